From an optimization exercise on the open Yosys and OpenROAD flow, aimed at small area; shortcuts taken in it are not production practice. In this exercise RTL edits were held to simulation tests only and were not proved equivalent to the original. Order is by start time. A run may have started before the one above it ended, and the first run may already hold edits. Some runs may be left out. An edit can pass the tests and still lose a function that they never use. Power is estimated from default activity; no workload was simulated.

## flow/run.sh

```bash
#!/bin/bash
# synth_recipe.tcl (not shown) runs the flow's synth.tcl, then flattens the netlist and writes it again
# the make line also repeats each setting of config.mk as NAME=value (left out here)
make -C /OpenROAD-flow-scripts/flow DESIGN_CONFIG=/design/flow/config.mk WORK_HOME=/design/flow/orfs CLKGATE_MAP_FILE= SYNTH_SCRIPT=/design/flow/synth_recipe.tcl finish
```

## flow/config.mk

```make
export PLATFORM = sky130hd
export DESIGN_NAME = lane_filter
export DESIGN_NICKNAME = lane_filter
export VERILOG_FILES = /design/flow/design.v
export SDC_FILE = /design/flow/constraint.sdc
export NUM_CORES = 4
export LEC_CHECK = 0
export CAP_MARGIN = 20
export CORE_MARGIN = 2
export CORE_UTILIZATION = 40
export SLEW_MARGIN = 20
```

## flow/constraint.sdc

```tcl
create_clock -name core_clock -period 15.0 [get_ports {clk}]
set_input_delay 3.0000 -clock core_clock [delete_from_list [all_inputs] [get_ports {clk}]]
set_output_delay 3.0000 -clock core_clock [all_outputs]
set_load 0.01 [all_outputs]
```

## flow/design.v

```verilog
module lane_filter (
    input  wire        clk,
    input  wire        rst,
    input  wire        start,
    input  wire        stop,
    input  wire [17:0] cfg_w0,
    input  wire [17:0] cfg_w1,
    input  wire [17:0] cfg_w2,
    input  wire [17:0] cfg_w3,
    input  wire [17:0] cfg_w4,
    input  wire        mod_en,
    input  wire        mod_bit,
    input  wire        coef_we,
    input  wire [5:0]  coef_addr,
    input  wire [17:0] coef_data,
    output reg         smp_valid,
    output reg  [17:0] smp_value,
    output reg         smp_clip
);
    function [18:0] rs_sat;
        input [41:0] x;
        input [5:0]  s;
        reg signed [42:0] w;
        reg signed [42:0] r;
        begin
            w = $signed({x, 1'b0}) >>> s;
            r = (w + $signed({42'd0, (s != 6'd0)})) >>> 1;
            if (r > 43'sd131071)
                rs_sat = {1'b1, 18'h1FFFF};
            else if (r < -43'sd131072)
                rs_sat = {1'b1, 18'h20000};
            else
                rs_sat = {1'b0, r[17:0]};
        end
    endfunction
    reg [17:0] coef [0:63];
    always @(posedge clk)
        if (coef_we)
            coef[coef_addr] <= coef_data;
    reg        p_sym, p_mab, p_cic4;
    reg [9:0]  p_dcm1;           
    reg [1:0]  p_dfm1;           
    reg [5:0]  p_s1, p_s2, p_s3;
    reg [6:0]  p_taps;           
    reg [3:0]  p_lm1;            
    reg [17:0] p_scale;          
    wire [9:0] dcm1_in  = cfg_w0[13:4];
    wire [5:0] s1_in    = cfg_w1[17:12];
    wire [5:0] s2_in    = cfg_w1[11:6];
    wire [5:0] s3_in    = cfg_w1[5:0];
    wire [6:0] taps_in  = cfg_w2[17:11];
    reg conv;
    always @(posedge clk) begin
        if (rst) begin
            conv <= 1'b0;
        end else if (start) begin
            conv    <= 1'b1;
            p_sym   <= cfg_w0[16];
            p_mab   <= cfg_w0[15];
            p_cic4  <= cfg_w0[14];
            p_dcm1  <= (dcm1_in < 10'd7) ? 10'd7 : dcm1_in;
            p_dfm1  <= (taps_in == 7'd0) ? 2'd0 :
                       (cfg_w0[3] ? 2'd3 : (cfg_w0[2] ? 2'd1 : 2'd0));
            p_s1    <= (s1_in > 6'd47) ? 6'd47 : s1_in;
            p_s2    <= (s2_in > 6'd47) ? 6'd47 : s2_in;
            p_s3    <= (s3_in > 6'd47) ? 6'd47 : s3_in;
            p_taps  <= (taps_in > 7'd64) ? 7'd64 : taps_in;
            p_lm1   <= cfg_w3[3:0];
            p_scale <= (cfg_w4 == 18'd0) ? 18'd1 : cfg_w4;
        end else if (stop) begin
            conv <= 1'b0;
        end
    end
    wire clr = rst | start | stop;
    wire run = conv & ~start & ~stop;
    wire       tz    = (p_taps == 7'd0);
    wire [6:0] taps1 = tz ? 7'd1 : p_taps;
    wire [6:0] half  = (p_taps + 7'd1) >> 1;         
    reg [5:0] ph;
    always @(posedge clk)
        ph <= rst ? 6'd0 : ph + 6'd1;
    wire [1:0] ph2 = ph[1:0];
    reg [41:0] ir0, ir1, ir2, ir3;
    reg [41:0] cr0, cr1, cr2, cr3;
    reg [41:0] v;                
    reg [2:0]  zc;               
    reg        spend, sbit, sdec;
    reg        iact, idec;
    reg [9:0]  dcnt;
    reg        creq, cact;
    reg [1:0]  ncic;
    reg        cic_go;
    wire zeroing = (zc != 3'd0);
    wire istart  = spend & ~zeroing & (ph2 == 2'd0);
    wire [1:0] nm1 = p_cic4 ? 2'd3 : 2'd2;
    wire [41:0] iadd = istart ? (sbit ? 42'd1 : {42{1'b1}}) : (iact ? ir0 : 42'd0);
    wire [41:0] isum = ir3 + iadd;
    wire cstep = (creq & (ph2 == 2'd0)) | cact;
    always @(posedge clk) begin
        ir0 <= zeroing ? 42'd0 : isum;
        ir1 <= ir0; ir2 <= ir1; ir3 <= ir2;
        cr0 <= zeroing ? 42'd0 : (cstep ? v : cr3);
        cr1 <= cr0; cr2 <= cr1; cr3 <= cr2;
    end
    reg  [41:0] acc;
    reg  [17:0] u;               
    reg         uclip;
    reg  [17:0] f;               
    reg         fclip;
    reg  signed [21:0] q;        
    localparam S_IDLE = 4'd0, S_SWAP = 4'd1, S_U = 4'd2, S_FM = 4'd3,
               S_FADD = 4'd4, S_F = 4'd5, S_MA = 4'd6, S_MM = 4'd7,
               S_MO = 4'd8, S_PRE = 4'd9;
    reg [3:0] st;
    reg [2:0] pl;                
    reg [5:0] pc;                
    reg [17:0] hist [0:63];
    reg  [5:0] hnew;             
    reg        hins;             
    wire [17:0] hd0 = (hins && ph == hnew) ? u : hist[63];
    reg [17:0] mar [0:15];
    reg  [3:0] mnew;
    reg        mins, msub;
    wire [17:0] md0 = (mins && ph[3:0] == mnew) ? f : mar[15];
    integer i;
    always @(posedge clk) begin
        hist[0] <= hd0;
        for (i = 1; i < 64; i = i + 1)
            hist[i] <= hist[i-1];
        mar[0] <= md0;
        for (i = 1; i < 16; i = i + 1)
            mar[i] <= mar[i-1];
    end
    wire [5:0]  age   = hnew - ph;
    wire [6:0]  kk    = {1'b0, age} + 7'd1;          
    wire        kval  = (kk < p_taps);
    wire [6:0]  kmir  = p_taps - 7'd1 - kk;
    wire [5:0]  cidx  = (st == S_PRE) ? ((p_sym && kk >= half) ? kmir[5:0] : kk[5:0]) : 6'd0;
    wire [17:0] crd   = coef[cidx];
    wire [17:0] cq    = ((st != S_PRE) || kval) ? crd : 18'd0;
    wire signed [21:0] mcand = (st == S_MM) ? q : {{4{cq[17]}}, cq};
    wire [17:0] wsrc  = (st == S_PRE) ? hd0 : ((st == S_MM) ? p_scale : u);
    wire [2:0]  dig   = wsrc[pl*3 +: 3];
    wire        dtop  = (pl == 3'd5) && (st != S_MM);
    wire signed [3:0]  dval = {dig[2] & dtop, dig};
    wire signed [25:0] pp   = mcand * dval;
    wire first = (pl == 3'd5) && ((st != S_PRE) || (pc == 6'd0));
    wire shft  = (st == S_PRE) ? (pc == 6'd0) : (st == S_FM || st == S_MM);
    wire [41:0] base   = (st == S_SWAP || first) ? 42'd0 : (shft ? {acc[38:0], 3'd0} : acc);
    wire        add_v  = (st == S_SWAP) || (st == S_FADD);
    wire [41:0] addend = add_v ? v : {{16{pp[25]}}, pp};
    wire [41:0] accn   = base + addend;
    wire [5:0]  shamt = (st == S_U) ? p_s1 : ((st == S_F) ? p_s2 : p_s3);
    wire [18:0] rsv   = rs_sat(acc, shamt);
    reg [6:0] nset;
    reg [1:0] dfph;
    reg [3:0] mcnt;
    reg [6:0] hc_age;            
    reg [4:0] mc_age;            
    wire [6:0] nset_n  = (nset == taps1) ? nset : nset + 7'd1;
    wire       fir_go  = (nset_n == taps1) && (dfph == 2'd0);
    wire       ma_go   = (mcnt == p_lm1);
    wire [6:0] hc_n    = rsv[18] ? 7'd0 : ((hc_age == 7'd127) ? hc_age : hc_age + 7'd1);
    wire [4:0] mc_n    = fclip ? 5'd0 : ((mc_age == 5'd31) ? mc_age : mc_age + 5'd1);
    wire signed [21:0] qadd = msub ? -{{4{md0[17]}}, md0} : {{4{f[17]}}, f};
    wire        msub_now = msub && (ph[3:0] == mnew - p_lm1);
    always @(posedge clk) begin
        if (clr) begin
            zc     <= start ? 3'd4 : 3'd0;
            spend  <= 1'b0;
            iact   <= 1'b0;
            dcnt   <= 10'd0;
            creq   <= 1'b0;
            cact   <= 1'b0;
            ncic   <= 2'd0;
            cic_go <= 1'b0;
            st     <= S_IDLE;
            hins   <= 1'b0;
            mins   <= 1'b0;
            msub   <= 1'b0;
            nset   <= 7'd0;
            dfph   <= 2'd0;
            mcnt   <= 4'd0;
            hc_age <= 7'd127;
            mc_age <= 5'd31;
            q      <= 22'sd0;
            acc    <= 42'd0;             
            smp_valid <= 1'b0;
        end else begin
            if (zeroing)
                zc <= zc - 3'd1;
            if (run && mod_en) begin
                spend <= 1'b1;
                sbit  <= mod_bit;
                if (dcnt == p_dcm1) begin
                    dcnt <= 10'd0;
                    sdec <= 1'b1;
                end else begin
                    dcnt <= dcnt + 10'd1;
                    sdec <= 1'b0;
                end
            end
            if (istart) begin
                spend <= 1'b0;
                iact  <= 1'b1;
                idec  <= sdec;
            end else if (iact && ph2 == 2'd3) begin
                iact <= 1'b0;
            end
            if (creq && ph2 == 2'd0)
                creq <= 1'b0;
            if (cstep) begin
                v    <= v - cr3;
                cact <= (ph2 != nm1);
            end
            cic_go <= 1'b0;
            if (cstep && ph2 == nm1) begin
                if (ncic == nm1)
                    cic_go <= 1'b1;
                else
                    ncic <= ncic + 2'd1;
            end
            if (iact && idec && ph2 == nm1) begin
                v    <= isum;
                creq <= 1'b1;
            end
            if (hins && ph == hnew)
                hins <= 1'b0;
            if (mins && ph[3:0] == mnew)
                mins <= 1'b0;
            if (msub_now) begin
                q    <= q + qadd;
                msub <= 1'b0;
            end
            smp_valid <= 1'b0;
            case (st)
            S_IDLE: if (cic_go) st <= S_SWAP;
            S_SWAP: begin
                acc <= accn;             
                v   <= acc;              
                st  <= S_U;
            end
            S_U: begin
                u      <= rsv[17:0];
                uclip  <= rsv[18];
                hc_age <= hc_n;
                nset   <= nset_n;
                if (nset_n == taps1)
                    dfph <= (dfph == p_dfm1) ? 2'd0 : dfph + 2'd1;
                hnew   <= hnew + 6'd1;
                hins   <= 1'b1;
                pl     <= 3'd5;
                pc     <= 6'd0;
                if (fir_go)
                    st <= tz ? S_F : S_FM;
                else
                    st <= tz ? S_IDLE : S_PRE;
            end
            S_FM: begin
                acc <= accn;
                pl  <= pl - 3'd1;
                if (pl == 3'd0)
                    st <= S_FADD;
            end
            S_FADD: begin
                acc <= accn;
                st  <= S_F;
            end
            S_F: begin
                f     <= tz ? u : rsv[17:0];
                fclip <= (~tz & rsv[18]) | (hc_age < taps1);
                st    <= S_MA;
            end
            S_MA: begin
                q      <= q + qadd;
                mc_age <= mc_n;
                mnew   <= mnew + 4'd1;
                mins   <= 1'b1;
                pl     <= 3'd5;
                if (ma_go) begin
                    if (p_mab)
                        mcnt <= 4'd0;
                    st <= S_MM;
                end else begin
                    mcnt <= mcnt + 4'd1;
                    st <= tz ? S_IDLE : S_PRE;
                end
            end
            S_MM: begin
                acc <= accn;
                pl  <= pl - 3'd1;
                if (pl == 3'd0)
                    st <= S_MO;
            end
            S_MO: begin
                smp_valid <= 1'b1;
                smp_value <= rsv[17:0];
                smp_clip  <= rsv[18] | (mc_age <= {1'b0, p_lm1});
                if (p_mab)
                    q <= 22'sd0;
                else
                    msub <= 1'b1;
                pl <= 3'd5;
                pc <= 6'd0;
                st <= tz ? S_IDLE : S_PRE;
            end
            S_PRE: begin
                acc <= accn;
                pc  <= pc + 6'd1;
                if (pc == 6'd63) begin
                    pl <= pl - 3'd1;
                    if (pl == 3'd0)
                        st <= S_IDLE;
                end
            end
            default: st <= S_IDLE;
            endcase
        end
    end
endmodule
```

==> results of run 1 <==
[routing by layer]
layer  up-vias  track usage  routed length [um]  share of wire
li1      33311            -                   -              -
met1     34780       0.2525              122400           0.44
met2      2237       0.2954              124900           0.45
met3       501      0.03160               18580          0.067
met4         0      0.06796                9751          0.035
met5         -            0                   0              0
[what timing repair did]
item                                    CTS  global route
endpoints found under the setup margin    0            11
setup buffers                             0            10
gates resized for setup                   0            29
hold buffers                              0             0
[layout by cell type, fill, tap and decap left out, types with 32 or more instances in the layout]
cell type,netlist,layout
dfxtp_1,1897,1897
nand2_1,1643,1642
edfxtp_1,1337,1337
nand3_1,694,693
nor2_1,500,497
a21oi_1,429,424
clkbuf_16,0,332
ha_1,249,249
buf_4,8,227
o21ai_0,183,179
a311oi_1,180,176
xnor2_1,172,171
inv_1,159,159
a21o_1,122,122
and3_1,106,106
xor2_1,98,96
mux2i_1,96,96
clkdlybuf4s50_1,0,94
nor3_1,82,74
and2_1,69,69
a31oi_1,61,59
nand2b_1,56,55
fa_1,53,53
mux2_2,50,50
clkbuf_1,392,50
nor2b_1,52,49
clkinv_2,0,48
nand4_1,47,47
clkbuf_8,0,40
a22oi_1,35,35
o21bai_1,32,32
[cell type report]
type,count,area [um^2]
diodes,4,10.01
clock buffers,421,9001
clock inverters,143,1669
fillers,24957,151500
inverters,162,608.1
multi-input cells,5470,32890
flip-flops and latches,3234,78120
well taps,3743,4683
repair buffers,364,3328
[stage by stage]
stage | area, um^2 | hold slack (ns) | TNS [ns] | std cells
4_1_cts | 129900 | 0.2451 | 0 | 13520
6_report | 130300 | 0.2495 | 0 | 13541
3_3_place_gp | 119300 | 0.3096 | 0 | 12956
3_5_place_dp | 119300 | 0.3121 | 0 | 12956
5_1_grt | 130300 | 0.2460 | -0.03617 | 13538
2_1_floorplan | 113100 | 0.3096 | 0 | 9334
[power breakdown]
group,internal [mW],switching [mW]
Clock,4.73,3.32
Sequential,9.18,0.0193
Combinational,0.126,0.279
Total,14.0,3.62
[worst min path at each step]
stage,to,slack [ns],cells after the start
after floorplan,cr1[0],0.31,0
after global placement,hist[54][17],0.31,0
after detailed placement,cr2[22],0.31,0
after CTS,hist[23][17],0.25,0
after global routing,hist[24][3],0.25,0
final,hist[20][17],0.25,0
[worst reg2reg max path, delay by kind of cell (launching register included)]
family	cells	cell delay, ns
AO/OA/AOI/OAI	24	4.97
XOR/XNOR	4	1.05
adder cells (fa/ha/maj)	9	3.41
buffers and inverters	6	0.83
flip-flops	1	0.44
AND/OR/NAND/NOR	19	3.37
[cells by family after synthesis]
kind of cell | synth area share
AND/OR/NAND/NOR | 0.1346
flip-flops | 0.6905
AO/OA/AOI/OAI | 0.07897
buffers and inverters | 0.02193
adder cells (fa/ha/maj) | 0.03691
XOR/XNOR | 0.02110
multiplexers | 0.01606
==> impl_metrics.env, run 1 <==
export IMPL_crit_start="hnew[0]"
export IMPL_endpoint="acc[41]"
export IMPL_hold_class="reg2reg"
export IMPL_syn_to_final_growth_pct=15.17
export IMPL_synthCells=9334
export IMPL_crit_buf_inv=6
export IMPL_cap_violations=1
export IMPL_worstPathRequired_ns=15.82
export IMPL_slew_violations=1
export IMPL_via_count=70829
export IMPL_layout_drive_gt1_share=0.09802
export IMPL_grt_total_usage=0.1851
export IMPL_netlist_area_mm2=0.1131
export IMPL_crit_cells=62
export IMPL_syn_nets=9757
export IMPL_async_flop_share=0
export IMPL_critical_path_max_fanout=28
export IMPL_antenna_left=0
export IMPL_cts_buffer_depth=4
export IMPL_ys_warn_count=3
export IMPL_synth_top_cells_by_count="dfxtp_1 (1897), nand2_1 (1643), edfxtp_1 (1337)"
export IMPL_dp_hpwl_um=171200
export IMPL_cts_buffers=313
export IMPL_clock_skew_ns=0.08998
export IMPL_final_net_count=9968
export IMPL_antenna_found_initial=10
export IMPL_max_freq_ghz=0.07103
export IMPL_yosys_top_cells_area="edfxtp_1 (35%), dfxtp_1 (34%), nand2_1 (5.5%), nand3_1 (3.1%), ha_1 (2.8%)"
export IMPL_cp_slowest_cell="fa_1"
export IMPL_timing_rr_end="acc[41]"
export IMPL_via_per_inst=5.231
export IMPL_root_buffer="clkbuf_16"
export IMPL_synth_ff_type="dfxtp_1"
export IMPL_clock_latency_ns=0.89
export IMPL_place_congestion=0.9065
export IMPL_drt_first_iter_violations=6080
export IMPL_tightest_slew_ns=1.496
export IMPL_finalHoldViolCount=0
export IMPL_hp_start="hist[19][17]"
export IMPL_cts_sink_count=3234
export IMPL_r2r_slack_ns=0.92
export IMPL_row_count=195
export IMPL_die_height_um=535.9
export IMPL_drc_errors=0
export IMPL_post_route_util=0.4624
export IMPL_first_global_vias=68865
export IMPL_overflow=0
export IMPL_vdd_ir_drop_max_v=0.00009833
export IMPL_wirelength_um=275600
export IMPL_crit_family="compound AO/OA/AOI/OAI gates"
export IMPL_p_per_area_mw_per_mm2=135.5
export IMPL_setup_violations=0
export IMPL_cp_arrival_ns=14.90
export IMPL_ys_types=107
export IMPL_r2r_start="hnew[0]"
export IMPL_yosysMostFrequentCell="dfxtp_1"
export IMPL_initial_core_util=0.4015
export IMPL_p_leak_nw=49.22
export IMPL_synth_top_area_share=0.3548
export IMPL_status="complete, but fails checks"
export IMPL_largestRegisters="coef (1152), hist (1152), mar (288)"
export IMPL_dieArea_mm2=0.2871
export IMPL_ios=141
export IMPL_synth_area_per_cell_um2=12.12
export IMPL_grt_pass1_wl_um=413700
export IMPL_synth_seq_cells=3234
export IMPL_h_tree_depth=5
export IMPL_max_slew_margin=-0.005211
export IMPL_critPathMaxStageDelay_ns=0.55
export IMPL_core_mm2=0.2818
export IMPL_io_buffers=112
export IMPL_fin_crit_sh=0.9386
export IMPL_drtPass1Iterations=6
export IMPL_worst_slack_ns=0.9213
export IMPL_die_w_um=535.9
export IMPL_synth_edf_count=1337
export IMPL_failed_checks="capacitance limit, slew limit"
export IMPL_grt_max_degree=84
export IMPL_avgRoutedWirePerCell_um=20.35
export IMPL_min_period_ns=14.08
export IMPL_worstSetupPathType="reg2reg"
export IMPL_synth_seq_area_share=0.6905
export IMPL_fin_total_pwr_mw=17.66
export IMPL_clk_pin_slew_ns=0.06
export IMPL_cp_start_kind="flop"
export IMPL_dp_slack_ns=0.3053
export IMPL_synth_largest_area_cell="edfxtp_1"
export IMPL_end_kind="flop"
export IMPL_r2r_cells=62
export IMPL_cts_tree="built"
==> inputs of run 2 (changes only) <==
--- a/flow/design.v
+++ b/flow/design.v
@@ -19,22 +19,2 @@
 );
-    function [18:0] rs_sat;
-        input [41:0] x;
-        input [5:0]  s;
-        reg signed [42:0] w;
-        reg signed [42:0] r;
-        begin
-            w = $signed({x, 1'b0}) >>> s;
-            r = (w + $signed({42'd0, (s != 6'd0)})) >>> 1;
-            if (r > 43'sd131071)
-                rs_sat = {1'b1, 18'h1FFFF};
-            else if (r < -43'sd131072)
-                rs_sat = {1'b1, 18'h20000};
-            else
-                rs_sat = {1'b0, r[17:0]};
-        end
-    endfunction
-    reg [17:0] coef [0:63];
-    always @(posedge clk)
-        if (coef_we)
-            coef[coef_addr] <= coef_data;
     reg        p_sym, p_mab, p_cic4;
@@ -82,2 +62,14 @@
     wire [1:0] ph2 = ph[1:0];
+    reg  [17:0] cring [0:63];
+    reg  [17:0] c0r;
+    wire [5:0]  cwpos = ph - coef_addr;
+    integer i;
+    always @(posedge clk) begin
+        for (i = 0; i < 64; i = i + 1)
+            cring[i] <= ~((coef_we && cwpos == i) ? ~(coef_data ^ {18{i[0]}})
+                                                   : cring[(i + 63) % 64]);
+        if (coef_we && coef_addr == 6'd0)
+            c0r <= coef_data;
+    end
+    wire [17:0] crd = ~cring[63];
     reg [41:0] ir0, ir1, ir2, ir3;
@@ -112,3 +104,4 @@
                S_FADD = 4'd4, S_F = 4'd5, S_MA = 4'd6, S_MM = 4'd7,
-               S_MO = 4'd8, S_PRE = 4'd9;
+               S_MO = 4'd8, S_PRE = 4'd9, S_PW = 4'd10, S_SH = 4'd11,
+               S_RS1 = 4'd12;
     reg [3:0] st;
@@ -116,6 +109,18 @@
     reg [5:0] pc;                
-    reg [17:0] hist [0:63];
-    reg  [5:0] hnew;             
-    reg        hins;             
-    wire [17:0] hd0 = (hins && ph == hnew) ? u : hist[63];
+    reg [5:0] rem;               
+    reg [1:0] sg;                
+    reg [17:0] fr [0:32];
+    reg [17:0] br [0:32];
+    reg [17:0] xfer;             
+    wire       p5   = (st == S_PRE) && (pl == 3'd5);
+    wire [1:0] fsel = !p5 ? 2'd0 : ((pc == 6'd0) ? 2'd1 : ((pc <= 6'd31) ? 2'd2 : 2'd0));
+    wire [6:0] tmh1 = p_taps - half - 7'd1;           
+    wire [2:0] bsel = !p5 ? 3'd0 :
+                      !p_sym ? {1'b0, fsel} :
+                      (p_taps < 7'd2) ? 3'd0 :
+                      ({1'b0, pc} == tmh1 + 7'd31) ? 3'd1 :
+                      ({1'b0, pc} >= tmh1 && {1'b0, pc} < tmh1 + 7'd31) ? 3'd3 : 3'd0;
+    wire [17:0] fd0 = (fsel == 2'd1) ? u : ((fsel == 2'd2) ? fr[32] : fr[31]);
+    wire [17:0] bd0 = (bsel == 3'd1) ? xfer : ((bsel == 3'd2) ? br[32] :
+                      ((bsel == 3'd3) ? br[30] : br[31]));
     reg [17:0] mar [0:15];
@@ -124,7 +129,9 @@
     wire [17:0] md0 = (mins && ph[3:0] == mnew) ? f : mar[15];
-    integer i;
     always @(posedge clk) begin
-        hist[0] <= hd0;
-        for (i = 1; i < 64; i = i + 1)
-            hist[i] <= hist[i-1];
+        fr[0] <= fd0;
+        br[0] <= bd0;
+        for (i = 1; i < 33; i = i + 1) begin
+            fr[i] <= fr[i-1];
+            br[i] <= br[i-1];
+        end
         mar[0] <= md0;
@@ -133,23 +140,52 @@
     end
-    wire [5:0]  age   = hnew - ph;
-    wire [6:0]  kk    = {1'b0, age} + 7'd1;          
-    wire        kval  = (kk < p_taps);
-    wire [6:0]  kmir  = p_taps - 7'd1 - kk;
-    wire [5:0]  cidx  = (st == S_PRE) ? ((p_sym && kk >= half) ? kmir[5:0] : kk[5:0]) : 6'd0;
-    wire [17:0] crd   = coef[cidx];
-    wire [17:0] cq    = ((st != S_PRE) || kval) ? crd : 18'd0;
+    wire [6:0]  jj    = {1'b0, ph + 6'd1};
+    wire [6:0]  tmh   = p_taps - half;                  
+    reg         mF, mB;
+    always @(posedge clk) begin
+        mF <= p_sym ? (jj != 7'd0 && jj < half) : (jj != 7'd0 && jj < p_taps && jj <= 7'd32);
+        mB <= p_sym ? (jj < tmh) : (jj > 7'd32 && jj < p_taps);
+    end
+    wire        pval  = mF | mB;
+    wire [18:0] hsum  = (mF ? {fd0[17], fd0} : 19'd0) + (mB ? {bd0[17], bd0} : 19'd0);
+    wire [17:0] cq    = (st == S_PRE) ? (pval ? crd : 18'd0) : c0r;
     wire signed [21:0] mcand = (st == S_MM) ? q : {{4{cq[17]}}, cq};
-    wire [17:0] wsrc  = (st == S_PRE) ? hd0 : ((st == S_MM) ? p_scale : u);
+    wire [18:0] wsrc  = (st == S_PRE) ? hsum : ((st == S_MM) ? {1'b0, p_scale} : {u[17], u});
     wire [2:0]  dig   = wsrc[pl*3 +: 3];
     wire        dtop  = (pl == 3'd5) && (st != S_MM);
-    wire signed [3:0]  dval = {dig[2] & dtop, dig};
+    wire signed [3:0]  dval = dtop ? wsrc[18:15] : {1'b0, dig};
     wire signed [25:0] pp   = mcand * dval;
     wire first = (pl == 3'd5) && ((st != S_PRE) || (pc == 6'd0));
-    wire shft  = (st == S_PRE) ? (pc == 6'd0) : (st == S_FM || st == S_MM);
-    wire [41:0] base   = (st == S_SWAP || first) ? 42'd0 : (shft ? {acc[38:0], 3'd0} : acc);
-    wire        add_v  = (st == S_SWAP) || (st == S_FADD);
-    wire [41:0] addend = add_v ? v : {{16{pp[25]}}, pp};
-    wire [41:0] accn   = base + addend;
-    wire [5:0]  shamt = (st == S_U) ? p_s1 : ((st == S_F) ? p_s2 : p_s3);
-    wire [18:0] rsv   = rs_sat(acc, shamt);
+    wire horner = (st == S_FM) || (st == S_MM) || (st == S_PRE);
+    wire [41:0] acc_l3 = {acc[38:0], 3'd0};
+    wire [41:0] acc_r1 = {acc[41], acc[41:1]};
+    wire [41:0] acc_r8 = {{8{acc[41]}}, acc[41:8]};
+    reg  [41:0] base, addend;
+    always @* begin
+        base   = acc;
+        addend = 42'd0;
+        case (st)
+        S_SWAP: begin base = 42'd0; addend = v; end
+        S_FADD: addend = v;
+        S_FM, S_MM, S_PRE: begin
+            if (first)
+                base = 42'd0;
+            else if (st != S_PRE || pc == 6'd0)
+                base = acc_l3;
+            addend = {{16{pp[25]}}, pp};
+        end
+        S_SH: begin
+            if (rem >= 6'd8)
+                base = acc_r8;
+            else if (rem != 6'd0)
+                base = acc_r1;
+            else
+                addend = 42'd1;
+        end
+        S_RS1: base = acc_r1;
+        default: ;
+        endcase
+    end
+    wire [41:0] accn = base + addend;
+    wire        fits = (acc[41:17] == 25'd0) || (acc[41:17] == {25{1'b1}});
+    wire [18:0] rsv  = fits ? {1'b0, acc[17:0]} : {1'b1, acc[41] ? 18'h20000 : 18'h1FFFF};
     reg [6:0] nset;
@@ -164,2 +200,6 @@
     wire [4:0] mc_n    = fclip ? 5'd0 : ((mc_age == 5'd31) ? mc_age : mc_age + 5'd1);
+    always @* begin
+        smp_value = rsv[17:0];
+        smp_clip  = rsv[18] | (mc_age <= {1'b0, p_lm1});
+    end
     wire signed [21:0] qadd = msub ? -{{4{md0[17]}}, md0} : {{4{f[17]}}, f};
@@ -177,3 +217,2 @@
             st     <= S_IDLE;
-            hins   <= 1'b0;
             mins   <= 1'b0;
@@ -226,4 +265,2 @@
             end
-            if (hins && ph == hnew)
-                hins <= 1'b0;
             if (mins && ph[3:0] == mnew)
@@ -235,2 +272,3 @@
             smp_valid <= 1'b0;
+            acc <= accn;
             case (st)
@@ -238,6 +276,16 @@
             S_SWAP: begin
-                acc <= accn;             
                 v   <= acc;              
-                st  <= S_U;
+                sg  <= 2'd0;
+                rem <= p_s1 - 6'd1;
+                st  <= (p_s1 == 6'd0) ? S_U : S_SH;
+            end
+            S_SH: begin
+                if (rem >= 6'd8)
+                    rem <= rem - 6'd8;
+                else if (rem != 6'd0)
+                    rem <= rem - 6'd1;
+                else
+                    st <= S_RS1;
             end
+            S_RS1: st <= (sg == 2'd0) ? S_U : ((sg == 2'd1) ? S_F : S_MO);
             S_U: begin
@@ -249,4 +297,2 @@
                     dfph <= (dfph == p_dfm1) ? 2'd0 : dfph + 2'd1;
-                hnew   <= hnew + 6'd1;
-                hins   <= 1'b1;
                 pl     <= 3'd5;
@@ -256,6 +302,5 @@
                 else
-                    st <= tz ? S_IDLE : S_PRE;
+                    st <= tz ? S_IDLE : S_PW;
             end
             S_FM: begin
-                acc <= accn;
                 pl  <= pl - 3'd1;
@@ -265,4 +310,5 @@
             S_FADD: begin
-                acc <= accn;
-                st  <= S_F;
+                sg  <= 2'd1;
+                rem <= p_s2 - 6'd1;
+                st  <= (p_s2 == 6'd0) ? S_F : S_SH;
             end
@@ -285,3 +331,3 @@
                     mcnt <= mcnt + 4'd1;
-                    st <= tz ? S_IDLE : S_PRE;
+                    st <= tz ? S_IDLE : S_PW;
                 end
@@ -289,6 +335,7 @@
             S_MM: begin
-                acc <= accn;
                 pl  <= pl - 3'd1;
+                sg  <= 2'd2;
+                rem <= p_s3 - 6'd1;
                 if (pl == 3'd0)
-                    st <= S_MO;
+                    st <= (p_s3 == 6'd0) ? S_MO : S_SH;
             end
@@ -296,4 +343,2 @@
                 smp_valid <= 1'b1;
-                smp_value <= rsv[17:0];
-                smp_clip  <= rsv[18] | (mc_age <= {1'b0, p_lm1});
                 if (p_mab)
@@ -304,6 +349,16 @@
                 pc <= 6'd0;
-                st <= tz ? S_IDLE : S_PRE;
+                st <= tz ? S_IDLE : S_PW;
+            end
+            S_PW: begin
+                pl <= 3'd5;
+                pc <= 6'd0;
+                if (ph == 6'd32) begin
+                    if (!p_sym)
+                        xfer <= fd0;     
+                    st <= S_PRE;
+                end
             end
             S_PRE: begin
-                acc <= accn;
+                if (p_sym && pl == 3'd5 && pc == half[5:0] - 6'd1)
+                    xfer <= fd0;         
                 pc  <= pc + 6'd1;
==> run 2 against run 1 <==
  * The run now finishes clean
  * Critical path depth is 7 higher
  * Total power is 13% higher
  * Clock power is 2% higher
  * Synthesized cell count is 2.9% lower
  * Utilization is 0.64 points higher
  * Sequential share of layout area is 3.7 points lower
  * Final area is 7.4% lower
  * Maximum frequency is 0.35% higher
  * Clock skew is 0.0083 ns lower
  * Hold slack better by 0.0073 ns
  * Sequential power is 15% higher
  * Cell count is 4.5% lower
  * Critical endpoint is now acc[40]
  * Highest routed layer is now met5
==> impl_metrics.env, run 2 <==
export IMPL_clock_latency_ns=0.93
export IMPL_synth_edf_count=204
export IMPL_max_freq_ghz=0.07128
export IMPL_max_slew_margin=0.2673
export IMPL_synth_area_per_cell_um2=11.45
export IMPL_largestRegisters="cring (1152), br (594), fr (594)"
export IMPL_io_buffers=112
export IMPL_final_cell_mix="dfxtp_1 (3086), nor2_1 (1006), a21oi_1 (958)"
export IMPL_grt_pass1_wl_um=365700
export IMPL_largest_register_ff_count=1152
export IMPL_die_height_um=513.3
export IMPL_p_per_area_mw_per_mm2=165.4
export IMPL_dieArea_mm2=0.2635
export IMPL_cts_tree="built"
export IMPL_avgRoutedWirePerCell_um=18.09
export IMPL_yosys_top_cells_area="dfxtp_1 (60%), mux2i_1 (6.3%), edfxtp_1 (5.9%), a21oi_1 (4.6%), nor2_1 (3.7%)"
export IMPL_cp_slowest_cell="fa_1"
export IMPL_cts_buffers=321
export IMPL_tightest_slew_ns=1.090
export IMPL_drt_first_iter_violations=4340
export IMPL_yosysMostFrequentCell="dfxtp_1"
export IMPL_syn_nets=9516
export IMPL_drtPass1Iterations=5
export IMPL_clock_skew_ns=0.08168
export IMPL_dp_hpwl_um=153800
export IMPL_hold_class="reg2reg"
export IMPL_synth_largest_area_cell="dfxtp_1"
export IMPL_synth_seq_cells=3290
export IMPL_top_register="cring"
export IMPL_worst_slack_ns=0.9708
export IMPL_via_per_inst=4.920
export IMPL_antenna_left=0
export IMPL_worstPathRequired_ns=15.75
export IMPL_stdcell_count=12931
export IMPL_root_buffer="clkbuf_16"
export IMPL_slew_violations=0
export IMPL_finalHoldViolCount=0
export IMPL_status="no timing/DRC/antenna violations"
export IMPL_cap_violations=0
export IMPL_cts_buffer_depth=4
export IMPL_critical_path_max_fanout=10
export IMPL_first_global_vias=63501
export IMPL_fin_crit_sh=0.9353
export IMPL_final_common_cell="dfxtp_1"
export IMPL_end_kind="flop"
export IMPL_placedCellCount=12325
export IMPL_async_flop_share=0
export IMPL_ys_warn_count=5
export IMPL_routed_top_layer="met5"
export IMPL_synth_seq_area_share=0.6544
export IMPL_synthCells=9063
export IMPL_die_w_um=513.3
export IMPL_overflow=0
export IMPL_antenna_found_initial=10
export IMPL_via_count=63617
export IMPL_dr_wl_met2_um=104800
export IMPL_wl_met1_um=110000
export IMPL_setup_violations=0
export IMPL_min_period_ns=14.03
export IMPL_worstSetupPathType="reg2reg"
export IMPL_synth_top_cells_by_count="dfxtp_1 (3086), nor2_1 (1026), a21oi_1 (964)"
export IMPL_final_net_count=9731
export IMPL_crit_family="compound AO/OA/AOI/OAI gates"
export IMPL_core_mm2=0.2574
export IMPL_netlist_area_mm2=0.1038
export IMPL_cp_start_kind="flop"
export IMPL_crit_buf_inv=9
export IMPL_initial_core_util=0.4031
export IMPL_ys_types=99
export IMPL_synth_ff_type="dfxtp_1"
export IMPL_dp_slack_ns=0.09878
export IMPL_cts_sink_count=3290
export IMPL_cp_arrival_ns=14.78
export IMPL_vdd_ir_drop_max_v=0.0001423
export IMPL_h_tree_depth=5
export IMPL_clk_pin_slew_ns=0.06
export IMPL_wirelength_um=233900
export IMPL_place_congestion=0.9132
export IMPL_ios=141
export IMPL_wl_met3_um=12000
export IMPL_synth_top_area_share=0.5954
export IMPL_p_leak_nw=50.65
export IMPL_syn_to_final_growth_pct=16.29
export IMPL_grt_max_degree=66
export IMPL_drc_errors=0
export IMPL_row_count=186
export IMPL_tns_ns=0
export IMPL_rsz0062_at_grt="false"
export IMPL_critPathMaxStageDelay_ns=0.49
export IMPL_grt_total_usage=0.1741
export IMPL_layout_drive_gt1_share=0.09988
## run 2: cell count changes in the layout (fill, tap and decap cells not counted), moves of 32 or more
cell,change
a21o_1,+37
o21ai_0,+93
a21oi_1,+534
dfxtp_1,+1189
nor2_1,+509
clkbuf_8,+32
a311oi_1,-170
and3_1,-79
mux2i_1,+556
nand2_1,-1206
nand3_1,-592
edfxtp_1,-1133
## run 2: cell families (layout without fill, tap and decap cells)
logic type                 Yosys count  count (layout)  synth area share
adders and majority gates          337             337           0.04436
AOI/OAI and AO/OA                 1810            1810            0.1028
muxes                              687             687           0.06683
xor gates and xnor gates           266             266           0.02286
buffers and inverters              667            1145           0.02477
other                                0               6                 0
and+or+nand+nor                   2006            2006           0.08401
DFF                               3290            3290            0.6544
## run 2: repair_timing
| item | 4_1_cts | 5_1_grt |
|---|---|---|
| endpoints found under the setup margin | 1 | 19 |
| cloned | 0 | 0 |
| pin swaps | 0 | 16 |
| setup buffers | 0 | 6 |
| hold buffers | 0 | 0 |
| resized for setup | 1 | 33 |
## run 2: final cells by class
class / count / area (um^2)
Antenna cell: 6 / 15.01
Clock buffer: 462 / 9432
Clock inverter: 124 / 1589
Fill cell: 23067 / 136700
Inverter: 192 / 720.7
Multi-Input combinational cell: 5106 / 33700
Sequential cell: 3290 / 67910
Tap cell: 3384 / 4234
Timing Repair Buffer: 367 / 3069
## run 2: power by group
group	total [mW]	switching, mW	internal [mW]
sequential	10.6	0.417	10.2
clock	8.19	3.40	4.79
combinational	1.16	0.614	0.546
## run 2: layer usage
| layer | vias up | track usage |
|---|---|---|
| li1 | 31255 | - |
| met1 | 30511 | 0.2393 |
| met2 | 1420 | 0.2775 |
| met3 | 425 | 0.02885 |
| met4 | 6 | 0.05840 |
| met5 | - | 0 |
## run 2: worst paths after layout
check / startpoint / endpoint / slack (ns) / cells after the start
min: br[4][14] / br[5][14] / 0.26 / 0
max reg2reg: p_taps[0] / acc[40] / 0.97 / 69
max: p_taps[0] / acc[40] / 0.97 / 69
min reg2reg: br[4][14] / br[5][14] / 0.26 / 0
## run 2: stage by stage
stage / instance area, um^2 / hold slack [ns] / power, mW / utilization
after detailed placement: 109300 / 0.3121 / 11.95 / 0.4245
after floorplan: 103800 / 0.3096 / 11.44 / -
final: 120700 / 0.2567 / 19.96 / 0.4688
after CTS: 120300 / 0.2455 / 20.19 / 0.4673
after global routing: 120700 / 0.2561 / 20.78 / 0.4688
after global placement: 109200 / 0.3098 / 11.94 / 0.4241
==> inputs of run 3 (changes only) <==
--- a/flow/design.v
+++ b/flow/design.v
@@ -114,10 +114,17 @@
     reg [17:0] xfer;             
-    wire       p5   = (st == S_PRE) && (pl == 3'd5);
-    wire [1:0] fsel = !p5 ? 2'd0 : ((pc == 6'd0) ? 2'd1 : ((pc <= 6'd31) ? 2'd2 : 2'd0));
+    wire       p5n  = (st == S_PW) ? (ph == 6'd32) : ((st == S_PRE) && (pl == 3'd5) && (pc != 6'd63));
+    wire [5:0] pcn  = (st == S_PW) ? 6'd0 : pc + 6'd1;
+    wire [1:0] fseln = !p5n ? 2'd0 : ((pcn == 6'd0) ? 2'd1 : ((pcn <= 6'd31) ? 2'd2 : 2'd0));
     wire [6:0] tmh1 = p_taps - half - 7'd1;           
-    wire [2:0] bsel = !p5 ? 3'd0 :
-                      !p_sym ? {1'b0, fsel} :
+    wire [2:0] bseln = !p5n ? 3'd0 :
+                      !p_sym ? {1'b0, fseln} :
                       (p_taps < 7'd2) ? 3'd0 :
-                      ({1'b0, pc} == tmh1 + 7'd31) ? 3'd1 :
-                      ({1'b0, pc} >= tmh1 && {1'b0, pc} < tmh1 + 7'd31) ? 3'd3 : 3'd0;
+                      ({1'b0, pcn} == tmh1 + 7'd31) ? 3'd1 :
+                      ({1'b0, pcn} >= tmh1 && {1'b0, pcn} < tmh1 + 7'd31) ? 3'd3 : 3'd0;
+    reg  [1:0] fsel;
+    reg  [2:0] bsel;
+    always @(posedge clk) begin
+        fsel <= clr ? 2'd0 : fseln;
+        bsel <= clr ? 3'd0 : bseln;
+    end
     wire [17:0] fd0 = (fsel == 2'd1) ? u : ((fsel == 2'd2) ? fr[32] : fr[31]);
--- a/flow/config.mk
+++ b/flow/config.mk
@@ -9,3 +9,5 @@
 export CORE_MARGIN = 2
-export CORE_UTILIZATION = 40
+export CORE_UTILIZATION = 60
+export CTS_CLUSTER_DIAMETER = 100
+export CTS_CLUSTER_SIZE = 24
 export SLEW_MARGIN = 20
==> run 3 against run 2 <==
  * Count of clock-buffer cells in the layout is 268 lower
  * Total power is 18% lower
  * Still clean on timing, DRC and antenna
  * Highest routed layer is now met4
  * Routed wire length is 4.8% lower
  * Final area is 7.7% lower
==> impl_metrics.env, run 3 <==
export IMPL_synth_top_area_share=0.5973
export IMPL_worstSetupPathType="reg2reg"
export IMPL_r2r_cells=40
export IMPL_drt_first_iter_violations=4096
export IMPL_max_freq_ghz=0.08081
export IMPL_layout_drive_gt1_share=0.04825
export IMPL_finalHoldViolCount=0
export IMPL_hp_start="cr2[9]"
export IMPL_final_cell_mix="dfxtp_1 (3089), nor2_1 (988), a21oi_1 (864)"
export IMPL_synth_top_cells_by_count="dfxtp_1 (3090), nor2_1 (1011), a21oi_1 (866)"
export IMPL_via_count=60731
export IMPL_critical_path_max_fanout=23
export IMPL_hold_class="reg2reg"
export IMPL_p_per_area_mw_per_mm2=147.4
export IMPL_yosysMostFrequentCell="dfxtp_1"
export IMPL_fin_crit_sh=0.8250
export IMPL_setup_violations=0
export IMPL_syn_nets=9436
export IMPL_p_int_mw=12.69
export IMPL_grt_total_usage=0.2512
export IMPL_synth_seq_area_share=0.6565
export IMPL_tns_ns=0
export IMPL_cp_start_kind="flop"
export IMPL_postCtsHoldBufs=0
export IMPL_hold_end="cr3[9]"
export IMPL_root_buffer="clkbuf_16"
export IMPL_clk_pin_slew_ns=0.09
export IMPL_synth_area_per_cell_um2=11.54
export IMPL_clock_skew_ns=0.05178
export IMPL_yosys_top_cells_area="dfxtp_1 (60%), mux2i_1 (6.0%), edfxtp_1 (5.9%), a21oi_1 (4.2%), nor2_1 (3.7%)"
export IMPL_ys_types=93
export IMPL_via_per_inst=5.400
export IMPL_cts_resized_gates=0
export IMPL_final_common_cell="dfxtp_1"
export IMPL_hold_depth=0
export IMPL_place_congestion=0.9237
export IMPL_clock_latency_ns=0.86
export IMPL_cts_sink_count=3294
export IMPL_cp_slowest_cell="o311a_1"
export IMPL_rsz0062_at_grt="false"
export IMPL_netlist_area_mm2=0.1036
export IMPL_final_net_count=9344
export IMPL_cap_violations=0
export IMPL_drtPass1Iterations=8
export IMPL_largest_register_ff_count=1152
export IMPL_io_buffers=112
export IMPL_ys_warn_count=5
export IMPL_critPathMaxStageDelay_ns=0.82
export IMPL_die_w_um=419.5
export IMPL_top_register="cring"
export IMPL_cp_arrival_ns=13.13
export IMPL_antenna_left=0
export IMPL_die_height_um=419.5
export IMPL_slew_violations=0
export IMPL_largestRegisters="cring (1152), br (594), fr (594)"
export IMPL_wirelength_um=222600
export IMPL_p_sw_mw=3.718
export IMPL_fin_total_pwr_mw=16.41
export IMPL_h_tree_depth=4
export IMPL_cts_buffers=157
export IMPL_async_flop_share=0
export IMPL_synth_edf_count=204
export IMPL_status="no timing/DRC/antenna violations"
export IMPL_antenna_found_initial=6
export IMPL_dieArea_mm2=0.1759
export IMPL_power_frac_comb=0.068
export IMPL_dp_hpwl_um=150000
export IMPL_cts_tree="built"
export IMPL_first_global_vias=59341
export IMPL_p_clk_frac=0.284
export IMPL_post_route_util=0.6490
export IMPL_p_leak_nw=46.79
export IMPL_grt_pass1_wl_um=342300
export IMPL_cp_common_cell="fa_1"
export IMPL_r2r_slack_ns=2.63
export IMPL_num_fill_cells=13297
export IMPL_grt_max_degree=66
export IMPL_initial_core_util=0.6037
export IMPL_seqPwrFrac=0.647
export IMPL_vdd_ir_drop_max_v=0.0001363
export IMPL_synth_largest_area_cell="dfxtp_1"
export IMPL_synth_seq_cells=3294
export IMPL_row_count=152
export IMPL_min_period_ns=12.37
export IMPL_drc_errors=0
export IMPL_synthCells=8971
export IMPL_syn_to_final_growth_pct=7.497
export IMPL_max_slew_margin=0.1898
export IMPL_core_mm2=0.1715
export IMPL_crit_start="bsel[1]"
export IMPL_timing_rr_end="acc[41]"
export IMPL_tightest_slew_ns=1.207
export IMPL_worstPathRequired_ns=15.75
export IMPL_synth_ff_type="dfxtp_1"
export IMPL_avgRoutedWirePerCell_um=19.79
export IMPL_overflow=0
export IMPL_end_kind="flop"
export IMPL_r2r_start="bsel[1]"
export IMPL_cts_buffer_depth=3
export IMPL_ios=141
export IMPL_p_sw_frac=0.2266
export IMPL_postCtsSetupBuffers=0
==> run 3: power groups by stage <==
stage	sequential [mW]	clock, mW	combinational [mW]
after global routing	10.7	5.10	1.27
after detailed placement	10.8	0	1.12
after floorplan	10.6	0	0.806
after global placement	10.8	0	1.09
after CTS	10.6	4.80	1.14
final	10.6	4.67	1.12
==> run 3: worst max-delay path by stage <==
stage	to	slack, ns
after floorplan	acc[41]	4.75
after global placement	acc[41]	2.27
after detailed placement	acc[41]	2.60
after CTS	acc[41]	2.53
after global routing	acc[41]	1.90
final	acc[41]	2.63
==> run 3: logic make-up (layout without fill, tap and decap cells) <==
group                    Yosys count  count (layout)  synth area share
AO/OA/AOI/OAI                   1657            1657           0.09636
XOR/XNOR                         265             265           0.02254
adder cells (fa/ha/maj)          344             344           0.04547
buffers and inverters            654             616           0.02408
flip-flops                      3294            3294            0.6565
multiplexers                     648             648           0.06519
other                              0               3                 0
AND/OR/NAND/NOR                 2109            2109           0.08990
==> run 3: metal layers <==
layer | up-vias | wire length, um | share of wire | GRT usage
met1 | 28848 | 97720 | 0.44 | 0.3241
met4 | 0 | 10440 | 0.047 | 0.1141
met5 | - | 0 | 0 | 0
met3 | 405 | 8569 | 0.038 | 0.03184
li1 | 30152 | - | - | -
met2 | 1326 | 105900 | 0.48 | 0.4225
==> run 3: cell type report <==
class / instances / area, um^2 / share of cell area
Sequential cell: 3294 / 67990 / 0.6107
Timing Repair Buffer: 213 / 1839 / 0.01652
Tap cell: 2310 / 2890 / 0.02596
Antenna cell: 3 / 7.507 / 0.00006743
Clock buffer: 194 / 4089 / 0.03673
Inverter: 190 / 713.2 / 0.006406
Multi-Input combinational cell: 5023 / 33340 / 0.2995
Clock inverter: 19 / 462.9 / 0.004158
==> run 3: critical path: cells and delay by family (launching register included) <==
family,cells,cell delay [ns]
AO/OA/AOI/OAI,19,5.13
XOR/XNOR,4,0.89
adder cells (fa/ha/maj),8,3.09
buffers and inverters,1,0.05
flip-flops,1,0.78
multiplexers,1,0.60
AND/OR/NAND/NOR,7,1.74
==> run 3: metrics by stage <==
stage,hold slack (ns),area [um^2],setup slack (ns),std cells
after floorplan,0.3096,103600,4.748,8971
after global placement,0.3095,106600,2.268,11024
after detailed placement,0.3121,106700,2.598,11026
after CTS,0.3175,111200,2.530,11239
after global routing,0.3185,111300,1.897,11243
final,0.3182,111300,2.625,11246
==> inputs of run 4 (changes only) <==
--- a/flow/design.v
+++ b/flow/design.v
@@ -81,3 +81,3 @@
     reg [9:0]  dcnt;
-    reg        creq, cact;
+    reg        cpend, cl, cact;
     reg [1:0]  ncic;
@@ -89,3 +89,3 @@
     wire [41:0] isum = ir3 + iadd;
-    wire cstep = (creq & (ph2 == 2'd0)) | cact;
+    wire cstep = (cl & (ph2 == 2'd0)) | cact;
     always @(posedge clk) begin
@@ -93,3 +93,3 @@
         ir1 <= ir0; ir2 <= ir1; ir3 <= ir2;
-        cr0 <= zeroing ? 42'd0 : (cstep ? v : cr3);
+        cr0 <= zeroing ? 42'd0 : (cstep ? acc : cr3);
         cr1 <= cr0; cr2 <= cr1; cr3 <= cr2;
@@ -102,3 +102,3 @@
     reg  signed [21:0] q;        
-    localparam S_IDLE = 4'd0, S_SWAP = 4'd1, S_U = 4'd2, S_FM = 4'd3,
+    localparam S_IDLE = 4'd0, S_U = 4'd2, S_FM = 4'd3,
                S_FADD = 4'd4, S_F = 4'd5, S_MA = 4'd6, S_MM = 4'd7,
@@ -167,4 +167,7 @@
     wire [41:0] acc_r1 = {acc[41], acc[41:1]};
-    wire [41:0] acc_r8 = {{8{acc[41]}}, acc[41:8]};
+    wire [41:0] acc_r4 = {{4{acc[41]}}, acc[41:4]};
+    wire [41:0] acc_r16 = {{16{acc[41]}}, acc[41:16]};
+    wire cload = (st == S_IDLE) && (ph2 == nm1) && ((iact && idec) || (cpend && !iact));
     reg  [41:0] base, addend;
+    reg         cin;
     always @* begin
@@ -172,4 +175,13 @@
         addend = 42'd0;
+        cin    = 1'b0;
         case (st)
-        S_SWAP: begin base = 42'd0; addend = v; end
+        S_IDLE: begin
+            if (cload) begin
+                base   = 42'd0;
+                addend = isum;
+            end else if (cstep) begin
+                addend = ~cr3;
+                cin    = 1'b1;
+            end
+        end
         S_FADD: addend = v;
@@ -183,4 +195,6 @@
         S_SH: begin
-            if (rem >= 6'd8)
-                base = acc_r8;
+            if (rem >= 6'd16)
+                base = acc_r16;
+            else if (rem >= 6'd4)
+                base = acc_r4;
             else if (rem != 6'd0)
@@ -188,3 +202,3 @@
             else
-                addend = 42'd1;
+                cin = 1'b1;
         end
@@ -194,3 +208,3 @@
     end
-    wire [41:0] accn = base + addend;
+    wire [41:0] accn = base + addend + {41'd0, cin};
     wire        fits = (acc[41:17] == 25'd0) || (acc[41:17] == {25{1'b1}});
@@ -219,3 +233,4 @@
             dcnt   <= 10'd0;
-            creq   <= 1'b0;
+            cpend  <= 1'b0;
+            cl     <= 1'b0;
             cact   <= 1'b0;
@@ -232,3 +247,3 @@
             q      <= 22'sd0;
-            acc    <= 42'd0;             
+            v      <= 42'd0;             
             smp_valid <= 1'b0;
@@ -255,8 +270,6 @@
             end
-            if (creq && ph2 == 2'd0)
-                creq <= 1'b0;
-            if (cstep) begin
-                v    <= v - cr3;
+            if (cl && ph2 == 2'd0)
+                cl <= 1'b0;
+            if (cstep)
                 cact <= (ph2 != nm1);
-            end
             cic_go <= 1'b0;
@@ -268,5 +281,7 @@
             end
-            if (iact && idec && ph2 == nm1) begin
-                v    <= isum;
-                creq <= 1'b1;
+            if (iact && idec && ph2 == nm1)
+                cpend <= 1'b1;
+            if (cload) begin
+                cpend <= 1'b0;
+                cl    <= 1'b1;
             end
@@ -281,5 +296,3 @@
             case (st)
-            S_IDLE: if (cic_go) st <= S_SWAP;
-            S_SWAP: begin
-                v   <= acc;              
+            S_IDLE: if (cic_go) begin
                 sg  <= 2'd0;
@@ -289,4 +302,6 @@
             S_SH: begin
-                if (rem >= 6'd8)
-                    rem <= rem - 6'd8;
+                if (rem >= 6'd16)
+                    rem <= rem - 6'd16;
+                else if (rem >= 6'd4)
+                    rem <= rem - 6'd4;
                 else if (rem != 6'd0)
@@ -373,4 +388,6 @@
                     pl <= pl - 3'd1;
-                    if (pl == 3'd0)
+                    if (pl == 3'd0) begin
+                        v  <= accn;      
                         st <= S_IDLE;
+                    end
                 end
==> run 4 against run 3 <==
  * Count of clock-buffer cells in the layout up 6
  * Clock skew shrank 0.0081 ns
  * First-iteration DRC count up 23%
  * Largest cell class unchanged
  * Critical path type unchanged
  * Setup slack lost 0.63 ns
  * Routed wire length increased by 3.1%
  * Still clean on timing, DRC and antenna
  * Total power barely moved
==> impl_metrics.env, run 4 <==
export IMPL_drtPass1Iterations=10
export IMPL_finalHoldViolCount=0
export IMPL_cp_start_kind="flop"
export IMPL_clock_skew_ns=0.04373
export IMPL_die_height_um=417.7
export IMPL_grt_max_degree=78
export IMPL_fin_area_mm2=0.1103
export IMPL_place_congestion=0.9334
export IMPL_via_per_inst=5.529
export IMPL_h_tree_depth=4
export IMPL_placed_cell_area_mm2=0.1057
export IMPL_yosysMostFrequentCell="dfxtp_1"
export IMPL_synth_ff_type="dfxtp_1"
export IMPL_postCtsSetupBuffers=0
export IMPL_top_register="cring"
export IMPL_num_fill_cells=13126
export IMPL_largest_register_ff_count=1152
export IMPL_grt_total_usage=0.2606
export IMPL_final_cell_mix="dfxtp_1 (3090), nor2_1 (983), a21oi_1 (905)"
export IMPL_layout_drive_gt1_share=0.05390
export IMPL_max_freq_ghz=0.07687
export IMPL_initial_core_util=0.6053
export IMPL_cts_buffer_depth=3
export IMPL_worst_slack_ns=1.991
export IMPL_p_per_area_mw_per_mm2=148.9
export IMPL_synth_seq_cells=3295
export IMPL_min_period_ns=13.01
export IMPL_die_w_um=417.7
export IMPL_synth_top_area_share=0.6026
export IMPL_end_kind="flop"
export IMPL_cp_arrival_ns=13.77
export IMPL_syn_nets=9307
export IMPL_synthCells=8881
export IMPL_grt_pass1_wl_um=352000
export IMPL_cp_common_cell="fa_1"
export IMPL_fin_crit_sh=0.8673
export IMPL_largestRegisters="cring (1152), br (594), fr (594)"
export IMPL_antenna_left=0
export IMPL_crit_buf_inv=1
export IMPL_critical_path_max_fanout=11
export IMPL_tightest_slew_ns=1.226
export IMPL_critPathMaxStageDelay_ns=0.89
export IMPL_first_global_vias=58948
export IMPL_ys_warn_count=5
export IMPL_cp_slowest_cell="dfxtp_1"
export IMPL_io_buffers=112
export IMPL_worstSetupPathType="reg2reg"
export IMPL_setup_violations=0
export IMPL_p_leak_nw=46.39
export IMPL_root_buffer="clkbuf_16"
export IMPL_ys_types=91
export IMPL_vdd_ir_drop_max_v=0.0001505
export IMPL_cts_resized_gates=0
export IMPL_cts_buffers=156
export IMPL_postCtsHoldBufs=0
export IMPL_final_net_count=9198
export IMPL_status="no timing/DRC/antenna violations"
export IMPL_hold_class="reg2reg"
export IMPL_dieArea_mm2=0.1745
export IMPL_drt_first_iter_violations=5039
export IMPL_dp_hpwl_um=152000
export IMPL_netlist_area_mm2=0.1027
export IMPL_max_slew_margin=0.1740
export IMPL_synth_seq_area_share=0.6623
export IMPL_clk_pin_slew_ns=0.11
export IMPL_final_common_cell="dfxtp_1"
export IMPL_rsz0062_at_grt="false"
export IMPL_async_flop_share=0
export IMPL_synth_largest_area_cell="dfxtp_1"
export IMPL_cts_tree="built"
export IMPL_yosys_top_cells_area="dfxtp_1 (60%), mux2i_1 (6.2%), edfxtp_1 (6.0%), a21oi_1 (4.4%), nor2_1 (3.7%)"
export IMPL_worstPathRequired_ns=15.77
export IMPL_core_mm2=0.1697
export IMPL_crit_family="compound AO/OA/AOI/OAI gates"
export IMPL_wirelength_um=229600
export IMPL_row_count=151
export IMPL_synth_top_cells_by_count="dfxtp_1 (3091), nor2_1 (1003), a21oi_1 (908)"
export IMPL_drc_errors=0
export IMPL_post_route_util=0.6502
export IMPL_clock_latency_ns=0.84
export IMPL_cap_violations=0
export IMPL_slew_violations=0
export IMPL_synth_edf_count=204
export IMPL_via_count=61119
export IMPL_syn_to_final_growth_pct=7.421
export IMPL_overflow=0
export IMPL_tns_ns=0
export IMPL_cts_sink_count=3295
export IMPL_synth_area_per_cell_um2=11.56
export IMPL_avgRoutedWirePerCell_um=20.77
export IMPL_dp_slack_ns=2.189
export IMPL_antenna_found_initial=16
export IMPL_ios=141
==> run 4: changes by cell type after synthesis, sizes merged, moves of 15 or more <==
cell	before	now
a21oi	866	908
ha	290	251
inv	189	136
a21o	166	134
clkbuf	400	436
and2	90	68
o21bai	35	20
a222oi	41	26
mux2	9	38
nand2	525	542
and3	47	25
==> run 4: worst reg2reg max path: cells and delay by family (launching register included) <==
family / cells / cell delay [ns]
and+or+nand+nor: 12 / 2.49
muxes: 1 / 0.64
adders and majority gates: 8 / 3.04
DFF: 1 / 0.89
xor gates and xnor gates: 3 / 0.81
buffers and inverters: 1 / 0.06
AOI/OAI and AO/OA: 21 / 5.04
==> run 4: power by group <==
| part | switching, mW | total, mW | leakage [nW] | internal (mW) |
|---|---|---|---|---|
| logic | 0.609 | 1.14 | 16.5 | 0.534 |
| clock network | 2.67 | 4.66 | 2.16 | 1.98 |
| registers | 0.428 | 10.6 | 27.7 | 10.2 |
==> run 4: per-stage QoR <==
step	std cells	hold slack [ns]	total power, mW
final	11055	0.3127	16.42
after global routing	11050	0.3277	17.10
after CTS	11047	0.3181	16.56
after detailed placement	10830	0.3121	11.96
after global placement	10827	0.3097	11.92
after floorplan	8881	0.3096	11.47
==> run 4: worst paths after layout <==
| kind | from | to | slack (ns) | depth (start not counted) |
|---|---|---|---|---|
| hold reg to reg | cr2[3] | cr3[3] | 0.31 | 0 |
| hold / removal | cr2[3] | cr3[3] | 0.31 | 0 |
| setup / recovery | bsel[1] | v[41] | 1.99 | 46 |
| setup reg to reg | bsel[1] | v[41] | 1.99 | 46 |
==> run 4: final cells by class <==
cell class | count | area, um^2 | share of cell area
multi-input cells | 4944 | 32470 | 0.2944
repair buffers | 238 | 2014 | 0.01826
diodes | 6 | 15.01 | 0.0001361
well taps | 2218 | 2775 | 0.02516
flip-flops and latches | 3295 | 68010 | 0.6165
inverters | 137 | 514.2 | 0.004662
clock buffers | 200 | 4133 | 0.03747
clock inverters | 17 | 377.9 | 0.003426
==> run 4: cells by family (layout without fill, tap and decap cells) <==
kind of cell / count (synthesis) / after routing / share of synthesized area
mux: 691 / 691 / 0.07038
buf+inv: 642 / 592 / 0.02367
simple gates: 2089 / 2089 / 0.08894
other cells: 0 / 6 / 0
compound gates: 1615 / 1615 / 0.09269
flops: 3295 / 3295 / 0.6623
fa+ha+maj: 305 / 305 / 0.04111
xor+xnor: 244 / 244 / 0.02096
==> run 4: metal layers <==
metal  GRT usage  share of wire  up-vias
li1            -              -    29702
met1      0.3820           0.47    29579
met2      0.4003           0.44     1523
met3     0.03918          0.059      307
met4     0.07844          0.029        8
met5           0        0.00020        -
==> inputs of run 5 (changes only) <==
--- a/flow/design.v
+++ b/flow/design.v
@@ -19,2 +19,17 @@
 );
+    function [22:0] radd22;
+        input [21:0] a;
+        input [21:0] b;
+        input        ci;
+        integer k;
+        reg c;
+        begin
+            c = ci;
+            for (k = 0; k < 22; k = k + 1) begin
+                radd22[k] = a[k] ^ b[k] ^ c;
+                c = (a[k] & b[k]) | (c & (a[k] ^ b[k]));
+            end
+            radd22[22] = c;
+        end
+    endfunction
     reg        p_sym, p_mab, p_cic4;
@@ -73,4 +88,7 @@
     end
-    wire [17:0] crd = ~cring[63];
-    reg [41:0] ir0, ir1, ir2, ir3;
+    wire [17:0] crd  = ~cring[63];      
+    wire [17:0] crd2 = ~cring[31];      
+    reg [20:0] il0, il1, il2, il3;
+    reg [20:0] iu0, iu1, iu2, iu3;
+    reg        icy, istart_d, iact_d, zero_d;
     reg [41:0] cr0, cr1, cr2, cr3;
@@ -87,8 +105,17 @@
     wire [1:0] nm1 = p_cic4 ? 2'd3 : 2'd2;
-    wire [41:0] iadd = istart ? (sbit ? 42'd1 : {42{1'b1}}) : (iact ? ir0 : 42'd0);
-    wire [41:0] isum = ir3 + iadd;
+    wire [1:0] nm1p = p_cic4 ? 2'd0 : 2'd3;           
+    wire [20:0] iaddl = istart ? (sbit ? 21'd1 : {21{1'b1}}) : (iact ? il0 : 21'd0);
+    wire [22:0] isl   = radd22({1'b0, il3}, {1'b0, iaddl}, 1'b0);
+    wire [20:0] iaddu = istart_d ? (sbit ? 21'd0 : {21{1'b1}}) : (iact_d ? iu0 : 21'd0);
+    wire [22:0] isu   = radd22({1'b0, iu3}, {1'b0, iaddu}, icy);
     wire cstep = (cl & (ph2 == 2'd0)) | cact;
     always @(posedge clk) begin
-        ir0 <= zeroing ? 42'd0 : isum;
-        ir1 <= ir0; ir2 <= ir1; ir3 <= ir2;
+        il0 <= zeroing ? 21'd0 : isl[20:0];
+        icy <= zeroing ? 1'b0 : isl[21];
+        il1 <= il0; il2 <= il1; il3 <= il2;
+        iu0 <= zero_d ? 21'd0 : isu[20:0];
+        iu1 <= iu0; iu2 <= iu1; iu3 <= iu2;
+        zero_d   <= zeroing;
+        istart_d <= istart;
+        iact_d   <= iact;
         cr0 <= zeroing ? 42'd0 : (cstep ? acc : cr3);
@@ -113,3 +140,2 @@
     reg [17:0] br [0:32];
-    reg [17:0] xfer;             
     wire       p5n  = (st == S_PW) ? (ph == 6'd32) : ((st == S_PRE) && (pl == 3'd5) && (pc != 6'd63));
@@ -130,2 +156,3 @@
     wire [17:0] fd0 = (fsel == 2'd1) ? u : ((fsel == 2'd2) ? fr[32] : fr[31]);
+    wire [17:0] xfer = p_sym ? u : fr[0];
     wire [17:0] bd0 = (bsel == 3'd1) ? xfer : ((bsel == 3'd2) ? br[32] :
@@ -151,3 +178,3 @@
     always @(posedge clk) begin
-        mF <= p_sym ? (jj != 7'd0 && jj < half) : (jj != 7'd0 && jj < p_taps && jj <= 7'd32);
+        mF <= p_sym ? (jj > 7'd32 && jj < half + 7'd32) : (jj != 7'd0 && jj < p_taps && jj <= 7'd32);
         mB <= p_sym ? (jj < tmh) : (jj > 7'd32 && jj < p_taps);
@@ -155,4 +182,5 @@
     wire        pval  = mF | mB;
-    wire [18:0] hsum  = (mF ? {fd0[17], fd0} : 19'd0) + (mB ? {bd0[17], bd0} : 19'd0);
-    wire [17:0] cq    = (st == S_PRE) ? (pval ? crd : 18'd0) : c0r;
+    wire [17:0] hw    = mF ? fd0 : (mB ? bd0 : 18'd0);
+    wire [18:0] hsum  = {hw[17], hw};
+    wire [17:0] cq    = (st == S_PRE) ? (pval ? ((p_sym & mF) ? crd2 : crd) : 18'd0) : c0r;
     wire signed [21:0] mcand = (st == S_MM) ? q : {{4{cq[17]}}, cq};
@@ -169,3 +197,3 @@
     wire [41:0] acc_r16 = {{16{acc[41]}}, acc[41:16]};
-    wire cload = (st == S_IDLE) && (ph2 == nm1) && ((iact && idec) || (cpend && !iact));
+    wire cload = (st == S_IDLE) && (ph2 == nm1p) && cpend;
     reg  [41:0] base, addend;
@@ -180,3 +208,3 @@
                 base   = 42'd0;
-                addend = isum;
+                addend = {isu[20:0], il0};
             end else if (cstep) begin
@@ -225,3 +253,4 @@
     end
-    wire signed [21:0] qadd = msub ? -{{4{md0[17]}}, md0} : {{4{f[17]}}, f};
+    wire [21:0] qadd = msub ? ~{{4{md0[17]}}, md0} : {{4{f[17]}}, f};
+    wire [22:0] qsum = radd22(q, qadd, msub);
     wire        msub_now = msub && (ph[3:0] == mnew - p_lm1);
@@ -290,3 +319,3 @@
             if (msub_now) begin
-                q    <= q + qadd;
+                q    <= qsum[21:0];
                 msub <= 1'b0;
@@ -342,3 +371,3 @@
             S_MA: begin
-                q      <= q + qadd;
+                q      <= qsum[21:0];
                 mc_age <= mc_n;
@@ -376,7 +405,4 @@
                 pc <= 6'd0;
-                if (ph == 6'd32) begin
-                    if (!p_sym)
-                        xfer <= fd0;     
+                if (ph == 6'd32)
                     st <= S_PRE;
-                end
             end
@@ -384,3 +410,3 @@
                 if (p_sym && pl == 3'd5 && pc == half[5:0] - 6'd1)
-                    xfer <= fd0;         
+                    u <= fd0;            
                 pc  <= pc + 6'd1;
--- a/flow/config.mk
+++ b/flow/config.mk
@@ -10,4 +10,4 @@
 export CORE_UTILIZATION = 60
-export CTS_CLUSTER_DIAMETER = 100
-export CTS_CLUSTER_SIZE = 24
+export CTS_CLUSTER_DIAMETER = 90
+export CTS_CLUSTER_SIZE = 22
 export SLEW_MARGIN = 20
==> run 5 against run 4 <==
  * Final area down 2.5%
  * Total power increased by 1.6%
  * Area after synthesis decreased by 2.8%
  * Combinational power up 4%
  * Critical path depth decreased by 9
  * Critical path type unchanged
  * Critical endpoint is now acc[41]
==> impl_metrics.env, run 5 <==
export IMPL_ios=141
export IMPL_synth_seq_cells=3281
export IMPL_r2r_cells=37
export IMPL_drtPass1Iterations=7
export IMPL_grt_max_degree=66
export IMPL_cts_resized_gates=0
export IMPL_critical_path_max_fanout=47
export IMPL_dieArea_mm2=0.1697
export IMPL_syn_nets=8780
export IMPL_grtUsageMet3=0.03795
export IMPL_layout_drive_gt1_share=0.05846
export IMPL_setup_violations=0
export IMPL_top_register="cring"
export IMPL_dp_slack_ns=2.997
export IMPL_num_fill_cells=12718
export IMPL_grt_total_usage=0.2563
export IMPL_avgRoutedWirePerCell_um=20.77
export IMPL_finalHoldViolCount=0
export IMPL_cp_common_cell="fa_1"
export IMPL_max_slew_margin=0.2147
export IMPL_synthCells=8381
export IMPL_largestRegisters="cring (1152), br (594), fr (594)"
export IMPL_wirelength_um=218200
export IMPL_synth_top_cells_by_count="dfxtp_1 (3095), nor2_1 (883), a21oi_1 (835)"
export IMPL_hold_depth=0
export IMPL_die_height_um=412.0
export IMPL_core_mm2=0.1652
export IMPL_p_leak_nw=44.47
export IMPL_cp_slowest_cell="dfxtp_1"
export IMPL_drc_errors=0
export IMPL_tns_ns=0
export IMPL_clk_pin_slew_ns=0.09
export IMPL_gr_usage_met1=0.3678
export IMPL_worstSetupPathType="reg2reg"
export IMPL_cts_buffer_depth=3
export IMPL_max_freq_ghz=0.08272
export IMPL_worst_slack_ns=2.911
export IMPL_fin_crit_sh=0.8059
export IMPL_root_buffer="clkbuf_16"
export IMPL_placed_cell_area_mm2=0.1026
export IMPL_synth_seq_area_share=0.6764
export IMPL_first_global_vias=55679
export IMPL_slew_violations=0
export IMPL_largest_register_ff_count=1152
export IMPL_fin_area_mm2=0.1076
export IMPL_syn_to_final_growth_pct=7.736
export IMPL_die_w_um=412.0
export IMPL_vdd_ir_drop_max_v=0.0001230
export IMPL_min_period_ns=12.09
export IMPL_grt_pass1_wl_um=335200
export IMPL_critPathMaxStageDelay_ns=0.88
export IMPL_async_flop_share=0
export IMPL_drt_first_iter_violations=5043
export IMPL_top_usage_layer="met2"
export IMPL_ys_warn_count=5
export IMPL_worstPathRequired_ns=15.56
export IMPL_yosys_top_cells_area="dfxtp_1 (62%), mux2i_1 (6.6%), edfxtp_1 (5.6%), a21oi_1 (4.2%), nor2_1 (3.3%)"
export IMPL_via_per_inst=5.430
export IMPL_place_congestion=0.9114
export IMPL_clock_skew_ns=0.05439
export IMPL_via_count=57052
export IMPL_final_cell_mix="dfxtp_1 (3094), nor2_1 (861), a21oi_1 (832)"
export IMPL_final_common_cell="dfxtp_1"
export IMPL_cp_start_kind="flop"
export IMPL_io_buffers=112
export IMPL_holdWs_ns=0.3156
export IMPL_rsz0062_at_grt="false"
export IMPL_dp_hpwl_um=142500
export IMPL_netlist_area_mm2=0.09986
export IMPL_overflow=0
export IMPL_ys_types=92
export IMPL_cts_tree="built"
export IMPL_initial_core_util=0.6046
export IMPL_cp_arrival_ns=12.65
export IMPL_grtUsageMet2=0.3972
export IMPL_synth_area_per_cell_um2=11.92
export IMPL_h_tree_depth=4
export IMPL_synth_top_area_share=0.6205
export IMPL_antenna_left=0
export IMPL_postCtsSetupBuffers=0
export IMPL_synth_largest_area_cell="dfxtp_1"
export IMPL_cap_violations=0
export IMPL_tightest_slew_ns=1.178
export IMPL_p_per_area_mw_per_mm2=155.1
export IMPL_row_count=149
export IMPL_synth_ff_type="dfxtp_1"
export IMPL_cts_buffers=169
export IMPL_hold_class="reg2reg"
export IMPL_final_net_count=8657
export IMPL_antenna_found_initial=12
export IMPL_postCtsHoldBufs=0
export IMPL_yosysMostFrequentCell="dfxtp_1"
export IMPL_status="no timing/DRC/antenna violations"
export IMPL_cts_sink_count=3281
export IMPL_synth_edf_count=186
export IMPL_end_kind="flop"
export IMPL_clock_latency_ns=0.84
==> run 5: cell count changes after synthesis, moves of 35 or more <==
cell	delta
nand2_1	+38
xor2_1	-35
and2_1	-51
a21oi_1	-73
a21o_1	-70
o221ai_1	+35
xnor2_1	-35
nor2_1	-120
nor3_1	-38
inv_1	+53
o21ai_0	-60
fa_1	+58
ha_1	-85
==> run 5: where the power goes <==
part	internal, mW	leakage [nW]	total [mW]	switching, mW
logic	0.551	14.6	1.19	0.643
registers	10.2	27.5	10.7	0.489
clock network	2.16	2.34	4.84	2.69
==> run 5: final cells by class <==
class	instances	area, um^2	share of cell area
antenna	4	10.01	0.00009304
clock buffer	205	4385	0.04076
clock inverter	22	490.5	0.004559
inverter	192	720.7	0.006699
multi-input combinational	4405	29860	0.2775
sequential	3281	67550	0.6278
tap	2189	2739	0.02546
timing repair buffer	209	1836	0.01706
==> run 5: critical path, delay by kind of cell, from the launching register on <==
| family | cells | cell delay (ns) |
|---|---|---|
| XOR/XNOR | 1 | 0.29 |
| adder cells (fa/ha/maj) | 6 | 2.45 |
| AO/OA/AOI/OAI | 16 | 4.49 |
| flip-flops | 1 | 0.88 |
| AND/OR/NAND/NOR | 10 | 2.95 |
| buffers and inverters | 4 | 0.68 |
==> run 5: kinds of logic after synthesis <==
kind of cell,count (synthesis),share of synthesized area
muxes,745,0.07882
DFF,3281,0.6764
xor gates and xnor gates,172,0.01509
buffers and inverters,695,0.02684
adders and majority gates,278,0.04325
AOI/OAI and AO/OA,1391,0.08295
and+or+nand+nor,1819,0.07667
==> run 5: stage by stage <==
step | instances | util | power, mW
2_1_floorplan | 8381 | - | 11.47
3_5_place_dp | 10272 | 0.6210 | 12.03
3_3_place_gp | 10267 | 0.6204 | 12.01
6_report | 10507 | 0.6513 | 16.69
5_1_grt | 10503 | 0.6513 | 17.38
4_1_cts | 10499 | 0.6506 | 16.82
==> run 5: worst paths after layout <==
| path | startpoint | endpoint | slack, ns |
|---|---|---|---|
| min reg2reg | cr0[7] | cr1[7] | 0.32 |
| min | cr0[7] | cr1[7] | 0.32 |
| max reg2reg | st[0] | acc[41] | 2.91 |
| max | st[0] | acc[41] | 2.91 |
==> run 5: layer usage <==
metal,part of all wire,wire length [um]
met2,0.44,96650
met5,0,0
met3,0.053,11610
met1,0.47,102300
met4,0.035,7598
==> inputs of run 6 (changes only) <==
--- a/flow/design.v
+++ b/flow/design.v
@@ -183,11 +183,12 @@
     wire [17:0] hw    = mF ? fd0 : (mB ? bd0 : 18'd0);
-    wire [18:0] hsum  = {hw[17], hw};
     wire [17:0] cq    = (st == S_PRE) ? (pval ? ((p_sym & mF) ? crd2 : crd) : 18'd0) : c0r;
-    wire signed [21:0] mcand = (st == S_MM) ? q : {{4{cq[17]}}, cq};
-    wire [18:0] wsrc  = (st == S_PRE) ? hsum : ((st == S_MM) ? {1'b0, p_scale} : {u[17], u});
+    wire signed [18:0] mcand = (st == S_MM) ? {1'b0, p_scale} : {cq[17], cq};
+    wire [23:0] wsrc  = (st == S_PRE) ? {{6{hw[17]}}, hw} :
+                        ((st == S_MM) ? {{2{q[21]}}, q} : {{6{u[17]}}, u});
+    wire [2:0]  toppl = (st == S_MM) ? 3'd7 : 3'd5;
     wire [2:0]  dig   = wsrc[pl*3 +: 3];
-    wire        dtop  = (pl == 3'd5) && (st != S_MM);
-    wire signed [3:0]  dval = dtop ? wsrc[18:15] : {1'b0, dig};
-    wire signed [25:0] pp   = mcand * dval;
-    wire first = (pl == 3'd5) && ((st != S_PRE) || (pc == 6'd0));
+    wire        dtop  = (pl == toppl);
+    wire signed [3:0]  dval = {dtop & dig[2], dig};
+    wire signed [22:0] pp   = mcand * dval;
+    wire first = (pl == toppl) && ((st != S_PRE) || (pc == 6'd0));
     wire horner = (st == S_FM) || (st == S_MM) || (st == S_PRE);
@@ -220,3 +221,3 @@
                 base = acc_l3;
-            addend = {{16{pp[25]}}, pp};
+            addend = {{19{pp[22]}}, pp};
         end
@@ -375,3 +376,3 @@
                 mins   <= 1'b1;
-                pl     <= 3'd5;
+                pl     <= 3'd7;
                 if (ma_go) begin
==> run 6 against run 5 <==
  * Register-to-register slack improved by 0.15 ns
  * Utilization decreased by 0.18 points
  * Routed wire length is 1.3% lower
  * Die area fell by 0.56%
  * Final area is 0.62% lower
  * First-iteration DRC count is 9.9% lower
  * Clock power is 1% lower
  * Synthesized cell count is 1.3% lower
  * Critical path type unchanged
  * Largest power group unchanged
==> impl_metrics.env, run 6 <==
export IMPL_drc_errors=0
export IMPL_post_route_util=0.6495
export IMPL_cts_tree="built"
export IMPL_top_register="cring"
export IMPL_synth_top_area_share=0.6240
export IMPL_yosysMostFrequentCell="dfxtp_1"
export IMPL_grt_pass1_wl_um=328000
export IMPL_via_count=56380
export IMPL_p_int_mw=12.80
export IMPL_drtPass1Iterations=9
export IMPL_clock_skew_ns=0.04788
export IMPL_p_per_area_mw_per_mm2=155.0
export IMPL_status="no timing/DRC/antenna violations"
export IMPL_max_slew_margin=0.2215
export IMPL_crit_buf_inv=4
export IMPL_p_leak_nw=43.79
export IMPL_grt_max_degree=66
export IMPL_antenna_found_initial=14
export IMPL_largest_register_ff_count=1152
export IMPL_cp_start_kind="flop"
export IMPL_finalHoldViolCount=0
export IMPL_hold_class="reg2reg"
export IMPL_yosys_top_cells_area="dfxtp_1 (62%), mux2i_1 (6.4%), edfxtp_1 (5.6%), a21oi_1 (4.1%), nor2_1 (3.3%)"
export IMPL_netlist_area_mm2=0.09930
export IMPL_dp_slack_ns=3.152
export IMPL_final_common_cell="dfxtp_1"
export IMPL_max_freq_ghz=0.08377
export IMPL_critPathMaxStageDelay_ns=0.91
export IMPL_io_buffers=112
export IMPL_critical_path_max_fanout=47
export IMPL_fin_total_pwr_mw=16.57
export IMPL_worst_slack_ns=3.062
export IMPL_final_net_count=8540
export IMPL_cts_buffer_depth=3
export IMPL_dp_hpwl_um=140600
export IMPL_root_buffer="clkbuf_16"
export IMPL_min_period_ns=11.94
export IMPL_synth_seq_area_share=0.6802
export IMPL_p_sw_frac=0.2276
export IMPL_wirelength_um=215400
export IMPL_crit_family="simple AND/OR/NAND/NOR gates"
export IMPL_h_tree_depth=4
export IMPL_p_clk_frac=0.288
export IMPL_postCtsHoldBufs=0
export IMPL_ys_warn_count=5
export IMPL_worstSetupPathType="reg2reg"
export IMPL_power_frac_comb=0.072
export IMPL_dieArea_mm2=0.1688
export IMPL_async_flop_share=0
export IMPL_synthCells=8270
export IMPL_avgRoutedWirePerCell_um=20.72
export IMPL_fin_crit_sh=0.7959
export IMPL_cts_buffers=168
export IMPL_setup_violations=0
export IMPL_initial_core_util=0.6032
export IMPL_holdWs_ns=0.2930
export IMPL_via_per_inst=5.424
export IMPL_synth_area_per_cell_um2=12.01
export IMPL_largestRegisters="cring (1152), br (594), fr (594)"
export IMPL_overflow=0
export IMPL_ys_types=86
export IMPL_row_count=149
export IMPL_synth_largest_area_cell="dfxtp_1"
export IMPL_rsz0062_at_grt="false"
export IMPL_tns_ns=0
export IMPL_ios=141
export IMPL_syn_nets=8661
export IMPL_seqPwrFrac=0.641
export IMPL_die_height_um=410.8
export IMPL_core_mm2=0.1646
export IMPL_cp_arrival_ns=12.70
export IMPL_end_kind="flop"
export IMPL_synth_top_cells_by_count="dfxtp_1 (3095), nor2_1 (883), a21oi_1 (817)"
export IMPL_syn_to_final_growth_pct=7.675
export IMPL_drt_first_iter_violations=4545
export IMPL_cp_slowest_cell="and4_1"
export IMPL_clock_latency_ns=0.85
export IMPL_antenna_left=0
export IMPL_cts_resized_gates=0
export IMPL_p_sw_mw=3.772
export IMPL_tightest_slew_ns=1.161
export IMPL_synth_seq_cells=3281
export IMPL_place_congestion=0.8933
export IMPL_vdd_ir_drop_max_v=0.0001494
export IMPL_die_w_um=410.8
export IMPL_worstPathRequired_ns=15.76
export IMPL_postCtsSetupBuffers=0
export IMPL_synth_edf_count=186
export IMPL_grt_total_usage=0.2529
export IMPL_cap_violations=0
export IMPL_slew_violations=0
export IMPL_synth_ff_type="dfxtp_1"
export IMPL_clk_pin_slew_ns=0.09
export IMPL_cts_sink_count=3281
export IMPL_first_global_vias=54311
export IMPL_final_cell_mix="dfxtp_1 (3095), nor2_1 (864), a21oi_1 (815)"
export IMPL_layout_drive_gt1_share=0.05818
-- run 6: cell types whose count changed in the layout (fill, tap and decap cells not counted), moves of 17 or more --
cell and delta:
a21oi_1 -17, o21ai_0 +22, a22oi_1 +22, nand2_1 -109, mux2_2 -17, mux2i_1 -22
-- run 6: layout make-up --
type	count	area, um^2
multi-input cells	4291	29370
well taps	2189	2739
clock buffers	203	4388
inverters	198	743.2
fillers	12513	57700
flip-flops and latches	3281	67540
diodes	6	15.01
clock inverters	17	316.6
repair buffers	209	1805
-- run 6: power by group through the flow --
stage | Clock, mW | Sequential [mW] | Combinational [mW]
after floorplan | 0 | 10.6 | 0.842
after global placement | 0 | 10.8 | 1.16
after detailed placement | 0 | 10.8 | 1.18
after CTS | 4.88 | 10.6 | 1.20
after global routing | 5.19 | 10.7 | 1.33
final | 4.77 | 10.6 | 1.19
-- run 6: kinds of logic after synthesis --
family | after synthesis | share of synthesized area
and+or+nand+nor | 1694 | 0.07247
muxes | 708 | 0.07577
DFF | 3281 | 0.6802
adders and majority gates | 270 | 0.04204
AOI/OAI and AO/OA | 1453 | 0.08786
buffers and inverters | 698 | 0.02659
xor gates and xnor gates | 166 | 0.01506
-- run 6: path summary, 6_finish.rpt --
path / startpoint / to / slack [ns] / depth (start not counted)
max reg2reg: st[0] / v[41] / 3.06 / 35
min reg2reg: cr1[3] / cr2[3] / 0.29 / 0
max: st[0] / v[41] / 3.06 / 35
min: cr1[3] / cr2[3] / 0.29 / 0
-- run 6: worst register-to-register path: cells and delay by family, from the launching register on --
family	cells	cell delay, ns
xor+xnor	1	0.42
flops	1	0.87
compound gates	14	3.64
simple gates	11	3.82
buf+inv	4	0.85
fa+ha+maj	5	2.26
-- run 6: through the flow --
step	area (um^2)	std cells
floorplan	99300	8270
global placement	102000	10162
detailed placement	102100	10163
CTS	106800	10383
global route	106900	10388
finish	106900	10394
-- run 6: layer usage --
layer,up-vias,track usage,part of all wire
li1,27544,-,-
met1,27051,0.3666,0.47
met2,1454,0.3959,0.45
met3,325,0.03731,0.057
met4,6,0.07233,0.025
met5,-,0,0.00017
==> inputs of run 7 (changes only) <==
--- a/flow/design.v
+++ b/flow/design.v
@@ -196,4 +196,3 @@
     wire [41:0] acc_r1 = {acc[41], acc[41:1]};
-    wire [41:0] acc_r4 = {{4{acc[41]}}, acc[41:4]};
-    wire [41:0] acc_r16 = {{16{acc[41]}}, acc[41:16]};
+    wire [41:0] acc_r8 = {{8{acc[41]}}, acc[41:8]};
     wire cload = (st == S_IDLE) && (ph2 == nm1p) && cpend;
@@ -224,6 +223,4 @@
         S_SH: begin
-            if (rem >= 6'd16)
-                base = acc_r16;
-            else if (rem >= 6'd4)
-                base = acc_r4;
+            if (rem >= 6'd8)
+                base = acc_r8;
             else if (rem != 6'd0)
@@ -332,6 +329,4 @@
             S_SH: begin
-                if (rem >= 6'd16)
-                    rem <= rem - 6'd16;
-                else if (rem >= 6'd4)
-                    rem <= rem - 6'd4;
+                if (rem >= 6'd8)
+                    rem <= rem - 6'd8;
                 else if (rem != 6'd0)
==> run 7 against run 6 <==
  * Largest cell class unchanged
  * Area after synthesis fell by 1.1%
  * Final area fell by 0.79%
  * Routed wire length fell by 0.32%
  * Still clean on timing, DRC and antenna
  * Synthesized cell count fell by 1.9%
  * Hold slack improved by 0.019 ns
==> impl_metrics.env, run 7 <==
export IMPL_cp_common_cell="o21ai_0"
export IMPL_end_kind="flop"
export IMPL_via_count=55880
export IMPL_r2r_slack_ns=2.88
export IMPL_clock_skew_ns=0.05640
export IMPL_ios=141
export IMPL_placed_cell_area_mm2=0.1012
export IMPL_postCtsHoldBufs=0
export IMPL_endpoint="acc[38]"
export IMPL_synth_area_per_cell_um2=12.12
export IMPL_vdd_ir_drop_max_v=0.0001424
export IMPL_critPathMaxStageDelay_ns=0.77
export IMPL_r2r_cells=34
export IMPL_io_buffers=112
export IMPL_worst_slack_ns=2.884
export IMPL_drt_first_iter_violations=4751
export IMPL_multi_input_area_mm2=0.02857
export IMPL_rsz0062_at_grt="false"
export IMPL_first_global_vias=54494
export IMPL_via_per_inst=5.450
export IMPL_max_slew_margin=0.2268
export IMPL_cts_resized_gates=0
export IMPL_postCtsSetupBuffers=0
export IMPL_cts_tree="built"
export IMPL_timing_rr_end="acc[38]"
export IMPL_grt_max_degree=66
export IMPL_antenna_left=0
export IMPL_initial_core_util=0.6036
export IMPL_holdWs_ns=0.3116
export IMPL_cp_slowest_cell="dfxtp_1"
export IMPL_cp_arrival_ns=12.71
export IMPL_avgRoutedWirePerCell_um=20.94
export IMPL_clk_pin_slew_ns=0.09
export IMPL_largestRegisters="cring (1152), br (594), fr (594)"
export IMPL_antenna_found_initial=8
export IMPL_final_cell_mix="dfxtp_1 (3095), nor2_1 (851), a21oi_1 (761)"
export IMPL_synth_edf_count=186
export IMPL_setup_violations=0
export IMPL_num_fill_cells=12326
export IMPL_drtPass1Iterations=14
export IMPL_row_count=148
export IMPL_layout_drive_gt1_share=0.05831
export IMPL_synth_top_area_share=0.6307
export IMPL_tns_ns=0
export IMPL_stdcell_count=10253
export IMPL_async_flop_share=0
export IMPL_max_freq_ghz=0.08254
export IMPL_finalHoldViolCount=0
export IMPL_wirelength_um=214700
export IMPL_drc_errors=0
export IMPL_p_leak_nw=43.43
export IMPL_crit_start="st[2]"
export IMPL_synth_largest_area_cell="dfxtp_1"
export IMPL_netlist_area_mm2=0.09824
export IMPL_synth_top_cells_by_count="dfxtp_1 (3095), nor2_1 (870), a21oi_1 (763)"
export IMPL_dp_hpwl_um=139600
export IMPL_dieArea_mm2=0.1670
export IMPL_slew_violations=0
export IMPL_syn_to_final_growth_pct=7.976
export IMPL_r2r_start="st[2]"
export IMPL_synth_ff_type="dfxtp_1"
export IMPL_grt_pass1_wl_um=328600
export IMPL_place_congestion=0.9060
export IMPL_grt_total_usage=0.2555
export IMPL_worstPathRequired_ns=15.60
export IMPL_seqCellArea_mm2=0.06754
export IMPL_cap_violations=0
export IMPL_yosys_top_cells_area="dfxtp_1 (63%), mux2i_1 (6.0%), edfxtp_1 (5.7%), a21oi_1 (3.9%), nor2_1 (3.3%)"
export IMPL_hold_depth=0
export IMPL_critical_path_max_fanout=38
export IMPL_ys_types=77
export IMPL_hold_class="reg2reg"
export IMPL_ys_warn_count=5
export IMPL_cts_buffers=170
export IMPL_syn_nets=8497
export IMPL_cts_buffer_depth=3
export IMPL_root_buffer="clkbuf_16"
export IMPL_placedCellCount=10031
export IMPL_min_period_ns=12.12
export IMPL_cp_start_kind="flop"
export IMPL_status="no timing/DRC/antenna violations"
export IMPL_fin_area_mm2=0.1061
export IMPL_synthCells=8109
export IMPL_largest_register_ff_count=1152
export IMPL_die_w_um=408.6
export IMPL_dp_slack_ns=3.194
export IMPL_h_tree_depth=4
export IMPL_synth_seq_area_share=0.6875
export IMPL_yosysMostFrequentCell="dfxtp_1"
export IMPL_p_per_area_mw_per_mm2=156.5
export IMPL_synth_seq_cells=3281
export IMPL_final_common_cell="dfxtp_1"
export IMPL_fin_crit_sh=0.8077
export IMPL_clock_latency_ns=0.86
export IMPL_core_mm2=0.1628
export IMPL_overflow=0
export IMPL_top_register="cring"
export IMPL_cts_sink_count=3281
export IMPL_tightest_slew_ns=1.156
export IMPL_worstSetupPathType="reg2reg"
export IMPL_die_height_um=408.6
export IMPL_final_net_count=8418
-- run 7: logic make-up (layout without fill, tap and decap cells) --
| logic type | Yosys count | in the layout | synth area share |
|---|---|---|---|
| other | 0 | 1 | 0 |
| AOI/OAI and AO/OA | 1366 | 1366 | 0.08397 |
| adders and majority gates | 267 | 267 | 0.04210 |
| DFF | 3281 | 3281 | 0.6875 |
| xor gates and xnor gates | 165 | 165 | 0.01507 |
| and+or+nand+nor | 1736 | 1736 | 0.07510 |
| buffers and inverters | 631 | 599 | 0.02434 |
| muxes | 663 | 663 | 0.07189 |
-- run 7: how the worst min path moves through the flow --
stage | slack, ns | from | to
2_1_floorplan | 0.31 | br[9][0] | br[10][0]
3_3_place_gp | 0.31 | mar[0][8] | mar[1][8]
3_5_place_dp | 0.31 | br[11][3] | br[12][3]
4_1_cts | 0.31 | mar[1][13] | mar[2][13]
5_1_grt | 0.31 | mar[1][13] | mar[2][13]
6_report | 0.31 | cr2[24] | cr3[24]
-- run 7: metrics by stage --
stage / total power, mW / utilization
floorplan: 11.45 / -
global placement: 11.95 / 0.6207
detailed placement: 11.98 / 0.6217
CTS: 16.73 / 0.6512
global route: 17.28 / 0.6517
finish: 16.60 / 0.6517
-- run 7: cell type report --
cell class	instances	area share
clock inverters	20	0.003480
inverters	180	0.006369
diodes	1	0.00002359
multi-input cells	4197	0.2693
clock buffers	199	0.04173
flip-flops and latches	3281	0.6367
well taps	2175	0.02565
repair buffers	200	0.01668
-- run 7: report_power, final --
| part | leakage (nW) | internal [mW] | switching, mW |
|---|---|---|---|
| combinational | 13.6 | 0.538 | 0.614 |
| sequential | 27.5 | 10.2 | 0.467 |
| clock | 2.32 | 2.13 | 2.69 |
-- run 7: per-layer routing --
layer  wire length [um]  vias up  GRT usage
li1                   -    27035          -
met1              99380    27179     0.3652
met2              97320     1369     0.4030
met3              12450      293    0.04126
met4               5473        4    0.07304
met5                 24        -          0
-- run 7: critical path, delay by kind of cell (launching register included) --
kind,cells,cell delay (ns)
adder cells (fa/ha/maj),5,2.05
AND/OR/NAND/NOR,6,2.13
XOR/XNOR,1,0.19
flip-flops,1,0.77
buffers and inverters,3,0.98
AO/OA/AOI/OAI,16,4.68
multiplexers,3,1.01

re-timing with driven ports:
The results above use ideal ports. As a check the final layouts listed here were re-extracted and re-timed, cells and wires unchanged.
Step 1 sets driving cells, clkbuf_16 on the clock port and buf_2 on the other inputs (assumed; they add their load-dependent delay and slew).
Step 2, shift: input delay + t, output delay - t, t = (earliest + latest rising clock arrival at the registers) / 2. This alone moves slack from input paths to output paths.
Three values: ideal ports, drivers, drivers and shift; two values: the first two.
run | t, ns | setup slack, ns | latest minus earliest clock arrival (ns) | pins driven straight from the clock port
run 1 | 0.940 | 0.921 / 0.921 / 0.921 | 0.096 / 0.096 | 1
run 2 | 0.970 | 0.971 / 0.971 / 0.971 | 0.083 / 0.082 | 1
run 3 | 0.925 | 2.625 / 2.625 / 2.625 | 0.056 / 0.056 | 1
run 4 | 0.907 | 1.991 / 1.991 / 1.991 | 0.045 / 0.045 | 1
run 5 | 0.889 | 2.911 / 2.911 / 2.911 | 0.058 / 0.058 | 1
run 6 | 0.914 | 3.062 / 3.062 / 3.062 | 0.048 / 0.048 | 1
run 7 | 0.924 | 2.884 / 2.884 / 2.884 | 0.059 / 0.059 | 1
